Background: an optimization exercise with open tools, aiming at small area and a short achievable clock period. Do not read the settings as production practice. Only simulation tests tie the RTL to the original design; equivalence was not proved. Order is by start time. A run may have started before the one above it ended, and the first run may already hold edits. The series may have gaps, and a smaller design here may also do less where the tests do not look.

==> flow/design.v <==
module cvu (
    input  wire        clk,
    input  wire        rst,       
    input  wire        wr,        
    input  wire        rd,        
    input  wire [4:0]  addr,      
    input  wire [31:0] wdata,
    output reg  [31:0] rdata      
);
    localparam A_CTRL     = 5'd0;
    localparam A_STAT     = 5'd1;
    localparam A_POLY_LO  = 5'd2;
    localparam A_POLY_HI  = 5'd3;
    localparam A_INIT_LO  = 5'd4;
    localparam A_INIT_HI  = 5'd5;
    localparam A_XOR_LO   = 5'd6;
    localparam A_XOR_HI   = 5'd7;
    localparam A_PFX_LO   = 5'd8;
    localparam A_PFX_HI   = 5'd9;
    localparam A_VAL_LO   = 5'd10;
    localparam A_VAL_HI   = 5'd11;
    localparam A_LENGTH   = 5'd12;
    localparam A_DATA     = 5'd13;
    localparam A_RES_LO   = 5'd14;
    localparam A_RES_HI   = 5'd15;
    localparam A_CMD      = 5'd16;
    localparam MODE_CHECK  = 2'd2;
    localparam CMD_START  = 2'd1;
    localparam CMD_RESUME = 2'd2;
    localparam CMD_ABORT  = 2'd3;
    reg  [1:0]  mode;
    reg         refin;
    reg         refout;
    reg  [3:0]  pfx_b;
    reg  [6:0]  width;
    reg  [63:0] poly;
    reg  [63:0] init;
    reg  [63:0] xorv;
    reg  [63:0] prefix;
    reg  [63:0] value;        
    reg  [31:0] val_lo_hold;  
    reg  [31:0] val_shadow;   
    reg  [31:0] len_left;     
    reg  [3:0]  pfx_left;     
    reg  [63:0] chk;          
    reg  [63:0] result;
    reg         busy;
    reg         st_restarted, st_cfg_rej, st_cfg_mid, st_len_err, st_check_fail, st_done;
    wire [63:0] wmask = (width >= 7'd64) ? 64'hFFFF_FFFF_FFFF_FFFF
                                         : ((64'd1 << width) - 64'd1);
    wire [3:0]  nbytes = width[6:3] + {3'd0, |width[2:0]};
    function [7:0] rev8(input [7:0] b);
        integer i;
        begin
            for (i = 0; i < 8; i = i + 1) rev8[i] = b[7 - i];
        end
    endfunction
    function [63:0] rev64(input [63:0] v);
        integer i;
        begin
            for (i = 0; i < 64; i = i + 1) rev64[i] = v[63 - i];
        end
    endfunction
    function [63:0] crc_byte(input [63:0] r_in, input [7:0] b, input [6:0] w,
                             input [63:0] p, input [63:0] m);
        integer i;
        reg [63:0] r;
        reg        fb;
        begin
            r = r_in;
            for (i = 7; i >= 0; i = i - 1) begin
                fb = r[w[5:0] - 6'd1] ^ b[i];
                r  = ((r << 1) ^ (fb ? p : 64'd0)) & m;
            end
            crc_byte = r;
        end
    endfunction
    function [63:0] finalize(input [63:0] r, input ro, input [6:0] w,
                             input [63:0] x, input [63:0] m);
        reg [63:0] t;
        begin
            t = r & m;
            if (ro) t = rev64(t) >> (7'd64 - w);
            finalize = (t ^ x) & m;
        end
    endfunction
    wire        acc_wr   = wr;
    wire        do_data  = acc_wr && addr == A_DATA;
    wire        pfx_beat = busy && pfx_left != 4'd0;
    wire        data_beat = do_data && busy && pfx_left == 4'd0;
    reg  [31:0] beat_bytes;   
    reg  [2:0]  beat_n;       
    reg  [63:0] v_beat;
    reg  [63:0] chk_beat;
    reg  [31:0] len_beat;
    reg  [3:0]  pfx_beat_left;
    reg  [7:0]  b;
    reg  [31:0] lb;
    integer     k;
    always @* begin
        beat_bytes    = 32'd0;
        b             = 8'd0;
        beat_n        = 3'd0;
        pfx_beat_left = pfx_left;
        if (pfx_beat) begin
            beat_n = (pfx_left > 4'd4) ? 3'd4 : pfx_left[2:0];
            for (k = 0; k < 4; k = k + 1)
                if (k < beat_n)
                    beat_bytes[31 - 8*k -: 8] = prefix[8*({28'd0, pfx_left} - 1 - k) +: 8];
            pfx_beat_left = pfx_left - {1'b0, beat_n};
        end else if (data_beat) begin
            beat_n     = (len_left > 32'd4) ? 3'd4 : len_left[2:0];
            beat_bytes = wdata;
        end
        v_beat   = value;
        chk_beat = chk;
        lb       = len_left;
        for (k = 0; k < 4; k = k + 1) begin
            if (k < beat_n) begin
                b = beat_bytes[31 - 8*k -: 8];
                if (!pfx_beat && mode == MODE_CHECK && lb <= {28'd0, nbytes}) begin
                    chk_beat = {chk_beat[55:0], b};
                end else begin
                    v_beat = crc_byte(v_beat, refin ? rev8(b) : b, width, poly, wmask);
                end
                if (!pfx_beat) lb = lb - 32'd1;
            end
        end
        len_beat = lb;
    end
    wire       ctrl_bad = (wdata[31:30] == 2'd3) || (wdata[6:0] == 7'd0) ||
                          (wdata[6:0] > 7'd64) || (wdata[27:24] > 4'd8);
    wire       is_param = addr == A_CTRL || (addr >= A_POLY_LO && addr <= A_PFX_HI);
    wire [1:0] cmd      = wdata[1:0];
    wire       cmd_go   = acc_wr && addr == A_CMD && (cmd == CMD_START || cmd == CMD_RESUME);
    wire       cmd_rej  = cmd_go && mode == MODE_CHECK && len_left < {28'd0, nbytes};
    reg        n_busy;
    reg [3:0]  n_pfx_left;
    reg [31:0] n_len_left;
    reg [63:0] n_value;
    reg [63:0] n_chk;
    always @* begin
        n_busy     = busy;
        n_pfx_left = pfx_left;
        n_len_left = len_left;
        n_value    = value;
        n_chk      = chk;
        if (pfx_beat || data_beat) begin
            n_value    = v_beat;
            n_chk      = chk_beat;
            n_len_left = len_beat;
            n_pfx_left = pfx_beat_left;
        end
        if (acc_wr) begin
            case (addr)
                A_VAL_HI: n_value    = {wdata, val_lo_hold};
                A_LENGTH: n_len_left = wdata;
                A_CMD: begin
                    if (cmd_go && !cmd_rej) begin
                        n_busy = 1'b1;
                        n_chk  = 64'd0;
                        if (cmd == CMD_START) begin
                            n_value    = init & wmask;
                            n_pfx_left = pfx_b;
                        end else begin
                            n_pfx_left = 4'd0;
                        end
                    end else if (cmd == CMD_ABORT) begin
                        n_busy     = 1'b0;
                        n_pfx_left = 4'd0;
                    end
                end
                default: ;
            endcase
        end
    end
    wire        complete  = n_busy && n_pfx_left == 4'd0 && n_len_left == 32'd0;
    wire [63:0] fin_now   = finalize(n_value, refout, width, xorv, wmask);
    wire        stat_rd   = rd && addr == A_STAT;
    always @(posedge clk) begin
        if (rst) begin
            mode <= 2'd0; refin <= 1'b0; refout <= 1'b0; pfx_b <= 4'd0; width <= 7'd0;
            poly <= 64'd0; init <= 64'd0; xorv <= 64'd0; prefix <= 64'd0;
            value <= 64'd0; val_lo_hold <= 32'd0; val_shadow <= 32'd0;
            len_left <= 32'd0; pfx_left <= 4'd0; chk <= 64'd0; result <= 64'd0;
            busy <= 1'b0;
            st_restarted <= 1'b0; st_cfg_rej <= 1'b0; st_cfg_mid <= 1'b0;
            st_len_err <= 1'b0; st_check_fail <= 1'b0; st_done <= 1'b0;
            rdata <= 32'd0;
        end else begin
            if (stat_rd) begin
                st_restarted <= 1'b0; st_cfg_rej <= 1'b0; st_cfg_mid <= 1'b0;
                st_len_err <= 1'b0; st_check_fail <= 1'b0; st_done <= 1'b0;
            end
            if (acc_wr) begin
                case (addr)
                    A_CTRL: begin
                        if (ctrl_bad) begin
                            st_cfg_rej <= 1'b1;
                        end else begin
                            mode   <= wdata[31:30];
                            refin  <= wdata[29];
                            refout <= wdata[28];
                            pfx_b  <= wdata[27:24];
                            width  <= wdata[6:0];
                        end
                    end
                    A_POLY_LO: poly[31:0]    <= wdata;
                    A_POLY_HI: poly[63:32]   <= wdata;
                    A_INIT_LO: init[31:0]    <= wdata;
                    A_INIT_HI: init[63:32]   <= wdata;
                    A_XOR_LO:  xorv[31:0]    <= wdata;
                    A_XOR_HI:  xorv[63:32]   <= wdata;
                    A_PFX_LO:  prefix[31:0]  <= wdata;
                    A_PFX_HI:  prefix[63:32] <= wdata;
                    A_VAL_LO:  val_lo_hold   <= wdata;
                    A_DATA:    if (!busy) st_len_err <= 1'b1;
                    A_CMD: begin
                        if (cmd_rej)
                            st_cfg_rej <= 1'b1;
                        else if (cmd == CMD_START && busy)
                            st_restarted <= 1'b1;
                    end
                    default: ;
                endcase
                if (busy && is_param && !(addr == A_CTRL && ctrl_bad))
                    st_cfg_mid <= 1'b1;
            end
            busy     <= n_busy;
            pfx_left <= n_pfx_left;
            len_left <= n_len_left;
            value    <= n_value;
            chk      <= n_chk;
            if (complete) begin
                busy    <= 1'b0;
                st_done <= 1'b1;
                result  <= fin_now;
                if (mode == MODE_CHECK && n_chk != fin_now)
                    st_check_fail <= 1'b1;
            end
            if (rd) begin
                case (addr)
                    A_CTRL:    rdata <= {mode, refin, refout, pfx_b, 17'd0, width};
                    A_STAT:    rdata <= {24'd0, busy, st_restarted, 1'b0, st_cfg_rej,
                                         st_cfg_mid, st_len_err, st_check_fail, st_done};
                    A_POLY_LO: rdata <= poly[31:0];
                    A_POLY_HI: rdata <= poly[63:32];
                    A_INIT_LO: rdata <= init[31:0];
                    A_INIT_HI: rdata <= init[63:32];
                    A_XOR_LO:  rdata <= xorv[31:0];
                    A_XOR_HI:  rdata <= xorv[63:32];
                    A_PFX_LO:  rdata <= prefix[31:0];
                    A_PFX_HI:  rdata <= prefix[63:32];
                    A_VAL_LO:  begin rdata <= value[31:0]; val_shadow <= value[63:32]; end
                    A_VAL_HI:  rdata <= val_shadow;
                    A_LENGTH:  rdata <= len_left;
                    A_RES_LO:  rdata <= result[31:0];
                    A_RES_HI:  rdata <= result[63:32];
                    default:   rdata <= 32'd0;
                endcase
            end
        end
    end
endmodule
==> flow/run.sh <==
#!/bin/bash
# synth_recipe.tcl (not shown) runs the flow's synth.tcl, then flattens the netlist and writes it again
# the make line also repeats each setting of config.mk as NAME=value (left out here)
make -C /OpenROAD-flow-scripts/flow DESIGN_CONFIG=/design/flow/config.mk WORK_HOME=/design/flow/orfs CLKGATE_MAP_FILE= SYNTH_SCRIPT=/design/flow/synth_recipe.tcl finish
==> flow/config.mk <==
export PLATFORM = sky130hd
export DESIGN_NAME = cvu
export DESIGN_NICKNAME = cvu
export VERILOG_FILES = /design/flow/design.v
export SDC_FILE = /design/flow/constraint.sdc
export NUM_CORES = 8
export LEC_CHECK = 0
export ABC_AREA = 1
export CAP_MARGIN = 20
export CORE_MARGIN = 2
export CORE_UTILIZATION = 22
export SLEW_MARGIN = 20
==> flow/constraint.sdc <==
create_clock -name core_clock -period 100.0 [get_ports {clk}]
set_input_delay 20.0000 -clock core_clock [delete_from_list [all_inputs] [get_ports {clk}]]
set_output_delay 20.0000 -clock core_clock [all_outputs]
set_load 0.01 [all_outputs]
==> results of run 1 <==
==> Yosys cell counts (103+ instances only) <==
cell type / instances
nand4_1: 1759
o21ai_0: 1186
nor2_1: 820
buf_2: 112
o22ai_1: 149
clkbuf_1: 395
nand3b_1: 1006
nand3_1: 6532
nand3_2: 120
dfxtp_1: 602
a21oi_1: 604
buf_6: 934
nand2_2: 120
inv_1: 1730
o21ai_1: 447
clkbuf_8: 172
nand2_1: 5760
o21bai_1: 103
buf_4: 366
==> state kept, by name, summed over array words and instances (netlist names), 64 cells and up <==
register and flops:
poly 64, prefix 64, init 64, chk 64
xorv 64, value 64, result 64
==> worst register-to-register path: cells and delay by family (launching register included) <==
kind / cells / cell delay [ps]
buffers and inverters: 95 / 22790
DFF: 1 / 920
AOI/OAI and AO/OA: 11 / 1450
adders and majority gates: 1 / 530
and+or+nand+nor: 346 / 53060
==> final cells by class <==
type | count | area share
Antenna cell | 115 | 0.001790
Inverter | 1822 | 0.04274
Clock buffer | 108 | 0.01385
Tap cell | 8120 | 0.06320
Multi-Input combinational cell | 19210 | 0.6017
Clock inverter | 37 | 0.003300
Timing Repair Buffer | 3999 | 0.1981
Sequential cell | 602 | 0.07535
==> per-layer routing <==
| metal | vias up | share of wire |
|---|---|---|
| li1 | 86560 | - |
| met1 | 94340 | 0.37 |
| met2 | 16420 | 0.39 |
| met3 | 3939 | 0.15 |
| met4 | 54 | 0.096 |
| met5 | - | 0.00038 |
==> logic make-up after synthesis <==
logic type	Yosys count	share of synthesized area
AOI/OAI and AO/OA	2672	0.1060
buffers and inverters	4113	0.2052
other	1	0.00002758
xor gates and xnor gates	115	0.007601
muxes	85	0.006258
adders and majority gates	41	0.003773
and+or+nand+nor	16300	0.5826
DFF	602	0.08864
==> how the worst max path moves through the flow <==
stage	depth (start not counted)	to	from
after floorplan	407	st_check_fail$_SDFF_PP0_	addr[1]
after global placement	462	st_check_fail$_SDFF_PP0_	addr[4]
after detailed placement	452	st_check_fail$_SDFF_PP0_	addr[4]
after CTS	453	st_check_fail$_SDFF_PP0_	addr[4]
after global routing	444	st_check_fail$_SDFF_PP0_	addr[4]
final	449	st_check_fail$_SDFF_PP0_	addr[4]
==> through the flow <==
step / hold WS [ps] / cells / util / setup slack [ps]
4_1_cts: 453.3 / 33900 / 0.2606 / 11090
6_report: 459.4 / 34010 / 0.2612 / 5386
2_1_floorplan: 423.5 / 23930 / - / 42900
3_3_place_gp: 440.4 / 33750 / 0.2561 / 9019
5_1_grt: 475.9 / 33910 / 0.2608 / 4482
3_5_place_dp: 444.7 / 33750 / 0.2562 / 10470
==> summary.txt, run 1 <==
- Ys Warns: 1
- Initial DRC count: 34,790
- DP HPWL: 761.5 mm
- Routed len/inst: 29.68 microns
- CTS tree: built
- Register area: 0.01211 sq mm
- Setup crit end kind: flip-flop
- Seq cells post-synth: 602
- Worst hold stages: 2
- Post-synth cell types: 78
- Top FF cell, synth: dfxtp_1
- Min-delay src: result[35]$_SDFFE_PP0P_
- Worst R2R Start: width[0]$_SDFFE_PP0P_
- Layout cell share with drive strength beyond 1: 0.1786
- Clock skew: 93.09 ps
- Initial Util: 0.2209
- Vias in the first global route: 177,200
- Top-Level Pins: 73
- Post-synth top area cell: nand3_1
- Period utilization: 0.9461
- Worst skew pair latency: 770 ps
- CP top delay family: simple AND/OR/NAND/NOR gates
- PortBufs: 72
- Die area: 0.6243 sq mm
- Initial antenna violation count: 105
- Number of flops mapped to enable cells by yosys: 0
- GR Overflow Total: 0
- Crit-path most repeated cell: nand3_1
- CTS sink count: 602
- Asr flop ratio synth: 0
- Area of the multi-input gates: 0.09673 sq mm
- RSZ-0062 raised after global routing: false
- Mapped Nets: 24,010
- Pin count of the biggest net entering global routing: 140
- Routed via count: 201,300
- Resized cells post-CTS: 0
- Average via count per standard cell: 5.919
- Synth-to-layout area growth: 18.23%
- Fin. Hold Viols: 0
- Slowest CP cell: nand3_1
- Synth top area cells: nand3_1, nand2_1, dfxtp_1
- R2R Setup Slk: 21,170 ps
- Critical path startpoint category: primary input
- Global-route wire length before repair: 1377 mm
- Met2 Use GR: 0.4231
- Final setup vio count: 0
- CTS Hold Bufs: 0
- Yosys top cell area share: 0.2404
- Overall routed net length: 1009 mm
- Critical path's largest stage delay: 740 ps
- Worst flop-to-flop path endpoint: st_check_fail$_SDFF_PP0_
- Core area: 0.6155 sq mm
- Setup TNS: 0 ps
- Post-route cell area: 0.1608 sq mm
- Detailed Routing Iterations Pass 1: 11
- FMAX: 0.01057 GHz
- CTS Root Cell: clkbuf_16
- Commonest non-fill, non-tap cell in the layout: nand3_1
- Max-cap viol count: 0
- Minimum clock period: 94,610 ps
- Mapped Cells: 23,930
- CP required: 100,640 ps
- Die Ht: 790.2 microns
- GP Congestion: 1.146
- Seq/Total Area, Yosys: 0.08864
- Worst-Margin Slew: 1392 ps
- H-Tree Depth: 3
- Status: no timing/DRC/antenna violations
- Met1 GRT Util: 0.3691
- Crit Path Category: in -> reg
- Cell Area, Placed: 0.1577 sq mm
- Die X: 790.2 microns
- GR met3 Demand/Resource: 0.1175
- Filler cells: 70,220
- WHS Endpoint: result[35]$_SDFFE_PP0P_
- Post-DRT Antenna Nets: 0
- Crit path buf inv count: 92
- Min-Delay Path Class: reg -> reg
- Post-CTS Setup Repair Bufs: 0
- TritonCTS Buffers: 79
- Reg2Reg Depth: 453
- CTS clk-pin slew, worst paths: 60 ps
- Commonest cells after routing, fill and taps aside: nand3_1, nand2_1, buf_4
- Fin nets: 25,800
- Mapped Area: 0.1360 sq mm
- Crit path max fanout: 51
- Cell Rows: 288
- Total GRT Usage: 0.3031
- Syn avg cell area: 5.683 sq um
- Drt drc: 0
- Max-slew headroom: 0.06970
- Critical path arrival: 95,250 ps
- GR peak layer: met2
- Slew Limit Fails: 0
- Maximum buffer depth of the clock tree: 3
Power of run 1 is not shown: the default activity estimate is doubtful for this run.
==> run 2: changes to the inputs <==
==> flow/design.v (replaced) <==
module cvu (
    input  wire        clk,
    input  wire        rst,       
    input  wire        wr,        
    input  wire        rd,        
    input  wire [4:0]  addr,      
    input  wire [31:0] wdata,
    output reg  [31:0] rdata      
);
    localparam A_CTRL     = 5'd0;
    localparam A_STAT     = 5'd1;
    localparam A_POLY_LO  = 5'd2;
    localparam A_POLY_HI  = 5'd3;
    localparam A_INIT_LO  = 5'd4;
    localparam A_INIT_HI  = 5'd5;
    localparam A_XOR_LO   = 5'd6;
    localparam A_XOR_HI   = 5'd7;
    localparam A_PFX_LO   = 5'd8;
    localparam A_PFX_HI   = 5'd9;
    localparam A_VAL_LO   = 5'd10;
    localparam A_VAL_HI   = 5'd11;
    localparam A_LENGTH   = 5'd12;
    localparam A_DATA     = 5'd13;
    localparam A_RES_LO   = 5'd14;
    localparam A_RES_HI   = 5'd15;
    localparam A_CMD      = 5'd16;
    localparam MODE_CHECK  = 2'd2;
    localparam CMD_START  = 2'd1;
    localparam CMD_RESUME = 2'd2;
    localparam CMD_ABORT  = 2'd3;
    reg         rst_q, wr_q, rd_q;
    reg  [4:0]  addr_q;
    reg  [31:0] wdata_q;
    always @(posedge clk) begin
        rst_q   <= rst;
        wr_q    <= wr;
        rd_q    <= rd;
        addr_q  <= addr;
        wdata_q <= wdata;
    end
    reg  [1:0]  mode;
    reg         refin;
    reg         refout;
    reg  [3:0]  pfx_b;
    reg  [6:0]  width;
    reg  [63:0] poly;
    reg  [63:0] init;
    reg  [63:0] xorv;
    reg  [63:0] prefix;
    reg  [63:0] value;
    reg  [31:0] val_lo_hold;
    reg  [31:0] val_shadow;
    reg  [31:0] len_left;
    reg  [3:0]  pfx_left;
    reg  [63:0] chk;
    reg  [63:0] result;
    reg         busy;
    reg         st_restarted, st_cfg_rej, st_cfg_mid, st_len_err, st_check_fail, st_done;
    wire [63:0] wmask = (width >= 7'd64) ? 64'hFFFF_FFFF_FFFF_FFFF
                                         : ((64'd1 << width) - 64'd1);
    wire [3:0]  nbytes = width[6:3] + {3'd0, |width[2:0]};
    wire [5:0]  wm1    = width[5:0] - 6'd1;
    wire [5:0]  sh     = ~wm1;
    wire        wzero  = (width == 7'd0);
    function [63:0] rev64(input [63:0] v);
        integer i;
        begin
            for (i = 0; i < 64; i = i + 1) rev64[i] = v[63 - i];
        end
    endfunction
    wire        acc_wr    = wr_q;
    wire        do_data   = acc_wr && addr_q == A_DATA;
    wire        pfx_beat  = busy && pfx_left != 4'd0;
    wire        data_beat = do_data && busy && pfx_left == 4'd0;
    wire        is_check  = mode == MODE_CHECK;
    wire        len_hi_nz = |len_left[31:4];
    wire [3:0]  taken;
    wire [3:0]  to_crc;
    genvar gk;
    generate
        for (gk = 0; gk < 4; gk = gk + 1) begin : g_take
            wire [4:0] lim = {1'b0, nbytes} + gk;
            assign taken[gk]  = len_hi_nz || len_left[3:0] > gk;
            assign to_crc[gk] = taken[gk] && (!is_check || len_hi_nz || {1'b0, len_left[3:0]} > lim);
        end
    endgenerate
    wire [95:0] pfx_ext   = {prefix, 32'd0} >> {pfx_left, 3'd0};
    wire [31:0] pfx_bytes = pfx_ext[31:0];
    reg  [3:0]  crc_en;
    always @* begin
        if (pfx_beat) begin
            crc_en[0] = 1'b1;
            crc_en[1] = pfx_left >= 4'd2;
            crc_en[2] = pfx_left >= 4'd3;
            crc_en[3] = pfx_left >= 4'd4;
        end else if (data_beat) begin
            crc_en = to_crc;
        end else begin
            crc_en = 4'd0;
        end
    end
    wire [31:0] beat_raw = pfx_beat ? pfx_bytes : wdata_q;
    reg  [31:0] beat_d;
    integer bi, bj;
    always @* begin
        for (bi = 0; bi < 4; bi = bi + 1)
            for (bj = 0; bj < 8; bj = bj + 1)
                beat_d[8*bi + bj] = refin ? beat_raw[8*bi + 7 - bj] : beat_raw[8*bi + bj];
    end
    wire       ctrl_bad = (wdata_q[31:30] == 2'd3) || (wdata_q[6:0] == 7'd0) ||
                          (wdata_q[6:0] > 7'd64) || (wdata_q[27:24] > 4'd8);
    wire       is_param = addr_q == A_CTRL || (addr_q >= A_POLY_LO && addr_q <= A_PFX_HI);
    wire [1:0] cmd      = wdata_q[1:0];
    wire       is_cmd   = acc_wr && addr_q == A_CMD;
    wire       cmd_go   = is_cmd && (cmd == CMD_START || cmd == CMD_RESUME);
    wire       len_lt_nb = !len_hi_nz && len_left[3:0] < nbytes;
    wire       cmd_rej  = cmd_go && is_check && len_lt_nb;
    wire       go_ok    = cmd_go && !cmd_rej;
    wire       start_ok = go_ok && cmd == CMD_START;
    wire [63:0] rsrc = start_ok ? init : value;
    wire [63:0] a0   = rsrc << sh;
    wire [63:0] pa   = poly << sh;
    reg  [63:0] acc;
    reg  [63:0] a_byte [0:3];
    reg         fb;
    integer     ci, cj;
    always @* begin
        acc = a0;
        for (ci = 0; ci < 4; ci = ci + 1) begin
            for (cj = 7; cj >= 0; cj = cj - 1) begin
                fb  = acc[63] ^ beat_d[31 - 8*ci - (7 - cj)];
                acc = {acc[62:0], 1'b0} ^ ({64{fb}} & pa);
            end
            a_byte[ci] = acc;
        end
    end
    reg  [63:0] a_sel;
    always @* begin
        casez (crc_en)
            4'b1111: a_sel = a_byte[3];
            4'b0111: a_sel = a_byte[2];
            4'b0011: a_sel = a_byte[1];
            default: a_sel = a_byte[0];
        endcase
    end
    wire        crc_upd = crc_en[0];
    wire [63:0] r_new   = wzero ? 64'd0 : (a_sel >> sh);
    reg  [63:0] chk_beat;
    integer     ki;
    always @* begin
        chk_beat = chk;
        for (ki = 0; ki < 4; ki = ki + 1)
            if (data_beat && is_check && taken[ki] && !to_crc[ki])
                chk_beat = {chk_beat[55:0], wdata_q[31 - 8*ki -: 8]};
    end
    reg        n_busy;
    reg [3:0]  n_pfx_left;
    reg [31:0] n_len_left;
    reg [63:0] n_value;
    reg [63:0] n_chk;
    reg        fin_from_crc;
    always @* begin
        n_busy       = busy;
        n_pfx_left   = pfx_left;
        n_len_left   = len_left;
        n_value      = value;
        n_chk        = chk;
        fin_from_crc = 1'b0;
        if (pfx_beat) begin
            n_pfx_left = (pfx_left > 4'd4) ? pfx_left - 4'd4 : 4'd0;
        end
        if (data_beat) begin
            n_len_left = (len_hi_nz || len_left[3:0] > 4'd4) ? len_left - 32'd4 : 32'd0;
            n_chk      = chk_beat;
        end
        if (crc_upd) begin
            n_value      = r_new;
            fin_from_crc = 1'b1;
        end
        if (acc_wr) begin
            case (addr_q)
                A_VAL_HI: begin n_value = {wdata_q, val_lo_hold}; fin_from_crc = 1'b0; end
                A_LENGTH: n_len_left = wdata_q;
                A_CMD: begin
                    if (go_ok) begin
                        n_busy = 1'b1;
                        n_chk  = 64'd0;
                        if (cmd == CMD_START) begin
                            n_value      = init & wmask;
                            n_pfx_left   = pfx_b;
                            fin_from_crc = 1'b0;
                        end else begin
                            n_pfx_left = 4'd0;
                        end
                    end else if (cmd == CMD_ABORT) begin
                        n_busy     = 1'b0;
                        n_pfx_left = 4'd0;
                    end
                end
                default: ;
            endcase
        end
    end
    wire        complete = n_busy && n_pfx_left == 4'd0 && n_len_left == 32'd0;
    wire [63:0] rfl      = rev64(fin_from_crc ? a_sel : a0);
    wire [63:0] fin_now  = (refout ? rfl : (n_value & wmask)) ^ (xorv & wmask);
    wire        stat_rd  = rd_q && addr_q == A_STAT;
    always @(posedge clk) begin
        if (rst_q) begin
            mode <= 2'd0; refin <= 1'b0; refout <= 1'b0; pfx_b <= 4'd0; width <= 7'd0;
            poly <= 64'd0; init <= 64'd0; xorv <= 64'd0; prefix <= 64'd0;
            value <= 64'd0; val_lo_hold <= 32'd0; val_shadow <= 32'd0;
            len_left <= 32'd0; pfx_left <= 4'd0; chk <= 64'd0; result <= 64'd0;
            busy <= 1'b0;
            st_restarted <= 1'b0; st_cfg_rej <= 1'b0; st_cfg_mid <= 1'b0;
            st_len_err <= 1'b0; st_check_fail <= 1'b0; st_done <= 1'b0;
        end else begin
            if (stat_rd) begin
                st_restarted <= 1'b0; st_cfg_rej <= 1'b0; st_cfg_mid <= 1'b0;
                st_len_err <= 1'b0; st_check_fail <= 1'b0; st_done <= 1'b0;
            end
            if (acc_wr) begin
                case (addr_q)
                    A_CTRL: begin
                        if (ctrl_bad) begin
                            st_cfg_rej <= 1'b1;
                        end else begin
                            mode   <= wdata_q[31:30];
                            refin  <= wdata_q[29];
                            refout <= wdata_q[28];
                            pfx_b  <= wdata_q[27:24];
                            width  <= wdata_q[6:0];
                        end
                    end
                    A_POLY_LO: poly[31:0]    <= wdata_q;
                    A_POLY_HI: poly[63:32]   <= wdata_q;
                    A_INIT_LO: init[31:0]    <= wdata_q;
                    A_INIT_HI: init[63:32]   <= wdata_q;
                    A_XOR_LO:  xorv[31:0]    <= wdata_q;
                    A_XOR_HI:  xorv[63:32]   <= wdata_q;
                    A_PFX_LO:  prefix[31:0]  <= wdata_q;
                    A_PFX_HI:  prefix[63:32] <= wdata_q;
                    A_VAL_LO:  val_lo_hold   <= wdata_q;
                    A_DATA:    if (!busy) st_len_err <= 1'b1;
                    A_CMD: begin
                        if (cmd_rej)
                            st_cfg_rej <= 1'b1;
                        else if (cmd == CMD_START && busy)
                            st_restarted <= 1'b1;
                    end
                    default: ;
                endcase
                if (busy && is_param && !(addr_q == A_CTRL && ctrl_bad))
                    st_cfg_mid <= 1'b1;
            end
            busy     <= n_busy;
            pfx_left <= n_pfx_left;
            len_left <= n_len_left;
            value    <= n_value;
            chk      <= n_chk;
            if (complete) begin
                busy    <= 1'b0;
                st_done <= 1'b1;
                result  <= fin_now;
                if (is_check && n_chk != fin_now)
                    st_check_fail <= 1'b1;
            end
            if (rd_q && addr_q == A_VAL_LO)
                val_shadow <= value[63:32];
        end
    end
    always @* begin
        case (addr_q)
            A_CTRL:    rdata = {mode, refin, refout, pfx_b, 17'd0, width};
            A_STAT:    rdata = {24'd0, busy, st_restarted, 1'b0, st_cfg_rej,
                                st_cfg_mid, st_len_err, st_check_fail, st_done};
            A_POLY_LO: rdata = poly[31:0];
            A_POLY_HI: rdata = poly[63:32];
            A_INIT_LO: rdata = init[31:0];
            A_INIT_HI: rdata = init[63:32];
            A_XOR_LO:  rdata = xorv[31:0];
            A_XOR_HI:  rdata = xorv[63:32];
            A_PFX_LO:  rdata = prefix[31:0];
            A_PFX_HI:  rdata = prefix[63:32];
            A_VAL_LO:  rdata = value[31:0];
            A_VAL_HI:  rdata = val_shadow;
            A_LENGTH:  rdata = len_left;
            A_RES_LO:  rdata = result[31:0];
            A_RES_HI:  rdata = result[63:32];
            default:   rdata = 32'd0;
        endcase
    end
endmodule
==> summary.txt, run 2 <==
- Status: no timing/DRC/antenna violations (unchanged)
- Worst R2R Start: width[0]$_SDFFE_PP0P_ (unchanged)
- Syn avg cell area: 5.551 sq um (was 5.683 sq um)
- Ys Warns: 2 (was 1)
- Critical path startpoint category: flip-flop (was primary input)
- Commonest cells after routing, fill and taps aside: nand2_1, nor2_1, nand3_1 (was nand3_1, nand2_1, buf_4)
- Min-delay src: val_shadow[12]$_SDFFE_PP0P_ (was result[35]$_SDFFE_PP0P_)
- Post-synth top cells: nand2_1, nor2_1, nand3_1 (was nand3_1, nand2_1, nand4_1)
- Register area: 0.01222 sq mm (was 0.01211 sq mm)
- Die X: 626.4 microns (was 790.2 microns)
- RSZ-0062 raised after global routing: false (unchanged)
- Post-CTS Setup Repair Bufs: 0 (unchanged)
- Asr flop ratio synth: 0 (unchanged)
- Pre-CTS WS: 70,110 ps (was 10,470 ps)
- Area of the multi-input gates: 0.06298 sq mm (was 0.09673 sq mm)
- CTS tree: built (unchanged)
- Clock skew: 62.05 ps (was 93.09 ps)
- Initial Util: 0.2210 (was 0.2209)
- Minimum clock period: 30,940 ps (was 94,610 ps)
- Setup crit end kind: flip-flop (unchanged)
- GR Overflow Total: 0 (unchanged)
- Post-DRT Antenna Nets: 0 (unchanged)
- Period utilization: 0.3094 (was 0.9461)
- Number of flops mapped to enable cells by yosys: 0 (unchanged)
- Post-synth top area cell: nand2_1 (was nand3_1)
- Layout cell share with drive strength beyond 1: 0.05312 (was 0.1786)
- Cell Rows: 228 (was 288)
- Min-Delay Path Class: reg -> reg (unchanged)
- Crit path from: width[0]$_SDFFE_PP0P_ (was addr[4])
- DP HPWL: 472.5 mm (was 761.5 mm)
- Seq/Total Area, Yosys: 0.1433 (was 0.08864)
- CTS sink count: 610 (was 602)
- Global-route wire length before repair: 818.0 mm (was 1377 mm)
- CP required: 100,610 ps (was 100,640 ps)
- GP Congestion: 1.117 (was 1.146)
- Crit Path Category: reg -> reg (was in -> reg)
- TritonCTS Buffers: 81 (was 79)
- Mapped Area: 0.08523 sq mm (was 0.1360 sq mm)
- Top-Level Pins: 73 (unchanged)
- H-Tree Depth: 3 (unchanged)
- Fin nets: 14,920 (was 25,800)
- Commonest non-fill, non-tap cell in the layout: nand2_1 (was nand3_1)
- CTS Root Cell: clkbuf_16 (unchanged)
- Crit-path most repeated cell: nand3_1 (unchanged)
- CTS Hold Bufs: 0 (unchanged)
- Fin. Hold Viols: 0 (unchanged)
- Initial antenna violation count: 70 (was 105)
- Total GRT Usage: 0.2999 (was 0.3031)
- PortBufs: 72 (unchanged)
- Post-synth cell types: 64 (was 78)
- Critical path's largest stage delay: 760 ps (was 740 ps)
- Routed len/inst: 30.55 microns (was 29.68 microns)
- Average via count per standard cell: 5.397 (was 5.919)
- Min Hold Slack: 456.3 ps (was 459.4 ps)
- Core area: 0.3857 sq mm (was 0.6155 sq mm)
- Max-cap viol count: 0 (unchanged)
- Synth top area cells: nand2_1, dfxtp_1, nand3_1 (was nand3_1, nand2_1, dfxtp_1)
- Yosys top cell area share: 0.1717 (was 0.2404)
- Setup ws final: 69,060 ps (was 5386 ps)
- Filler cells: 44,930 (was 70,220)
- Top-count cell post-synth: nand2_1 (was nand3_1)
- Slew Limit Fails: 0 (unchanged)
- Initial DRC count: 18,210 (was 34,790)
- Top FF cell, synth: dfxtp_1 (unchanged)
- FMAX: 0.03232 GHz (was 0.01057 GHz)
- Worst skew pair latency: 780 ps (was 770 ps)
- Die Ht: 626.4 microns (was 790.2 microns)
- Seq cells post-synth: 610 (was 602)
- Finished Layout Cells: 20,130 (was 34,010)
- Worst-Margin Slew: 1338 ps (was 1392 ps)
- Max-slew headroom: 0.09853 (was 0.06970)
- Vias in the first global route: 93,800 (was 177,200)
- Die area: 0.3924 sq mm (was 0.6243 sq mm)
- Overall routed net length: 614.9 mm (was 1009 mm)
- Mapped Nets: 15,430 (was 24,010)
- Drt drc: 0 (unchanged)
- CTS clk-pin slew, worst paths: 60 ps (about the same)
- Critical path arrival: 31,550 ps (was 95,250 ps)
- Crit path max fanout: 78 (was 51)
- Pin count of the biggest net entering global routing: 138 (was 140)
- Placed cells: 19,930 (was 33,750)
- Setup TNS: 0 ps (unchanged)
- Routed via count: 108,600 (was 201,300)
- Final setup vio count: 0 (unchanged)
- Synth-to-layout area growth: 10.69% (was 18.23%)
- Resized cells post-CTS: 0 (unchanged)
- Mapped Cells: 15,350 (was 23,930)
- Slowest CP cell: buf_4 (was nand3_1)
- Maximum buffer depth of the clock tree: 3 (unchanged)
- Detailed Routing Iterations Pass 1: 9 (was 11)
run 2: cell types whose count changed after synthesis, sizes merged, moves of 78 or more:
cell,previous run,this run
buf,1540,419
nand2,5899,3952
nand3,6653,1789
nor2,832,1918
xnor2,25,846
nand4,1764,121
xor2,90,879
o21ai,1634,1126
o21bai,105,5
inv,1791,1544
o211ai,55,133
nand3b,1027,36
run 2: worst paths after layout:
path,depth (start not counted),to,slack (ps)
worst min-delay path,2,val_shadow[12]$_SDFFE_PP0P_,460
worst min register to register,2,val_shadow[12]$_SDFFE_PP0P_,460
worst max register to register,146,st_check_fail$_SDFF_PP0_,69060
worst max-delay path,146,st_check_fail$_SDFF_PP0_,69060
run 2: stage by stage:
stage | instance area (sq um) | utilization
2_1_floorplan | 85230 | -
3_3_place_gp | 91350 | 0.2369
3_5_place_dp | 91370 | 0.2369
4_1_cts | 94120 | 0.2440
5_1_grt | 94270 | 0.2444
6_report | 94340 | 0.2446
run 2: kinds of logic after synthesis:
logic type / Yosys count / synth area share
and+or+nand+nor: 7963 / 0.3892
xor gates and xnor gates: 1726 / 0.1779
buffers and inverters: 2652 / 0.1229
AOI/OAI and AO/OA: 2291 / 0.1527
DFF: 610 / 0.1433
adders and majority gates: 31 / 0.004551
muxes: 80 / 0.009425
run 2: layer usage:
layer  global-route usage  part of all wire
met2               0.4132              0.39
met4               0.2147             0.088
met1               0.3918              0.40
met5             0.004075           0.00064
met3              0.09043              0.13
run 2: area by class of cell:
cell class              instances  share of cell area
diodes                         44            0.001167
clock buffers                 111             0.02427
clock inverters                36            0.004934
inverters                    1591             0.06367
multi-input cells           12090              0.6676
flip-flops and latches        610              0.1296
well taps                    5175             0.06863
repair buffers                471             0.04016
run 2: worst max-delay path, delay by kind of cell, from the launching register on:
kind | cells | cell delay, ps
compound gates | 3 | 320
fa+ha+maj | 3 | 740
flops | 1 | 420
simple gates | 110 | 17540
buf+inv | 28 | 11030
xor+xnor | 2 | 300
Power of run 2 is not shown: the default activity estimate is doubtful for this run.
==> run 3: changes to the inputs <==
==> flow/design.v (replaced) <==
module cvu (
    input  wire        clk,
    input  wire        rst,       
    input  wire        wr,        
    input  wire        rd,        
    input  wire [4:0]  addr,      
    input  wire [31:0] wdata,
    output reg  [31:0] rdata      
);
    localparam A_CTRL     = 5'd0;
    localparam A_STAT     = 5'd1;
    localparam A_POLY_LO  = 5'd2;
    localparam A_POLY_HI  = 5'd3;
    localparam A_INIT_LO  = 5'd4;
    localparam A_INIT_HI  = 5'd5;
    localparam A_XOR_LO   = 5'd6;
    localparam A_XOR_HI   = 5'd7;
    localparam A_PFX_LO   = 5'd8;
    localparam A_PFX_HI   = 5'd9;
    localparam A_VAL_LO   = 5'd10;
    localparam A_VAL_HI   = 5'd11;
    localparam A_LENGTH   = 5'd12;
    localparam A_DATA     = 5'd13;
    localparam A_RES_LO   = 5'd14;
    localparam A_RES_HI   = 5'd15;
    localparam A_CMD      = 5'd16;
    localparam MODE_CHECK  = 2'd2;
    localparam CMD_START  = 2'd1;
    localparam CMD_RESUME = 2'd2;
    localparam CMD_ABORT  = 2'd3;
    reg         rst_q, wr_q, rd_vlo_q, rd_stat_q;
    reg  [4:0]  addr_q;
    reg  [31:0] wdata_q;
    always @(posedge clk) begin
        rst_q     <= rst;
        wr_q      <= wr;
        rd_vlo_q  <= rd && addr == A_VAL_LO;
        rd_stat_q <= rd && addr == A_STAT;
        addr_q    <= addr;
        wdata_q   <= rst ? 32'd0 : wdata;    
    end
    reg  [1:0]  mode;
    reg         refin;
    reg         refout;
    reg  [3:0]  pfx_b;
    reg  [6:0]  width;
    reg  [5:0]  sh;           
    reg  [63:0] poly;
    reg  [63:0] init;
    reg  [63:0] xorv;
    reg  [63:0] prefix;
    reg  [63:0] value;        
    reg  [63:0] va;           
    reg  [63:0] pa;           
    reg  [31:0] val_lo_hold;
    reg  [31:0] val_shadow;
    reg  [31:0] len_left;
    reg  [3:0]  pfx_left;
    reg  [63:0] chk;
    reg  [63:0] result;
    reg         busy;
    reg         st_restarted, st_cfg_rej, st_cfg_mid, st_len_err, st_check_fail, st_done;
    wire [63:0] wmask = (width >= 7'd64) ? 64'hFFFF_FFFF_FFFF_FFFF
                                         : ((64'd1 << width) - 64'd1);
    wire [3:0]  nbytes = width[6:3] + {3'd0, |width[2:0]};
    wire        wzero  = (width == 7'd0);
    function [63:0] rev64(input [63:0] v);
        integer i;
        begin
            for (i = 0; i < 64; i = i + 1) rev64[i] = v[63 - i];
        end
    endfunction
    wire        acc_wr    = wr_q && !rst_q;
    wire        wr_ctrl   = acc_wr && addr_q == A_CTRL;
    wire        wr_vhi    = acc_wr && addr_q == A_VAL_HI;
    wire        wr_len    = acc_wr && addr_q == A_LENGTH;
    wire        do_data   = acc_wr && addr_q == A_DATA;
    wire        is_cmd    = acc_wr && addr_q == A_CMD;
    wire        pfx_beat  = busy && pfx_left != 4'd0;
    wire        data_beat = do_data && busy && pfx_left == 4'd0;
    wire        is_check  = mode == MODE_CHECK;
    wire        ctrl_bad = (wdata_q[31:30] == 2'd3) || (wdata_q[6:0] == 7'd0) ||
                           (wdata_q[6:0] > 7'd64) || (wdata_q[27:24] > 4'd8);
    wire        ctrl_ok  = wr_ctrl && !ctrl_bad;
    wire        is_param = addr_q == A_CTRL || (addr_q >= A_POLY_LO && addr_q <= A_PFX_HI);
    wire [1:0]  cmd      = wdata_q[1:0];
    wire        cmd_go   = is_cmd && (cmd == CMD_START || cmd == CMD_RESUME);
    wire        len_hi_nz = |len_left[31:4];
    wire        len_lt_nb = !len_hi_nz && len_left[3:0] < nbytes;
    wire        cmd_rej  = cmd_go && is_check && len_lt_nb;
    wire        go_ok    = cmd_go && !cmd_rej;
    wire        start_ok = go_ok && cmd == CMD_START;
    wire        abort    = is_cmd && cmd == CMD_ABORT;
    wire [3:0]  taken;
    wire [3:0]  to_crc;
    genvar gk;
    generate
        for (gk = 0; gk < 4; gk = gk + 1) begin : g_take
            wire [4:0] lim = {1'b0, nbytes} + gk;
            assign taken[gk]  = len_hi_nz || len_left[3:0] > gk;
            assign to_crc[gk] = taken[gk] && (!is_check || len_hi_nz || {1'b0, len_left[3:0]} > lim);
        end
    endgenerate
    reg  [3:0]  crc_en;
    always @* begin
        if (pfx_beat) begin
            crc_en[0] = 1'b1;
            crc_en[1] = pfx_left >= 4'd2;
            crc_en[2] = pfx_left >= 4'd3;
            crc_en[3] = pfx_left >= 4'd4;
        end else if (data_beat) begin
            crc_en = to_crc;
        end else begin
            crc_en = 4'd0;
        end
    end
    reg         pbeat_r;          
    reg  [31:0] pbytes_r;         
    function [31:0] ref_bytes(input [31:0] v, input r);
        integer i, j;
        begin
            for (i = 0; i < 4; i = i + 1)
                for (j = 0; j < 8; j = j + 1)
                    ref_bytes[8*i + j] = r ? v[8*i + 7 - j] : v[8*i + j];
        end
    endfunction
    wire [31:0] beat_d = pbeat_r ? pbytes_r : ref_bytes(wdata_q, refin);
    reg  [7:0]  q;
    wire [63:0] n_pa;
    wire [7:0]  n_q;
    assign n_q[0] = 1'b1;
    genvar gq, gm;
    generate
        for (gq = 1; gq < 8; gq = gq + 1) begin : g_q
            wire [gq-1:0] t;
            for (gm = 1; gm <= gq; gm = gm + 1) begin : g_t
                assign t[gm-1] = n_pa[64-gm] & n_q[gq-gm];
            end
            assign n_q[gq] = ^t;
        end
    endgenerate
    wire [63:0] a_byte [0:4];
    assign a_byte[0] = va;
    genvar gb, gj, gi;
    generate
        for (gb = 0; gb < 4; gb = gb + 1) begin : g_byte
            wire [63:0] a = a_byte[gb];
            wire [7:0]  x;
            wire [7:0]  f;      
            for (gj = 0; gj < 8; gj = gj + 1) begin : g_f
                assign x[gj] = a[63-gj] ^ beat_d[31 - 8*gb - gj];
                wire [gj:0] t;
                assign t[gj] = x[gj];
                for (gi = 0; gi < gj; gi = gi + 1) begin : g_ft
                    assign t[gi] = q[gj-gi] & x[gi];
                end
                assign f[gj] = ^t;
            end
            wire [63:0] n;
            for (gm = 0; gm < 64; gm = gm + 1) begin : g_m
                localparam integer LO = (gm >= 7) ? 0 : 7 - gm;
                wire [8:0] t;
                for (gj = 0; gj < 8; gj = gj + 1) begin : g_mt
                    if (gj >= LO) begin : g_on
                        assign t[gj] = f[gj] & pa[gm - 7 + gj];
                    end else begin : g_off
                        assign t[gj] = 1'b0;
                    end
                end
                if (gm >= 8) begin : g_sh
                    assign t[8] = a[gm-8];
                end else begin : g_nsh
                    assign t[8] = 1'b0;
                end
                assign n[gm] = ^t;
            end
            assign a_byte[gb+1] = n;
        end
    endgenerate
    reg  [63:0] a_sel;
    always @* begin
        casez (crc_en)
            4'b1111: a_sel = a_byte[4];
            4'b0111: a_sel = a_byte[3];
            4'b0011: a_sel = a_byte[2];
            default: a_sel = a_byte[1];
        endcase
    end
    wire        crc_upd = crc_en[0];
    wire [63:0] r_new   = wzero ? 64'd0 : (a_sel >> sh);
    reg  [63:0] chk_beat;
    integer     ki;
    always @* begin
        chk_beat = chk;
        for (ki = 0; ki < 4; ki = ki + 1)
            if (data_beat && is_check && taken[ki] && !to_crc[ki])
                chk_beat = {chk_beat[55:0], wdata_q[31 - 8*ki -: 8]};
    end
    wire        ld_ctrl  = ctrl_ok || rst_q;
    wire [1:0]  n_mode   = ld_ctrl ? wdata_q[31:30] : mode;
    wire        n_refin  = ld_ctrl ? wdata_q[29]    : refin;
    wire        n_refout = ld_ctrl ? wdata_q[28]    : refout;
    wire [3:0]  n_pfx_b  = ld_ctrl ? wdata_q[27:24] : pfx_b;
    wire [6:0]  n_width  = ld_ctrl ? wdata_q[6:0]   : width;
    wire [5:0]  n_sh     = ld_ctrl ? ~(wdata_q[5:0] - 6'd1) : sh;
    wire        ld_any   = wr_q || rst_q;
    wire [63:0] n_poly, n_init, n_xorv, n_prefix;
    assign n_poly[31:0]    = (ld_any && (rst_q || addr_q == A_POLY_LO)) ? wdata_q : poly[31:0];
    assign n_poly[63:32]   = (ld_any && (rst_q || addr_q == A_POLY_HI)) ? wdata_q : poly[63:32];
    assign n_init[31:0]    = (ld_any && (rst_q || addr_q == A_INIT_LO)) ? wdata_q : init[31:0];
    assign n_init[63:32]   = (ld_any && (rst_q || addr_q == A_INIT_HI)) ? wdata_q : init[63:32];
    assign n_xorv[31:0]    = (ld_any && (rst_q || addr_q == A_XOR_LO))  ? wdata_q : xorv[31:0];
    assign n_xorv[63:32]   = (ld_any && (rst_q || addr_q == A_XOR_HI))  ? wdata_q : xorv[63:32];
    assign n_prefix[31:0]  = (ld_any && (rst_q || addr_q == A_PFX_LO))  ? wdata_q : prefix[31:0];
    assign n_prefix[63:32] = (ld_any && (rst_q || addr_q == A_PFX_HI))  ? wdata_q : prefix[63:32];
    wire [31:0] n_hold     = (ld_any && (rst_q || addr_q == A_VAL_LO))  ? wdata_q : val_lo_hold;
    reg        n_busy0;
    reg [3:0]  n_pfx_left;
    reg [31:0] n_len_left;
    reg [63:0] n_value;
    reg [63:0] n_chk;
    reg        fin_from_crc;
    reg [63:0] vsrc;          
    always @* begin
        n_busy0      = busy;
        n_pfx_left   = pfx_left;
        n_len_left   = len_left;
        n_chk        = chk;
        vsrc         = value;
        fin_from_crc = crc_upd;
        if (pfx_beat) begin
            n_pfx_left = (pfx_left > 4'd4) ? pfx_left - 4'd4 : 4'd0;
        end
        if (data_beat) begin
            n_len_left = (len_hi_nz || len_left[3:0] > 4'd4) ? len_left - 32'd4 : 32'd0;
            n_chk      = chk_beat;
        end
        if (wr_vhi) begin
            vsrc         = {wdata_q, val_lo_hold};
            fin_from_crc = 1'b0;
        end
        if (wr_len) n_len_left = wdata_q;
        if (go_ok) begin
            n_busy0 = 1'b1;
            n_chk   = 64'd0;
            if (cmd == CMD_START) begin
                vsrc         = init;
                n_pfx_left   = pfx_b;
                fin_from_crc = 1'b0;
            end else begin
                n_pfx_left = 4'd0;
            end
        end else if (abort) begin
            n_busy0    = 1'b0;
            n_pfx_left = 4'd0;
        end
        if (rst_q) begin
            n_busy0      = 1'b0;
            n_len_left   = 32'd0;
            vsrc         = 64'd0;
            fin_from_crc = 1'b0;
        end
    end
    wire [63:0] vsrc_m   = (go_ok && cmd == CMD_START) ? (init & wmask) : vsrc;
    wire [63:0] va_src   = vsrc << n_sh;
    wire [63:0] n_va     = fin_from_crc ? a_sel : va_src;
    always @* n_value    = fin_from_crc ? r_new : vsrc_m;
    assign      n_pa     = n_poly << n_sh;
    wire        complete = !rst_q && n_busy0 && n_pfx_left == 4'd0 && n_len_left == 32'd0;
    wire [63:0] rfl      = rev64(fin_from_crc ? a_sel : va_src);
    wire [63:0] fin_now  = (refout ? rfl : (n_value & wmask)) ^ (xorv & wmask);
    wire        n_busy   = n_busy0 && !complete;
    wire [95:0] n_pfx_ext   = {n_prefix, 32'd0} >> {n_pfx_left, 3'd0};
    wire [31:0] n_pfx_bytes = n_pfx_ext[31:0];
    wire [63:0] n_result = complete ? fin_now : (rst_q ? 64'd0 : result);
    wire [31:0] n_shadow = rst_q ? 32'd0 : (rd_vlo_q ? value[63:32] : val_shadow);
    wire        keep     = !rst_q && !rd_stat_q;
    wire        n_st_restarted  = !rst_q && ((keep && st_restarted) || (is_cmd && !cmd_rej && cmd == CMD_START && busy));
    wire        n_st_cfg_rej    = !rst_q && ((keep && st_cfg_rej) || (wr_ctrl && ctrl_bad) || cmd_rej);
    wire        n_st_cfg_mid    = !rst_q && ((keep && st_cfg_mid) ||
                                             (acc_wr && busy && is_param && !(addr_q == A_CTRL && ctrl_bad)));
    wire        n_st_len_err    = !rst_q && ((keep && st_len_err) || (do_data && !busy));
    wire        n_st_check_fail = !rst_q && ((keep && st_check_fail) || (complete && is_check && n_chk != fin_now));
    wire        n_st_done       = !rst_q && ((keep && st_done) || complete);
    always @(posedge clk) begin
        mode   <= n_mode;
        refin  <= n_refin;
        refout <= n_refout;
        pfx_b  <= n_pfx_b;
        width  <= n_width;
        sh     <= n_sh;
        poly        <= n_poly;
        init        <= n_init;
        xorv        <= n_xorv;
        prefix      <= n_prefix;
        val_lo_hold <= n_hold;
        pa          <= n_pa;
        q           <= n_q;
        pbeat_r     <= n_busy && n_pfx_left != 4'd0;
        pbytes_r    <= ref_bytes(n_pfx_bytes, n_refin);
        va          <= n_va;
        value       <= n_value;
        pfx_left    <= n_pfx_left;    
        chk         <= n_chk;         
        len_left    <= n_len_left;
        result      <= n_result;
        val_shadow  <= n_shadow;
        busy        <= n_busy;
        st_restarted  <= n_st_restarted;
        st_cfg_rej    <= n_st_cfg_rej;
        st_cfg_mid    <= n_st_cfg_mid;
        st_len_err    <= n_st_len_err;
        st_check_fail <= n_st_check_fail;
        st_done       <= n_st_done;
    end
    wire [31:0] g0 = addr[1] ? (addr[0] ? n_poly[63:32] : n_poly[31:0])
                             : (addr[0] ? {24'd0, n_busy, n_st_restarted, 1'b0, n_st_cfg_rej,
                                           n_st_cfg_mid, n_st_len_err, n_st_check_fail, n_st_done}
                                        : {n_mode, n_refin, n_refout, n_pfx_b, 17'd0, n_width});
    wire [31:0] g1 = addr[1] ? (addr[0] ? n_xorv[63:32] : n_xorv[31:0])
                             : (addr[0] ? n_init[63:32] : n_init[31:0]);
    wire [31:0] g2 = addr[1] ? (addr[0] ? n_shadow : n_value[31:0])
                             : (addr[0] ? n_prefix[63:32] : n_prefix[31:0]);
    wire [31:0] g3 = addr[1] ? (addr[0] ? n_result[63:32] : n_result[31:0])
                             : (addr[0] ? 32'd0 : n_len_left);
    always @(posedge clk)
        rdata <= addr[4] ? 32'd0 : (addr[3] ? (addr[2] ? g3 : g2) : (addr[2] ? g1 : g0));
endmodule
==> flow/flow/run.sh (new file) <==
#!/bin/bash
# Own layout flow: the standard ORFS flow, with two changes:
#  - synthesis maps the logic with an area-oriented ABC script (flow/abc_area.script)
#    instead of ORFS's default one; everything else in synthesis is the standard script,
#    so the registers are the standard synthesis's;
#  - repair_timing is asked for a setup margin (SETUP_MARGIN below), so the optimisation
#    works on paths that already meet the 100 ns clock.
# Each tool's output goes to a log file in this folder (logs are named below).
set -euo pipefail
W=$(pwd)
SETUP_MARGIN=${SETUP_MARGIN:-$(cat flow/setup_margin.txt)}

# synthesis script: synth_recipe.tcl, sourcing a copy of ORFS's synth.tcl that runs
# abc with our script
sed -e "s#^\(source .*/synth_preamble.tcl\)#\1\nset abc_args [list -script $W/flow/abc_area.script {*}\$lib_args {*}\$lib_dont_use_args -constr \$::env(OBJECTS_DIR)/abc.constr]#" \
    "$FLOW_HOME/scripts/synth.tcl" > "$W/orfs_synth_abc.tcl"
grep -q "abc_area.script" "$W/orfs_synth_abc.tcl"
sed -e "s#\$::env(SCRIPTS_DIR)/synth.tcl#$W/orfs_synth_abc.tcl#" synth_recipe.tcl > "$W/own_synth.tcl"
grep -q "orfs_synth_abc.tcl" "$W/own_synth.tcl"

bash standard.sh SYNTH_SCRIPT="$W/own_synth.tcl" SETUP_SLACK_MARGIN="$SETUP_MARGIN" MATCH_CELL_FOOTPRINT=0 BUFFER_PORTS_ARGS="-buffer_cell sky130_fd_sc_hd__buf_4" finish > "$W/orfs_make.log" 2>&1
test -s out/final.def
==> flow/flow/abc_area.script (new file) <==
strash
&get -n
&dch
&nf -R 1000
&put
topo
==> flow/flow/setup_margin.txt (new file) <==
79.5
==> flow/standard.sh (new file) <==
#!/bin/bash
# synth_recipe.tcl (not shown) runs the flow's synth.tcl, then flattens the netlist and writes it again
# the make line also repeats each setting of config.mk as NAME=value (left out here)
make -C /OpenROAD-flow-scripts/flow DESIGN_CONFIG=/design/flow/config.mk WORK_HOME=/design/flow/orfs CLKGATE_MAP_FILE= SYNTH_SCRIPT=/design/flow/synth_recipe.tcl "${@:-finish}"
--- a/flow/config.mk
+++ b/flow/config.mk
@@ -8,5 +8,5 @@
 export ABC_AREA = 1
 export CAP_MARGIN = 20
 export CORE_MARGIN = 2
-export CORE_UTILIZATION = 22
+export CORE_UTILIZATION = 40
 export SLEW_MARGIN = 20
removed: flow/run.sh
==> summary.txt, run 3 <==
- Status: no timing/DRC/antenna violations (unchanged)
- CTS Root Cell: clkbuf_16 (unchanged)
- Post-synth cell types: 65 (was 64)
- Mapped Nets: 10,760 (was 15,430)
- Top-Level Pins: 73 (unchanged)
- Critical path arrival: 1350 ps (was 31,550 ps)
- Max-slew headroom: 0.08705 (was 0.09853)
- Crit Path Category: reg -> out (was reg -> reg)
- CP top delay family: flip-flops (was simple AND/OR/NAND/NOR gates)
- Initial DRC count: 13,110 (was 18,210)
- Fin nets: 11,390 (was 14,920)
- Min Hold Slack: 476.4 ps (was 456.3 ps)
- Worst flop-to-flop path endpoint: rdata[1]$_SDFF_PP0_ (was st_check_fail$_SDFF_PP0_)
- Max-cap viol count: 0 (unchanged)
- Die X: 437.4 microns (was 626.4 microns)
- Mapped Area: 0.07515 sq mm (was 0.08523 sq mm)
- Min-Delay Path Class: reg -> reg (unchanged)
- Worst-Margin Slew: 1362 ps (was 1338 ps)
- GR Overflow Total: 0 (unchanged)
- Post-synth top area cell: dfxtp_1 (was nand2_1)
- Mapped Cells: 10,690 (was 15,350)
- FMAX: 0.04684 GHz (was 0.03232 GHz)
- DR WL met2: 191.9 mm (was 237.5 mm)
- Detailed Routing Iterations Pass 1: 7 (was 9)
- Seq/Total Area, Yosys: 0.2216 (was 0.1433)
- DP HPWL: 328.7 mm (was 472.5 mm)
- PortBufs: 72 (unchanged)
- Crit path max fanout: 1 (was 78)
- Fin. Hold Viols: 0 (unchanged)
- Post-synth top cells: nand2_1, xnor2_1, nor2_1 (was nand2_1, nor2_1, nand3_1)
- Routed via count: 87,290 (was 108,600)
- Commonest cells after routing, fill and taps aside: nand2_1, xnor2_1, nor2_1 (was nand2_1, nor2_1, nand3_1)
- Met1 Wirelength: 166.1 mm (was 244.3 mm)
- Reg2Reg Depth: 72 (was 146)
- DR WL met3: 51.03 mm (was 78.66 mm)
- Number of flops mapped to enable cells by yosys: 32 (was 0)
- GP Congestion: 1.081 (was 1.117)
- Asr flop ratio synth: 0 (unchanged)
- Die area: 0.1913 sq mm (was 0.3924 sq mm)
- CTS Hold Bufs: 0 (unchanged)
- Slew Limit Fails: 0 (unchanged)
- CTS sink count: 816 (was 610)
- Total GRT Usage: 0.4648 (was 0.2999)
- Clock skew: 46.31 ps (was 62.05 ps)
- Synth-to-layout area growth: 18.13% (was 10.69%)
- Average via count per standard cell: 6.258 (was 5.397)
- Worst R2R Start: refin$_DFF_P_ (was width[0]$_SDFFE_PP0P_)
- Yosys top cell area share: 0.2089 (was 0.1717)
- Critical path's largest stage delay: 420 ps (was 760 ps)
- CTS clk-pin slew, worst paths: 60 ps (about the same)
- Setup crit end kind: primary output (was flip-flop)
- Minimum clock period: 21,350 ps (was 30,940 ps)
- Top FF cell, synth: dfxtp_1 (unchanged)
- Pin count of the biggest net entering global routing: 113 (was 138)
- Maximum buffer depth of the clock tree: 3 (unchanged)
- Global-route wire length before repair: 634.4 mm (was 818.0 mm)
- Seq cells post-synth: 816 (was 610)
- Vias in the first global route: 78,360 (was 93,800)
- Initial Util: 0.4014 (was 0.2210)
- Crit path from: rdata[27]$_SDFF_PP0_ (was width[0]$_SDFFE_PP0P_)
- CP required: 80,000 ps (was 100,610 ps)
- Drt drc: 0 (unchanged)
- Critical path startpoint category: flip-flop (unchanged)
- Core area: 0.1872 sq mm (was 0.3857 sq mm)
- CTS tree: built (unchanged)
- Worst skew pair latency: 800 ps (was 780 ps)
- Syn avg cell area: 7.030 sq um (was 5.551 sq um)
- Commonest non-fill, non-tap cell in the layout: nand2_1 (unchanged)
- Period utilization: 0.2135 (was 0.3094)
- Overall routed net length: 462.6 mm (was 614.9 mm)
- Slowest CP cell: dfxtp_4 (was buf_4)
- Post-DRT Antenna Nets: 0 (unchanged)
- Final setup vio count: 0 (unchanged)
- Cell Rows: 159 (was 228)
- Synth top area cells: dfxtp_1, xnor2_1, nand2_1 (was nand2_1, dfxtp_1, nand3_1)
- Initial antenna violation count: 49 (was 70)
- TritonCTS Buffers: 97 (was 81)
- Crit path to: rdata[27] (was st_check_fail$_SDFF_PP0_)
- Ys Warns: 1 (was 2)
- R2R Setup Slk: 79,390 ps (was 69,060 ps)
- DR top layer: met5 (unchanged)
- Worst path cell trace: buf_6
- RSZ-0062 raised after global routing: true (was false)
- Crit path buf inv count: 1 (was 28)
- Levels on crit path: 1 (was 146)
- Die Ht: 437.4 microns (was 626.4 microns)
- Top-count cell post-synth: nand2_1 (unchanged)
- Setup TNS: 0 ps (unchanged)
- H-Tree Depth: 3 (unchanged)
- Routed len/inst: 33.17 microns (was 30.55 microns)
- Layout cell share with drive strength beyond 1: 0.08455 (was 0.05312)
==> run 3: changes by cell type after synthesis, sizes merged, moves of 252 or more <==
cell    previous run  this run
xor2             879       584
buf              419         0
clkbuf           641         0
inv             1544         0
nand2           3952      2942
nor2            1918      1248
o21ai           1126       767
xnor2            846      1638
nand3           1789        85
a21oi            581       833
mux2i             78       401
==> run 3: stage by stage <==
step	setup WS (ps)	std cells	utilization	instance area, sq um
detailed placement	77380	13600	0.4405	82460
global placement	77350	13600	0.4402	82410
CTS	78670	13880	0.4700	87990
global route	78660	13900	0.4735	88650
finish	78650	13950	0.4742	88770
floorplan	77980	10690	-	75490
==> run 3: per-layer routing <==
layer  GRT usage  up-vias
met4      0.4336       14
li1            -    37740
met2      0.6835     6338
met5           0        -
met1      0.5395    41390
met3      0.1364     1803
==> run 3: cell type report <==
cell class,count,area [sq um]
Sequential cell,816,16780
Multi-Input combinational cell,9770,59860
Antenna cell,51,127.6
Inverter,104,406.6
Timing Repair Buffer,528,5051
Clock inverter,44,633.1
Fill cell,19010,98440
Tap cell,2495,3122
Clock buffer,138,2785
Timing Repair inverter,1,7.507
==> run 3: cells by family after synthesis <==
| group | after synthesis | share of synthesized area |
|---|---|---|
| fa+ha+maj | 32 | 0.005328 |
| mux | 667 | 0.09567 |
| simple gates | 4633 | 0.2441 |
| buf+inv | 104 | 0.005195 |
| flops | 816 | 0.2216 |
| xor+xnor | 2222 | 0.2590 |
| compound gates | 2215 | 0.1690 |
==> run 3: how the worst min path moves through the flow <==
| stage | start | to | slack, ps | cells after the start |
|---|---|---|---|---|
| final | st_check_fail$_DFF_P_ | st_check_fail$_DFF_P_ | 480 | 2 |
| after global routing | st_check_fail$_DFF_P_ | st_check_fail$_DFF_P_ | 510 | 2 |
| after CTS | st_check_fail$_DFF_P_ | st_check_fail$_DFF_P_ | 470 | 2 |
| after detailed placement | st_check_fail$_DFF_P_ | st_check_fail$_DFF_P_ | 470 | 2 |
| after global placement | prefix[1]$_DFF_P_ | prefix[1]$_DFF_P_ | 450 | 2 |
| after floorplan | st_restarted$_DFF_P_ | st_restarted$_DFF_P_ | 420 | 1 |
==> run 3: repair_timing <==
action,in CTS,in global routing
endpoints found under the setup margin,66,65
resized for setup,248,77
pin swaps,67,48
setup buffers,72,4
gates cloned,32,3
Power of run 3 is not shown: default switching activity piles up to over one toggle a cycle in this logic, so the estimate is an artifact.
==> run 4: changes to the inputs <==
--- a/flow/design.v
+++ b/flow/design.v
@@ -31,13 +31,15 @@
     reg         rst_q, wr_q, rd_vlo_q, rd_stat_q;
     reg  [4:0]  addr_q;
     reg  [31:0] wdata_q;
+    wire        n_pbeat;
+    wire [31:0] n_pfx_bytes;
     always @(posedge clk) begin
         rst_q     <= rst;
         wr_q      <= wr;
         rd_vlo_q  <= rd && addr == A_VAL_LO;
         rd_stat_q <= rd && addr == A_STAT;
         addr_q    <= addr;
-        wdata_q   <= rst ? 32'd0 : wdata;    
+        wdata_q   <= rst ? 32'd0 : (n_pbeat ? n_pfx_bytes : wdata);
     end
     reg  [1:0]  mode;
     reg         refin;
@@ -60,8 +62,9 @@
     reg  [63:0] result;
     reg         busy;
     reg         st_restarted, st_cfg_rej, st_cfg_mid, st_len_err, st_check_fail, st_done;
-    wire [63:0] wmask = (width >= 7'd64) ? 64'hFFFF_FFFF_FFFF_FFFF
-                                         : ((64'd1 << width) - 64'd1);
+    reg  [63:0] wmask;        
+    integer     wi;
+    always @* for (wi = 0; wi < 64; wi = wi + 1) wmask[wi] = width > wi;
     wire [3:0]  nbytes = width[6:3] + {3'd0, |width[2:0]};
     wire        wzero  = (width == 7'd0);
     function [63:0] rev64(input [63:0] v);
@@ -114,8 +117,6 @@
             crc_en = 4'd0;
         end
     end
-    reg         pbeat_r;          
-    reg  [31:0] pbytes_r;         
     function [31:0] ref_bytes(input [31:0] v, input r);
         integer i, j;
         begin
@@ -124,7 +125,7 @@
                     ref_bytes[8*i + j] = r ? v[8*i + 7 - j] : v[8*i + j];
         end
     endfunction
-    wire [31:0] beat_d = pbeat_r ? pbytes_r : ref_bytes(wdata_q, refin);
+    wire [31:0] beat_d = ref_bytes(wdata_q, refin);
     reg  [7:0]  q;
     wire [63:0] n_pa;
     wire [7:0]  n_q;
@@ -187,14 +188,22 @@
         endcase
     end
     wire        crc_upd = crc_en[0];
-    wire [63:0] r_new   = wzero ? 64'd0 : (a_sel >> sh);
+    wire [2:0]  n_tk = taken[3] ? 3'd4 : taken[2] ? 3'd3 : taken[1] ? 3'd2 : {2'd0, taken[0]};
+    wire [2:0]  n_cr = to_crc[3] ? 3'd4 : to_crc[2] ? 3'd3 : to_crc[1] ? 3'd2 : {2'd0, to_crc[0]};
+    wire [2:0]  n_ck = (data_beat && is_check) ? n_tk - n_cr : 3'd0;
     reg  [63:0] chk_beat;
-    integer     ki;
+    integer     cj, ct;
     always @* begin
-        chk_beat = chk;
-        for (ki = 0; ki < 4; ki = ki + 1)
-            if (data_beat && is_check && taken[ki] && !to_crc[ki])
-                chk_beat = {chk_beat[55:0], wdata_q[31 - 8*ki -: 8]};
+        for (cj = 0; cj < 8; cj = cj + 1) begin
+            chk_beat[8*cj +: 8] = 8'd0;
+            for (ct = 0; ct <= 4; ct = ct + 1)
+                if (n_ck == ct) begin
+                    if (cj < ct)
+                        chk_beat[8*cj +: 8] = wdata_q[8*(4 - n_tk + cj) +: 8];
+                    else
+                        chk_beat[8*cj +: 8] = chk[8*(cj - ct) +: 8];
+                end
+        end
     end
     wire        ld_ctrl  = ctrl_ok || rst_q;
     wire [1:0]  n_mode   = ld_ctrl ? wdata_q[31:30] : mode;
@@ -262,16 +271,20 @@
         end
     end
     wire [63:0] vsrc_m   = (go_ok && cmd == CMD_START) ? (init & wmask) : vsrc;
-    wire [63:0] va_src   = vsrc << n_sh;
-    wire [63:0] n_va     = fin_from_crc ? a_sel : va_src;
+    wire [63:0] bs_in    = fin_from_crc ? a_sel : rev64(vsrc);
+    wire [5:0]  bs_amt   = fin_from_crc ? sh : n_sh;
+    wire [63:0] bs_out   = bs_in >> bs_amt;
+    wire [63:0] r_new    = wzero ? 64'd0 : bs_out;
+    wire [63:0] n_va     = fin_from_crc ? a_sel : rev64(bs_out);
     always @* n_value    = fin_from_crc ? r_new : vsrc_m;
     assign      n_pa     = n_poly << n_sh;
     wire        complete = !rst_q && n_busy0 && n_pfx_left == 4'd0 && n_len_left == 32'd0;
-    wire [63:0] rfl      = rev64(fin_from_crc ? a_sel : va_src);
+    wire [63:0] rfl      = fin_from_crc ? rev64(a_sel) : bs_out;
     wire [63:0] fin_now  = (refout ? rfl : (n_value & wmask)) ^ (xorv & wmask);
     wire        n_busy   = n_busy0 && !complete;
+    assign      n_pbeat  = n_busy && n_pfx_left != 4'd0;    
     wire [95:0] n_pfx_ext   = {n_prefix, 32'd0} >> {n_pfx_left, 3'd0};
-    wire [31:0] n_pfx_bytes = n_pfx_ext[31:0];
+    assign      n_pfx_bytes = n_pfx_ext[31:0];
     wire [63:0] n_result = complete ? fin_now : (rst_q ? 64'd0 : result);
     wire [31:0] n_shadow = rst_q ? 32'd0 : (rd_vlo_q ? value[63:32] : val_shadow);
     wire        keep     = !rst_q && !rd_stat_q;
@@ -296,8 +309,6 @@
         val_lo_hold <= n_hold;
         pa          <= n_pa;
         q           <= n_q;
-        pbeat_r     <= n_busy && n_pfx_left != 4'd0;
-        pbytes_r    <= ref_bytes(n_pfx_bytes, n_refin);
         va          <= n_va;
         value       <= n_value;
         pfx_left    <= n_pfx_left;    
==> flow/flow/run.sh (replaced) <==
#!/bin/bash
# Own layout flow: the standard ORFS flow (bash standard.sh), with these changes:
#  - synthesis: the standard script (synth_recipe.tcl and ORFS's synth.tcl), except that
#    abc maps the logic with flow/abc_area.script (area-oriented &nf mapping) instead of
#    ORFS's default abc script; the flip-flops are mapped before abc, as in the standard
#    synthesis, so the registers (names, count, cell types) are the standard synthesis's;
#  - repair_timing aims at a setup margin of flow/setup_margin.txt ns, so it also works on
#    paths that already meet the 100 ns clock (the SDC is not changed);
#  - sizing may change a cell's footprint (MATCH_CELL_FOOTPRINT=0);
#  - port buffers are buf_4 (BUFFER_PORTS_ARGS);
#  - clock tree synthesis uses the arguments in flow/cts_args.txt (clkbuf_16 only, larger
#    sink clusters, no dummy loads).
# ORFS writes each step's full log under orfs/logs/; make's own output goes to
# orfs_make.log in this folder.
set -euo pipefail
W=$(pwd)
SETUP_MARGIN=$(cat flow/setup_margin.txt)

# synthesis script: synth_recipe.tcl, sourcing a copy of ORFS's synth.tcl that runs
# abc with our script
sed -e "s#^\(source .*/synth_preamble.tcl\)#\1\nset abc_args [list -script $W/flow/abc_area.script {*}\$lib_args {*}\$lib_dont_use_args -constr \$::env(OBJECTS_DIR)/abc.constr]#" \
    "$FLOW_HOME/scripts/synth.tcl" > "$W/orfs_synth_abc.tcl"
grep -q "abc_area.script" "$W/orfs_synth_abc.tcl"
sed -e "s#\$::env(SCRIPTS_DIR)/synth.tcl#$W/orfs_synth_abc.tcl#" synth_recipe.tcl > "$W/own_synth.tcl"
grep -q "orfs_synth_abc.tcl" "$W/own_synth.tcl"

bash standard.sh SYNTH_SCRIPT="$W/own_synth.tcl" SETUP_SLACK_MARGIN="$SETUP_MARGIN" \
    MATCH_CELL_FOOTPRINT=0 BUFFER_PORTS_ARGS="-buffer_cell sky130_fd_sc_hd__buf_4" \
    CTS_ARGS="$(cat flow/cts_args.txt)" \
    finish > "$W/orfs_make.log" 2>&1
test -s out/final.def
==> flow/flow/cts_args.txt (new file) <==
-sink_clustering_enable -repair_clock_nets -buf_list sky130_fd_sc_hd__clkbuf_16 -dont_use_dummy_load -sink_clustering_size 25 -sink_clustering_max_diameter 80
--- a/flow/config.mk
+++ b/flow/config.mk
@@ -6,7 +6,8 @@
 export NUM_CORES = 8
 export LEC_CHECK = 0
 export ABC_AREA = 1
-export CAP_MARGIN = 20
+export CAP_MARGIN = 10
 export CORE_MARGIN = 2
 export CORE_UTILIZATION = 40
-export SLEW_MARGIN = 20
+export SLEW_MARGIN = 10
+export TNS_END_PERCENT = 0
==> summary.txt, run 4 <==
- Die area: 0.1797 sq mm (was 0.1913 sq mm)
- Average via count per standard cell: 6.282 (was 6.258)
- Worst R2R Start: refin$_DFF_P_ (unchanged)
- Max-cap viol count: 0 (unchanged)
- Drt drc: 0 (unchanged)
- Die X: 423.9 microns (was 437.4 microns)
- Initial Util: 0.4013 (was 0.4014)
- Slew Limit Fails: 0 (unchanged)
- Initial antenna violation count: 37 (was 49)
- Crit path buf inv count: 1 (unchanged)
- Initial DRC count: 13,210 (was 13,110)
- GP Congestion: 1.055 (was 1.081)
- Crit path from: rdata[7]$_SDFF_PP0_ (was rdata[27]$_SDFF_PP0_)
- Worst-Margin Slew: 1430 ps (was 1362 ps)
- Cell Rows: 154 (was 159)
- CP top delay family: flip-flops (unchanged)
- Worst skew pair latency: 730 ps (was 800 ps)
- Pin count of the biggest net entering global routing: 88 (was 113)
- Synth top area cells: dfxtp_1, xnor2_1, nand2_1 (unchanged)
- DP HPWL: 294.3 mm (was 328.7 mm)
- CTS tree: built (unchanged)
- Mapped Area: 0.07052 sq mm (was 0.07515 sq mm)
- Critical path arrival: 1280 ps (was 1350 ps)
- Post-synth top area cell: dfxtp_1 (unchanged)
- Ys Warns: 1 (unchanged)
- Yosys top cell area share: 0.2132 (was 0.2089)
- CTS Root Cell: clkbuf_16 (unchanged)
- Clock skew: 122.3 ps (was 46.31 ps)
- Routed via count: 79,660 (was 87,290)
- Fin nets: 10,400 (was 11,390)
- Worst flop-to-flop path endpoint: rdata[1]$_SDFF_PP0_ (unchanged)
- Mapped Nets: 9,942 (was 10,760)
- Max-slew headroom: 0.03638 (was 0.08705)
- Overall routed net length: 407.9 mm (was 462.6 mm)
- Crit path to: rdata[7] (was rdata[27])
- Global-route wire length before repair: 563.6 mm (was 634.4 mm)
- Layout cell share with drive strength beyond 1: 0.05878 (was 0.08455)
- CP required: 80,000 ps (about the same)
- Levels on crit path: 1 (unchanged)
- Period utilization: 0.2128 (was 0.2135)
- Top-Level Pins: 73 (unchanged)
- Die Ht: 423.9 microns (was 437.4 microns)
- Min-Delay Path Class: reg -> reg (unchanged)
- Synth-to-layout area growth: 12.35% (was 18.13%)
- Post-synth cell types: 67 (was 65)
- CTS sink count: 783 (was 816)
- Post-DRT Antenna Nets: 0 (unchanged)
- TritonCTS Buffers: 46 (was 97)
- Vias in the first global route: 70,660 (was 78,360)
- Crit Path Category: reg -> out (unchanged)
- Maximum buffer depth of the clock tree: 3 (unchanged)
- Critical path's largest stage delay: 430 ps (was 420 ps)
- Detailed Routing Iterations Pass 1: 7 (unchanged)
- Mapped Cells: 9,867 (was 10,690)
- Fin. Hold Viols: 0 (unchanged)
- H-Tree Depth: 2 (was 3)
- Setup TNS: 0 ps (unchanged)
- Total GRT Usage: 0.4339 (was 0.4648)
- GR Overflow Total: 0 (unchanged)
- Top FF cell, synth: dfxtp_1 (unchanged)
- Seq/Total Area, Yosys: 0.2268 (was 0.2216)
- Top-count cell post-synth: nand2_1 (unchanged)
- Crit path max fanout: 1 (unchanged)
- Number of flops mapped to enable cells by yosys: 32 (unchanged)
- CTS clk-pin slew, worst paths: 110 ps (was 60 ps)
- Slowest CP cell: dfxtp_1 (was dfxtp_4)
- Seq cells post-synth: 783 (was 816)
- Post-synth top cells: nand2_1, xnor2_1, nor2_1 (unchanged)
- Setup crit end kind: primary output (unchanged)
- Final setup vio count: 0 (unchanged)
- RSZ-0062 raised after global routing: true (unchanged)
- Minimum clock period: 21,280 ps (was 21,350 ps)
- PortBufs: 72 (unchanged)
- FMAX: 0.04698 GHz (was 0.04684 GHz)
- Critical path startpoint category: flip-flop (unchanged)
- Worst path cell trace: buf_4 (was buf_6)
- Commonest non-fill, non-tap cell in the layout: nand2_1 (unchanged)
- R2R Setup Slk: 79,550 ps (was 79,390 ps)
- Syn avg cell area: 7.147 sq um (was 7.030 sq um)
- Core area: 0.1757 sq mm (was 0.1872 sq mm)
- Routed len/inst: 32.16 microns (was 33.17 microns)
- Commonest cells after routing, fill and taps aside: nand2_1, xnor2_1, nor2_1 (unchanged)
- Asr flop ratio synth: 0 (unchanged)
- Reg2Reg Depth: 67 (was 72)
- Status: no timing/DRC/antenna violations (unchanged)
run 4: cell types whose count changed after synthesis, moves of 52 or more:
| cell | before | now |
|---|---|---|
| a21oi_1 | 833 | 671 |
| nor2b_1 | 64 | 12 |
| nor2_1 | 1248 | 906 |
| xnor2_1 | 1638 | 1713 |
| xor2_1 | 584 | 483 |
| nand2_1 | 2942 | 2782 |
| mux2i_1 | 401 | 262 |
| nand3b_1 | 5 | 63 |
run 4: routing by layer:
layer,GRT usage,routed length [microns],vias up
met1,0.5607,157200,38310
met3,0.09416,45770,1037
met2,0.6414,169800,5632
met4,0.2998,34850,24
met5,0,160,-
li1,-,-,34660
run 4: area by class of cell:
type,instances,area (sq um)
flip-flops and latches,783,16050
diodes,15,37.54
fillers,18060,96500
well taps,2340,2928
repair inverters,1,7.507
multi-input cells,8969,55260
clock buffers,46,1151
repair buffers,411,3354
inverters,116,446.7
run 4: kinds of logic (layout without fill, tap and decap cells):
kind of cell | after synthesis | count (layout) | synth area share
other | 0 | 15 | 0
adders and majority gates | 34 | 34 | 0.006139
buffers and inverters | 116 | 574 | 0.006174
DFF | 783 | 783 | 0.2268
AOI/OAI and AO/OA | 2111 | 2111 | 0.1794
muxes | 484 | 484 | 0.07423
xor gates and xnor gates | 2196 | 2196 | 0.2727
and+or+nand+nor | 4143 | 4144 | 0.2345
run 4: repair_timing:
action	in CTS	in global routing
setup buffers	4	12
hold buffers	0	0
endpoints found under the setup margin	67	68
pin swaps	2	1
endpoints found under the hold margin	0	0
resized for setup	65	21
gates cloned	5	5
run 4: how the worst min path moves through the flow:
stage	start	to	slack (ps)	depth (start not counted)
after global routing	st_done$_DFF_P_	st_done$_DFF_P_	510	2
after global placement	st_cfg_rej$_DFF_P_	st_cfg_rej$_DFF_P_	450	1
final	st_cfg_rej$_DFF_P_	st_cfg_rej$_DFF_P_	480	1
after CTS	st_cfg_rej$_DFF_P_	st_cfg_rej$_DFF_P_	480	1
after floorplan	st_cfg_mid$_DFF_P_	st_cfg_mid$_DFF_P_	420	2
after detailed placement	st_cfg_rej$_DFF_P_	st_cfg_rej$_DFF_P_	450	1
run 4: stage by stage:
step	util	cells	instance area, sq um	setup slack [ps]	hold WS (ps)
after floorplan	-	9867	70800	77630	417.6
after global placement	0.4404	12590	77390	76980	449.2
after detailed placement	0.4404	12590	77390	76930	453.9
after CTS	0.4486	12650	78830	78740	480.8
after global routing	0.4507	12670	79190	78740	512.9
final	0.4509	12680	79230	78720	481.6
Power of run 4 is left out for the same reason.
==> run 5: changes to the inputs <==
--- a/flow/design.v
+++ b/flow/design.v
@@ -140,6 +140,7 @@
             assign n_q[gq] = ^t;
         end
     endgenerate
+    wire [63:0] pa2 = pa ^ {1'b0, pa[63:1]};    
     wire [63:0] a_byte [0:4];
     assign a_byte[0] = va;
     genvar gb, gj, gi;
@@ -157,21 +158,29 @@
                 end
                 assign f[gj] = ^t;
             end
+            wire [3:0] s10, s01, s11;
+            for (gi = 0; gi < 4; gi = gi + 1) begin : g_sel
+                assign s10[gi] =  f[2*gi] & ~f[2*gi+1];
+                assign s01[gi] = ~f[2*gi] &  f[2*gi+1];
+                assign s11[gi] =  f[2*gi] &  f[2*gi+1];
+            end
             wire [63:0] n;
             for (gm = 0; gm < 64; gm = gm + 1) begin : g_m
-                localparam integer LO = (gm >= 7) ? 0 : 7 - gm;
-                wire [8:0] t;
-                for (gj = 0; gj < 8; gj = gj + 1) begin : g_mt
-                    if (gj >= LO) begin : g_on
-                        assign t[gj] = f[gj] & pa[gm - 7 + gj];
+                wire [4:0] t;
+                for (gi = 0; gi < 4; gi = gi + 1) begin : g_mt
+                    localparam integer U = gm - 7 + 2*gi;
+                    if (U >= 0) begin : g_full
+                        assign t[gi] = (s10[gi] & pa[U]) | (s01[gi] & pa[U+1]) | (s11[gi] & pa2[U]);
+                    end else if (U == -1) begin : g_half
+                        assign t[gi] = f[2*gi+1] & pa[0];
                     end else begin : g_off
-                        assign t[gj] = 1'b0;
+                        assign t[gi] = 1'b0;
                     end
                 end
                 if (gm >= 8) begin : g_sh
-                    assign t[8] = a[gm-8];
+                    assign t[4] = a[gm-8];
                 end else begin : g_nsh
-                    assign t[8] = 1'b0;
+                    assign t[4] = 1'b0;
                 end
                 assign n[gm] = ^t;
             end
--- a/flow/flow/run.sh
+++ b/flow/flow/run.sh
@@ -7,7 +7,10 @@
 #  - repair_timing aims at a setup margin of flow/setup_margin.txt ns, so it also works on
 #    paths that already meet the 100 ns clock (the SDC is not changed);
 #  - sizing may change a cell's footprint (MATCH_CELL_FOOTPRINT=0);
-#  - port buffers are buf_4 (BUFFER_PORTS_ARGS);
+#  - port buffers are buf_8 (BUFFER_PORTS_ARGS);
+#  - the platform's don't-use list (flow/dont_use.txt) also holds the slow low-power
+#    clock inverters, the clock delay buffers and the weakest (_0) sizes of cells that
+#    have a _1 size, which the mapping and sizing otherwise pick for some long wires;
 #  - clock tree synthesis uses the arguments in flow/cts_args.txt (clkbuf_16 only, larger
 #    sink clusters, no dummy loads).
 # ORFS writes each step's full log under orfs/logs/; make's own output goes to
@@ -25,7 +28,8 @@
 grep -q "orfs_synth_abc.tcl" "$W/own_synth.tcl"
 
 bash standard.sh SYNTH_SCRIPT="$W/own_synth.tcl" SETUP_SLACK_MARGIN="$SETUP_MARGIN" \
-    MATCH_CELL_FOOTPRINT=0 BUFFER_PORTS_ARGS="-buffer_cell sky130_fd_sc_hd__buf_4" \
+    MATCH_CELL_FOOTPRINT=0 BUFFER_PORTS_ARGS="-buffer_cell sky130_fd_sc_hd__buf_8" \
+    DONT_USE_CELLS="$(cat flow/dont_use.txt)" \
     CTS_ARGS="$(cat flow/cts_args.txt)" \
     finish > "$W/orfs_make.log" 2>&1
 test -s out/final.def
==> flow/flow/cts_args.txt (replaced) <==
-sink_clustering_enable -repair_clock_nets -buf_list sky130_fd_sc_hd__clkbuf_16 -dont_use_dummy_load -sink_clustering_size 20 -sink_clustering_max_diameter 70
==> flow/flow/dont_use.txt (new file) <==
sky130_fd_sc_hd__probe_p_8 sky130_fd_sc_hd__probec_p_8 sky130_fd_sc_hd__lpflow_bleeder_1 sky130_fd_sc_hd__lpflow_clkbufkapwr_1 sky130_fd_sc_hd__lpflow_clkbufkapwr_16 sky130_fd_sc_hd__lpflow_clkbufkapwr_2 sky130_fd_sc_hd__lpflow_clkbufkapwr_4 sky130_fd_sc_hd__lpflow_clkbufkapwr_8 sky130_fd_sc_hd__lpflow_clkinvkapwr_1 sky130_fd_sc_hd__lpflow_clkinvkapwr_16 sky130_fd_sc_hd__lpflow_clkinvkapwr_2 sky130_fd_sc_hd__lpflow_clkinvkapwr_4 sky130_fd_sc_hd__lpflow_clkinvkapwr_8 sky130_fd_sc_hd__lpflow_decapkapwr_12 sky130_fd_sc_hd__lpflow_decapkapwr_3 sky130_fd_sc_hd__lpflow_decapkapwr_4 sky130_fd_sc_hd__lpflow_decapkapwr_6 sky130_fd_sc_hd__lpflow_decapkapwr_8 sky130_fd_sc_hd__lpflow_inputiso0n_1 sky130_fd_sc_hd__lpflow_inputiso0p_1 sky130_fd_sc_hd__lpflow_inputiso1n_1 sky130_fd_sc_hd__lpflow_inputiso1p_1 sky130_fd_sc_hd__lpflow_inputisolatch_1 sky130_fd_sc_hd__lpflow_isobufsrc_1 sky130_fd_sc_hd__lpflow_isobufsrc_16 sky130_fd_sc_hd__lpflow_isobufsrc_2 sky130_fd_sc_hd__lpflow_isobufsrc_4 sky130_fd_sc_hd__lpflow_isobufsrc_8 sky130_fd_sc_hd__lpflow_isobufsrckapwr_16 sky130_fd_sc_hd__lpflow_lsbuf_lh_hl_isowell_tap_1 sky130_fd_sc_hd__lpflow_lsbuf_lh_hl_isowell_tap_2 sky130_fd_sc_hd__lpflow_lsbuf_lh_hl_isowell_tap_4 sky130_fd_sc_hd__lpflow_lsbuf_lh_isowell_4 sky130_fd_sc_hd__lpflow_lsbuf_lh_isowell_tap_1 sky130_fd_sc_hd__lpflow_lsbuf_lh_isowell_tap_2 sky130_fd_sc_hd__lpflow_lsbuf_lh_isowell_tap_4 sky130_fd_sc_hd__clkinvlp_2 sky130_fd_sc_hd__clkinvlp_4 sky130_fd_sc_hd__clkdlybuf4s15_1 sky130_fd_sc_hd__clkdlybuf4s15_2 sky130_fd_sc_hd__clkdlybuf4s18_1 sky130_fd_sc_hd__clkdlybuf4s18_2 sky130_fd_sc_hd__clkdlybuf4s25_1 sky130_fd_sc_hd__clkdlybuf4s25_2 sky130_fd_sc_hd__clkdlybuf4s50_1 sky130_fd_sc_hd__clkdlybuf4s50_2 sky130_fd_sc_hd__a2111oi_0 sky130_fd_sc_hd__a21boi_0 sky130_fd_sc_hd__and2_0 sky130_fd_sc_hd__einvn_0 sky130_fd_sc_hd__o21ai_0 sky130_fd_sc_hd__o311ai_0 sky130_fd_sc_hd__or2_0
--- a/flow/config.mk
+++ b/flow/config.mk
@@ -7,7 +7,10 @@
 export LEC_CHECK = 0
 export ABC_AREA = 1
 export CAP_MARGIN = 10
+export CELL_PAD_IN_SITES_DETAIL_PLACEMENT = 1
+export CELL_PAD_IN_SITES_GLOBAL_PLACEMENT = 1
 export CORE_MARGIN = 2
-export CORE_UTILIZATION = 40
+export CORE_UTILIZATION = 35
+export PLACE_DENSITY = 0.5
 export SLEW_MARGIN = 10
 export TNS_END_PERCENT = 0
==> summary.txt, run 5 <==
- Number of flops mapped to enable cells by yosys: 32 (unchanged)
- Drt drc: 0 (unchanged)
- Cell Area, Placed: 0.07318 sq mm (was 0.07739 sq mm)
- Met2 Use GR: 0.7293 (was 0.6414)
- GR peak layer: met2 (unchanged)
- Mapped Nets: 8,367 (was 9,942)
- Post-route cell area: 0.07684 sq mm (was 0.07923 sq mm)
- Xor/xnor share of the synthesized area: 0.1748 (was 0.2727)
- Seq cells post-synth: 783 (unchanged)
- Commonest cells after routing, fill and taps aside: nor2_1, xnor2_1, nand2_1 (was nand2_1, xnor2_1, nor2_1)
- CTS tree: built (unchanged)
- Met1 GRT Util: 0.5691 (was 0.5607)
- Average via count per standard cell: 7.282 (was 6.282)
- Initial DRC count: 16,990 (was 13,210)
- Cell Rows: 159 (was 154)
- Initial Util: 0.3524 (was 0.4013)
- Critical path arrival: 22,000 ps (was 1280 ps)
- Synth top area cells: dfxtp_1, xnor2_1, a222oi_1 (was dfxtp_1, xnor2_1, nand2_1)
- PortBufs: 72 (unchanged)
- Status: no timing/DRC/antenna violations (unchanged)
- CP required: 100,640 ps (was 80,000 ps)
- Die X: 439.1 microns (was 423.9 microns)
- Global-route wire length before repair: 659.9 mm (was 563.6 mm)
- Combinational family with the most area after synthesis: compound AO/OA/AOI/OAI gates (was XOR/XNOR gates)
- CTS clk-pin slew, worst paths: 60 ps (was 110 ps)
- RSZ-0062 raised after global routing: true (unchanged)
- DP HPWL: 343.8 mm (was 294.3 mm)
- Top FF cell, synth: dfxtp_1 (unchanged)
- FMAX: 0.04684 GHz (was 0.04698 GHz)
- Asr flop ratio synth: 0 (unchanged)
- H-Tree Depth: 3 (was 2)
- Period utilization: 0.2135 (was 0.2128)
- TritonCTS Buffers: 79 (was 46)
- Maximum buffer depth of the clock tree: 3 (unchanged)
- Setup ws final: 78,650 ps (was 78,720 ps)
- Top-count cell post-synth: nor2_1 (was nand2_1)
- GP Congestion: 1.013 (was 1.055)
- Setup TNS: 0 ps (unchanged)
- Mux share of post-synthesis cell area: 0.08500 (was 0.07423)
- Mapped Cells: 8,292 (was 9,867)
- Seq/Total Area, Yosys: 0.2414 (was 0.2268)
- Vias in the first global route: 79,440 (was 70,660)
- Mapped Area: 0.06626 sq mm (was 0.07052 sq mm)
- Post-synth cell types: 66 (was 67)
- Fin nets: 9,010 (was 10,400)
- Final setup vio count: 0 (unchanged)
- Max-slew headroom: 0.1044 (was 0.03638)
- Overall routed net length: 483.5 mm (was 407.9 mm)
- Post-synth top cells: nor2_1, xnor2_1, nand2_1 (was nand2_1, xnor2_1, nor2_1)
- Filler cells: 22,630 (was 18,060)
- Simple-gate portion of the synthesized area: 0.1532 (was 0.2345)
- Syn avg cell area: 7.991 sq um (was 7.147 sq um)
- Yosys top cell area share: 0.2269 (was 0.2132)
- Crit Path Category: in -> reg (was reg -> out)
- Die Ht: 439.1 microns (was 423.9 microns)
- Commonest non-fill, non-tap cell in the layout: nor2_1 (was nand2_1)
- GR met3 Demand/Resource: 0.1127 (was 0.09416)
- Synth-to-layout area growth: 15.97% (was 12.35%)
- Pre-CTS WS: 76,510 ps (was 76,930 ps)
- Minimum clock period: 21,350 ps (was 21,280 ps)
- Die area: 0.1928 sq mm (was 0.1797 sq mm)
- Fin. Hold Viols: 0 (unchanged)
- Worst path cell trace: buf_12 -> inv_6 -> buf_6 -> a221oi_1 -> a21oi_2 -> a22oi_1 -> nor2_1 (was buf_4)
- Critical path's largest stage delay: 420 ps (was 430 ps)
- Compound-gate portion of the synthesized area: 0.3325 (was 0.1794)
- Core area: 0.1880 sq mm (was 0.1757 sq mm)
- Initial antenna violation count: 36 (was 37)
- Worst-Margin Slew: 1342 ps (was 1430 ps)
- Layout cell share with drive strength beyond 1: 0.07892 (was 0.05878)
- Top-Level Pins: 73 (unchanged)
- Post-synth top area cell: dfxtp_1 (unchanged)
- GR Overflow Total: 0 (unchanged)
- Adder-Cell Fraction of Synth Area: 0.006534 (was 0.006139)
- Critical path startpoint category: primary input (was flip-flop)
- CTS sink count: 783 (unchanged)
- Reg2Reg Depth: 69 (was 67)
- Min-Delay Path Class: reg -> reg (unchanged)
- Crit path max fanout: 53 (was 1)
- Detailed Routing Iterations Pass 1: 17 (was 7)
- Slew Limit Fails: 0 (unchanged)
- Worst skew pair latency: 770 ps (was 730 ps)
- Pin count of the biggest net entering global routing: 116 (was 88)
- Slowest CP cell: buf_6 (was dfxtp_1)
- Worst hold stages: 2 (was 1)
- Ys Warns: 1 (unchanged)
- Max-cap viol count: 0 (unchanged)
- Post-DRT Antenna Nets: 0 (unchanged)
- Setup crit end kind: flip-flop (was primary output)
- Routed len/inst: 42.22 microns (was 32.16 microns)
- Routed via count: 83,390 (was 79,660)
- CTS Root Cell: clkbuf_16 (unchanged)
- Total GRT Usage: 0.4789 (was 0.4339)
- Clock skew: 106.2 ps (was 122.3 ps)
## run 5: changes by cell type in the layout (fill, tap and decap cells not counted), sizes merged, moves of 116 or more
cell    delta
a21oi    +143
a222oi   +755
a22o     +116
buf      +123
nand2   -1930
xnor2    -774
## run 5: stage by stage
stage / utilization / hold slack [ps] / std cells
floorplan: - / 417.8 / 8292
global placement: 0.3893 / 456.1 / 11240
detailed placement: 0.3893 / 459.7 / 11240
CTS: 0.4042 / 481.0 / 11350
global route: 0.4084 / 505.9 / 11430
finish: 0.4087 / 483.7 / 11450
## run 5: final cells by class
cell class | instances | area (sq um) | area share
multi-input cells | 7408 | 51240 | 0.6669
flip-flops and latches | 783 | 16060 | 0.2090
repair buffers | 547 | 3901 | 0.05077
well taps | 2495 | 3122 | 0.04063
clock buffers | 79 | 1977 | 0.02573
inverters | 115 | 465.4 | 0.006057
diodes | 24 | 60.06 | 0.0007816
repair inverters | 1 | 11.26 | 0.0001466
## run 5: repair_timing
| action | in CTS | in global routing |
|---|---|---|
| cloned | 16 | 5 |
| gates resized for setup | 158 | 73 |
| hold buffers | 0 | 0 |
| setup buffers | 15 | 69 |
| setup endpoints to repair | 102 | 71 |
| pin swaps | 6 | 15 |
## run 5: worst max-delay path: cells and delay by family
kind / cells / cell delay, ps
buffers and inverters: 3 / 920
AO/OA/AOI/OAI: 3 / 660
AND/OR/NAND/NOR: 1 / 240
## run 5: per-layer routing
metal | up-vias | part of all wire
li1 | 33960 | -
met2 | 6134 | 0.42
met4 | 16 | 0.11
met1 | 41390 | 0.36
met3 | 1887 | 0.10
met5 | - | 0.00024
## run 5: worst paths after layout
path / end / start / slack, ps
max reg2reg: rdata[1]$_SDFF_PP0_ / wdata_q[29]$_SDFF_PP0_ / 78800
max: rdata[27]$_SDFF_PP0_ / addr[2] / 78650
min reg2reg: st_restarted$_DFF_P_ / st_restarted$_DFF_P_ / 480
min: st_restarted$_DFF_P_ / st_restarted$_DFF_P_ / 480
## run 5: kinds of logic after synthesis
kind of cell	after synthesis
AOI/OAI and AO/OA	3145
xor gates and xnor gates	1321
adders and majority gates	34
buffers and inverters	115
DFF	783
muxes	519
and+or+nand+nor	2375
Power of run 5 is left out for the same reason.

## separate check: timing with driven ports
The results above use ideal ports. As a check the final layouts listed here were re-extracted and re-timed, cells and wires unchanged.
Step 1: set_driving_cell puts a clkbuf_16 on clk and a buf_2 on each other input, an assumption about the parent block.
Step 2, shift: input delay + t, output delay - t, t = (earliest + latest rising clock arrival at the registers) / 2. This alone moves slack from input paths to output paths.
Three values: no drivers, after step 1, after step 2; two values: the first two.
run | shift t [ns] | setup WS [ns] | worst setup path at the end
run 1 | 0.859 | 5.386 / 5.499 / 4.641 | input to register
run 2 | 0.844 | 69.058 / 69.058 / 69.058 | register to register
run 3 | 0.861 | 78.650 / 78.564 / 78.080 | input to register
run 4 | 0.749 | 78.716 / 78.635 / 78.021 | input to register
run 5 | 0.817 | 78.650 / 78.483 / 77.666 | input to register
After both steps every run listed still meets setup and hold. The setup slack of run 5, which loses most, moves by -0.167 ns with the drivers and by -0.984 ns with both steps.
